This design comes from an exercise in tuning for small area, a short achievable clock period and few clock cycles per item on the open sky130 flow, not from production work.
In this exercise RTL edits were held to simulation tests only and were not proved equivalent to the original.
Order is by start time. A run may have started before the one above it ended, and the first run may already hold edits.
The series may have gaps, and a smaller design here may also do less where the tests do not look.

$ cat design/flow/config.mk
export PLATFORM = sky130hd
export DESIGN_NAME = aes256_enc
export DESIGN_NICKNAME = aes256_enc
export VERILOG_FILES = /design/flow/design.v
export SDC_FILE = /design/flow/constraint.sdc
export NUM_CORES = 4
export LEC_CHECK = 0
export CAP_MARGIN = 20
export CELL_PAD_IN_SITES_DETAIL_PLACEMENT = 2
export CELL_PAD_IN_SITES_GLOBAL_PLACEMENT = 4
export CORE_MARGIN = 2
export CORE_UTILIZATION = 25
export PLACE_DENSITY = 0.4
export SLEW_MARGIN = 20
$ cat design/flow/constraint.sdc
create_clock -name core_clock -period 7.0 [get_ports {clk}]
set_input_delay 1.4000 -clock core_clock [delete_from_list [all_inputs] [get_ports {clk}]]
set_output_delay 1.4000 -clock core_clock [all_outputs]
set_load 0.01 [all_outputs]
$ cat design/flow/design.v
module aes_sbox (
    input  wire [7:0] a,
    output reg  [7:0] y
);
    always @(*) begin
        case (a)
            8'h00: y = 8'h63;
            8'h01: y = 8'h7c;
            8'h02: y = 8'h77;
            8'h03: y = 8'h7b;
            8'h04: y = 8'hf2;
            8'h05: y = 8'h6b;
            8'h06: y = 8'h6f;
            8'h07: y = 8'hc5;
            8'h08: y = 8'h30;
            8'h09: y = 8'h01;
            8'h0a: y = 8'h67;
            8'h0b: y = 8'h2b;
            8'h0c: y = 8'hfe;
            8'h0d: y = 8'hd7;
            8'h0e: y = 8'hab;
            8'h0f: y = 8'h76;
            8'h10: y = 8'hca;
            8'h11: y = 8'h82;
            8'h12: y = 8'hc9;
            8'h13: y = 8'h7d;
            8'h14: y = 8'hfa;
            8'h15: y = 8'h59;
            8'h16: y = 8'h47;
            8'h17: y = 8'hf0;
            8'h18: y = 8'had;
            8'h19: y = 8'hd4;
            8'h1a: y = 8'ha2;
            8'h1b: y = 8'haf;
            8'h1c: y = 8'h9c;
            8'h1d: y = 8'ha4;
            8'h1e: y = 8'h72;
            8'h1f: y = 8'hc0;
            8'h20: y = 8'hb7;
            8'h21: y = 8'hfd;
            8'h22: y = 8'h93;
            8'h23: y = 8'h26;
            8'h24: y = 8'h36;
            8'h25: y = 8'h3f;
            8'h26: y = 8'hf7;
            8'h27: y = 8'hcc;
            8'h28: y = 8'h34;
            8'h29: y = 8'ha5;
            8'h2a: y = 8'he5;
            8'h2b: y = 8'hf1;
            8'h2c: y = 8'h71;
            8'h2d: y = 8'hd8;
            8'h2e: y = 8'h31;
            8'h2f: y = 8'h15;
            8'h30: y = 8'h04;
            8'h31: y = 8'hc7;
            8'h32: y = 8'h23;
            8'h33: y = 8'hc3;
            8'h34: y = 8'h18;
            8'h35: y = 8'h96;
            8'h36: y = 8'h05;
            8'h37: y = 8'h9a;
            8'h38: y = 8'h07;
            8'h39: y = 8'h12;
            8'h3a: y = 8'h80;
            8'h3b: y = 8'he2;
            8'h3c: y = 8'heb;
            8'h3d: y = 8'h27;
            8'h3e: y = 8'hb2;
            8'h3f: y = 8'h75;
            8'h40: y = 8'h09;
            8'h41: y = 8'h83;
            8'h42: y = 8'h2c;
            8'h43: y = 8'h1a;
            8'h44: y = 8'h1b;
            8'h45: y = 8'h6e;
            8'h46: y = 8'h5a;
            8'h47: y = 8'ha0;
            8'h48: y = 8'h52;
            8'h49: y = 8'h3b;
            8'h4a: y = 8'hd6;
            8'h4b: y = 8'hb3;
            8'h4c: y = 8'h29;
            8'h4d: y = 8'he3;
            8'h4e: y = 8'h2f;
            8'h4f: y = 8'h84;
            8'h50: y = 8'h53;
            8'h51: y = 8'hd1;
            8'h52: y = 8'h00;
            8'h53: y = 8'hed;
            8'h54: y = 8'h20;
            8'h55: y = 8'hfc;
            8'h56: y = 8'hb1;
            8'h57: y = 8'h5b;
            8'h58: y = 8'h6a;
            8'h59: y = 8'hcb;
            8'h5a: y = 8'hbe;
            8'h5b: y = 8'h39;
            8'h5c: y = 8'h4a;
            8'h5d: y = 8'h4c;
            8'h5e: y = 8'h58;
            8'h5f: y = 8'hcf;
            8'h60: y = 8'hd0;
            8'h61: y = 8'hef;
            8'h62: y = 8'haa;
            8'h63: y = 8'hfb;
            8'h64: y = 8'h43;
            8'h65: y = 8'h4d;
            8'h66: y = 8'h33;
            8'h67: y = 8'h85;
            8'h68: y = 8'h45;
            8'h69: y = 8'hf9;
            8'h6a: y = 8'h02;
            8'h6b: y = 8'h7f;
            8'h6c: y = 8'h50;
            8'h6d: y = 8'h3c;
            8'h6e: y = 8'h9f;
            8'h6f: y = 8'ha8;
            8'h70: y = 8'h51;
            8'h71: y = 8'ha3;
            8'h72: y = 8'h40;
            8'h73: y = 8'h8f;
            8'h74: y = 8'h92;
            8'h75: y = 8'h9d;
            8'h76: y = 8'h38;
            8'h77: y = 8'hf5;
            8'h78: y = 8'hbc;
            8'h79: y = 8'hb6;
            8'h7a: y = 8'hda;
            8'h7b: y = 8'h21;
            8'h7c: y = 8'h10;
            8'h7d: y = 8'hff;
            8'h7e: y = 8'hf3;
            8'h7f: y = 8'hd2;
            8'h80: y = 8'hcd;
            8'h81: y = 8'h0c;
            8'h82: y = 8'h13;
            8'h83: y = 8'hec;
            8'h84: y = 8'h5f;
            8'h85: y = 8'h97;
            8'h86: y = 8'h44;
            8'h87: y = 8'h17;
            8'h88: y = 8'hc4;
            8'h89: y = 8'ha7;
            8'h8a: y = 8'h7e;
            8'h8b: y = 8'h3d;
            8'h8c: y = 8'h64;
            8'h8d: y = 8'h5d;
            8'h8e: y = 8'h19;
            8'h8f: y = 8'h73;
            8'h90: y = 8'h60;
            8'h91: y = 8'h81;
            8'h92: y = 8'h4f;
            8'h93: y = 8'hdc;
            8'h94: y = 8'h22;
            8'h95: y = 8'h2a;
            8'h96: y = 8'h90;
            8'h97: y = 8'h88;
            8'h98: y = 8'h46;
            8'h99: y = 8'hee;
            8'h9a: y = 8'hb8;
            8'h9b: y = 8'h14;
            8'h9c: y = 8'hde;
            8'h9d: y = 8'h5e;
            8'h9e: y = 8'h0b;
            8'h9f: y = 8'hdb;
            8'ha0: y = 8'he0;
            8'ha1: y = 8'h32;
            8'ha2: y = 8'h3a;
            8'ha3: y = 8'h0a;
            8'ha4: y = 8'h49;
            8'ha5: y = 8'h06;
            8'ha6: y = 8'h24;
            8'ha7: y = 8'h5c;
            8'ha8: y = 8'hc2;
            8'ha9: y = 8'hd3;
            8'haa: y = 8'hac;
            8'hab: y = 8'h62;
            8'hac: y = 8'h91;
            8'had: y = 8'h95;
            8'hae: y = 8'he4;
            8'haf: y = 8'h79;
            8'hb0: y = 8'he7;
            8'hb1: y = 8'hc8;
            8'hb2: y = 8'h37;
            8'hb3: y = 8'h6d;
            8'hb4: y = 8'h8d;
            8'hb5: y = 8'hd5;
            8'hb6: y = 8'h4e;
            8'hb7: y = 8'ha9;
            8'hb8: y = 8'h6c;
            8'hb9: y = 8'h56;
            8'hba: y = 8'hf4;
            8'hbb: y = 8'hea;
            8'hbc: y = 8'h65;
            8'hbd: y = 8'h7a;
            8'hbe: y = 8'hae;
            8'hbf: y = 8'h08;
            8'hc0: y = 8'hba;
            8'hc1: y = 8'h78;
            8'hc2: y = 8'h25;
            8'hc3: y = 8'h2e;
            8'hc4: y = 8'h1c;
            8'hc5: y = 8'ha6;
            8'hc6: y = 8'hb4;
            8'hc7: y = 8'hc6;
            8'hc8: y = 8'he8;
            8'hc9: y = 8'hdd;
            8'hca: y = 8'h74;
            8'hcb: y = 8'h1f;
            8'hcc: y = 8'h4b;
            8'hcd: y = 8'hbd;
            8'hce: y = 8'h8b;
            8'hcf: y = 8'h8a;
            8'hd0: y = 8'h70;
            8'hd1: y = 8'h3e;
            8'hd2: y = 8'hb5;
            8'hd3: y = 8'h66;
            8'hd4: y = 8'h48;
            8'hd5: y = 8'h03;
            8'hd6: y = 8'hf6;
            8'hd7: y = 8'h0e;
            8'hd8: y = 8'h61;
            8'hd9: y = 8'h35;
            8'hda: y = 8'h57;
            8'hdb: y = 8'hb9;
            8'hdc: y = 8'h86;
            8'hdd: y = 8'hc1;
            8'hde: y = 8'h1d;
            8'hdf: y = 8'h9e;
            8'he0: y = 8'he1;
            8'he1: y = 8'hf8;
            8'he2: y = 8'h98;
            8'he3: y = 8'h11;
            8'he4: y = 8'h69;
            8'he5: y = 8'hd9;
            8'he6: y = 8'h8e;
            8'he7: y = 8'h94;
            8'he8: y = 8'h9b;
            8'he9: y = 8'h1e;
            8'hea: y = 8'h87;
            8'heb: y = 8'he9;
            8'hec: y = 8'hce;
            8'hed: y = 8'h55;
            8'hee: y = 8'h28;
            8'hef: y = 8'hdf;
            8'hf0: y = 8'h8c;
            8'hf1: y = 8'ha1;
            8'hf2: y = 8'h89;
            8'hf3: y = 8'h0d;
            8'hf4: y = 8'hbf;
            8'hf5: y = 8'he6;
            8'hf6: y = 8'h42;
            8'hf7: y = 8'h68;
            8'hf8: y = 8'h41;
            8'hf9: y = 8'h99;
            8'hfa: y = 8'h2d;
            8'hfb: y = 8'h0f;
            8'hfc: y = 8'hb0;
            8'hfd: y = 8'h54;
            8'hfe: y = 8'hbb;
            8'hff: y = 8'h16;
            default: y = 8'h00;
        endcase
    end
endmodule
module aes256_enc (
    input  wire         clk,
    input  wire         rst,         
    input  wire         in_valid,
    output wire         in_ready,
    input  wire [255:0] in_key,
    input  wire [127:0] in_data,
    output wire         out_valid,
    input  wire         out_ready,
    output wire [127:0] out_data
);
    localparam [1:0] S_IDLE = 2'd0,
                     S_RUN  = 2'd1,
                     S_DONE = 2'd2;
    reg [1:0]   fsm;
    reg [3:0]   rnd;         
    reg [7:0]   rcon;        
    reg [127:0] state;
    reg [127:0] ka;          
    reg [127:0] kb;          
    assign in_ready  = (fsm == S_IDLE);
    assign out_valid = (fsm == S_DONE);
    assign out_data  = state;
    wire [127:0] sb;         
    wire [127:0] sr;         
    wire [127:0] mc;         
    wire         last = (rnd == 4'd14);
    wire [127:0] round_out = (last ? sr : mc) ^ kb;
    genvar i, c, r;
    generate
        for (i = 0; i < 16; i = i + 1) begin : g_sub
            aes_sbox u_sbox (.a(state[127-8*i -: 8]), .y(sb[127-8*i -: 8]));
        end
        for (c = 0; c < 4; c = c + 1) begin : g_shift_col
            for (r = 0; r < 4; r = r + 1) begin : g_shift_row
                assign sr[127-8*(4*c+r) -: 8] = sb[127-8*(4*((c+r)%4)+r) -: 8];
            end
        end
        for (c = 0; c < 4; c = c + 1) begin : g_mix
            wire [7:0] a0 = sr[127-32*c    -: 8];
            wire [7:0] a1 = sr[127-32*c-8  -: 8];
            wire [7:0] a2 = sr[127-32*c-16 -: 8];
            wire [7:0] a3 = sr[127-32*c-24 -: 8];
            wire [7:0] x0 = {a0[6:0], 1'b0} ^ (a0[7] ? 8'h1b : 8'h00);
            wire [7:0] x1 = {a1[6:0], 1'b0} ^ (a1[7] ? 8'h1b : 8'h00);
            wire [7:0] x2 = {a2[6:0], 1'b0} ^ (a2[7] ? 8'h1b : 8'h00);
            wire [7:0] x3 = {a3[6:0], 1'b0} ^ (a3[7] ? 8'h1b : 8'h00);
            assign mc[127-32*c    -: 8] = x0 ^ x1 ^ a1 ^ a2 ^ a3;
            assign mc[127-32*c-8  -: 8] = a0 ^ x1 ^ x2 ^ a2 ^ a3;
            assign mc[127-32*c-16 -: 8] = a0 ^ a1 ^ x2 ^ x3 ^ a3;
            assign mc[127-32*c-24 -: 8] = x0 ^ a0 ^ a1 ^ a2 ^ x3;
        end
    endgenerate
    wire [31:0] kw_last = kb[31:0];
    wire [31:0] kw_in   = rnd[0] ? {kw_last[23:0], kw_last[31:24]} : kw_last;
    wire [31:0] kw_sub;
    generate
        for (i = 0; i < 4; i = i + 1) begin : g_ksub
            aes_sbox u_sbox (.a(kw_in[31-8*i -: 8]), .y(kw_sub[31-8*i -: 8]));
        end
    endgenerate
    wire [31:0]  kw_t = kw_sub ^ (rnd[0] ? {rcon, 24'h000000} : 32'h00000000);
    wire [31:0]  n0 = ka[127:96] ^ kw_t;
    wire [31:0]  n1 = ka[95:64]  ^ n0;
    wire [31:0]  n2 = ka[63:32]  ^ n1;
    wire [31:0]  n3 = ka[31:0]   ^ n2;
    wire [127:0] k_next = {n0, n1, n2, n3};
    wire [7:0] rcon_next = {rcon[6:0], 1'b0} ^ (rcon[7] ? 8'h1b : 8'h00);
    always @(posedge clk) begin
        if (rst) begin
            fsm <= S_IDLE;
        end else begin
            case (fsm)
                S_IDLE: begin
                    if (in_valid) begin
                        state <= in_data ^ in_key[255:128];
                        ka    <= in_key[255:128];
                        kb    <= in_key[127:0];
                        rnd   <= 4'd1;
                        rcon  <= 8'h01;
                        fsm   <= S_RUN;
                    end
                end
                S_RUN: begin
                    state <= round_out;
                    ka    <= kb;
                    kb    <= k_next;
                    rnd   <= rnd + 4'd1;
                    if (rnd[0])
                        rcon <= rcon_next;
                    if (last)
                        fsm <= S_DONE;
                end
                S_DONE: begin
                    if (out_ready)
                        fsm <= S_IDLE;
                end
                default: fsm <= S_IDLE;
            endcase
        end
    end
endmodule
$ cat design/flow/run.sh
#!/bin/bash
# synth_recipe.tcl (not shown) runs the flow's synth.tcl, then flattens the netlist and writes it again
# the make line also repeats each setting of config.mk as NAME=value (left out here)
make -C /OpenROAD-flow-scripts/flow DESIGN_CONFIG=/design/flow/config.mk WORK_HOME=/design/flow/orfs CLKGATE_MAP_FILE= SYNTH_SCRIPT=/design/flow/synth_recipe.tcl finish
==> results of run 1 <==
-- layout make-up --
cell class              instances  area [um2]
flip-flops and latches        526       14500
repair buffers               1501       13300
multi-input cells           12300       76100
well taps                    5197        6500
fillers                     45600      274000
inverters                     114         444
diodes                         15        37.5
clock buffers                 104        2330
clock inverters                57         747
-- worst max path at each step --
stage	from	end	slack (ps)	depth (start not counted)
2_1_floorplan	rst	g_mix[0].a1[1]	380	11
3_3_place_gp	rst	g_mix[3].a2[5]	40	15
3_5_place_dp	rst	g_mix[3].a2[5]	60	15
4_1_cts	rnd[0]	g_mix[2].a3[3]	510	18
5_1_grt	rnd[0]	g_mix[2].a3[3]	390	18
6_report	rnd[0]	g_mix[2].a3[3]	390	18
-- state kept, by name, indices dropped and copies added, names as in the netlist --
register  flops
fsm           2
g_mix.a0     32
g_mix.a1     32
g_mix.a2     32
g_mix.a3     32
ka          128
kb          128
rcon          8
rnd           4
state       128
-- layer usage --
metal	track usage	vias up
met3	0.0747	1896
li1	-	54600
met5	0	-
met1	0.506	68900
met4	0.265	28
met2	0.626	7452
-- critical path, delay by kind of cell (launching register included) --
family,cells,cell delay (ps)
flip-flops,1,390
AO/OA/AOI/OAI,6,1640
buffers and inverters,5,1600
XOR/XNOR,1,250
AND/OR/NAND/NOR,3,800
adder cells (fa/ha/maj),2,690
multiplexers,1,830
-- cell usage after synthesis, types with 176 or more instances --
master / number / share of area
o21ai_0: 1444 / 0.074
o22ai_1: 209 / 0.013
a31oi_1: 365 / 0.023
nor3_1: 482 / 0.025
o211ai_1: 313 / 0.024
a21oi_1: 1360 / 0.070
nand2_1: 2147 / 0.083
edfxtp_1: 396 / 0.12
a311oi_1: 212 / 0.019
xnor2_1: 505 / 0.045
nand3_1: 498 / 0.026
a221oi_1: 176 / 0.016
clkbuf_1: 735 / 0.028
nor2_1: 1334 / 0.051
a211oi_1: 300 / 0.023
ha_1: 239 / 0.031
o311ai_0: 185 / 0.017
xor2_1: 290 / 0.026
buf_2: 662 / 0.034
-- logic make-up after synthesis --
group	synth area share
AOI/OAI and AO/OA	0.389
and+or+nand+nor	0.229
buffers and inverters	0.0785
xor gates and xnor gates	0.0989
DFF	0.149
adders and majority gates	0.0307
muxes	0.0259
-- metrics by stage --
step | setup WS, ps | utilization | hold slack [ps]
2_1_floorplan | 375 | - | 518
3_3_place_gp | 35.7 | 0.285 | 530
3_5_place_dp | 60.5 | 0.285 | 545
4_1_cts | 510 | 0.293 | 536
5_1_grt | 386 | 0.293 | 551
6_report | 393 | 0.294 | 532
==> results.sh, run 1 <==
export IMPL_finalCriticalPeriod_ps=6610
export IMPL_dr_total_vias=133000
export IMPL_cp_max_fo=73
export IMPL_place_inst=19600
export IMPL_cts_setup_buffers=0
export IMPL_r2r_slack_ps=390
export IMPL_layout_drive_gt1_share=0.101
export IMPL_cts_made_buffers=89
export IMPL_hold_path_class="reg -> reg"
export IMPL_coreArea_um2=388000
export IMPL_antenna_found_initial=40
export IMPL_port_buffers=517
export IMPL_grt_start_max_net_pins=151
export IMPL_clk_pin_slew_ps=70
export IMPL_cts_root_buf="clkbuf_16"
export IMPL_cpPeakStageDelay_ps=830
export IMPL_final_nets=15100
export IMPL_maxCapViolCount=0
export IMPL_final_instance_count_excl_fill=19800
export IMPL_reg2reg_depth=18
export IMPL_hp_start="kb[127]"
export IMPL_clockBufferDepth=4
export IMPL_cts_max_level=3
export IMPL_netlist_instances=14500
export IMPL_cts_tree="built"
export IMPL_cp_end_kind="register"
export IMPL_synthDistinctLibCells=123
export IMPL_setup_viol=0
export IMPL_cp_cell_sequence="buf_12 > clkinv_1 > ha_1 > nand3_4 > buf_12 > mux2i_1 > xor2_1 > a21bo_2 > inv_2 > buf_4 > ha_1 > nor2_1 > o21ai_0 > a21oi_1 > a21oi_1 > o221ai_1 > nor2_1 > a2111oi_1"
export IMPL_avgViaCountPerCell=6.71
export IMPL_layout_commonest_cell="nand2_1"
export IMPL_numClockSinks=526
export IMPL_grt_pass1_vias=134000
export IMPL_slowest_stage="mux2i_1"
export IMPL_final_period_utilization=0.944
export IMPL_synth_edf_count=396
export IMPL_final_cell_mix="nand2_1 (2145), o21ai_0 (1437), a21oi_1 (1352)"
export IMPL_wl_met1_um=334000
export IMPL_worstPathRequired_ps=7730
export IMPL_worst_slew_pin_slew_ps=1280
export IMPL_dr_pass1_iters=8
export IMPL_routedWlPerCell_um=42.2
export IMPL_final_cell_area_um2=114000
export IMPL_async_flop_share=0
export IMPL_grt_overflow=0
export IMPL_relSlewSlack=0.124
export IMPL_dp_hpwl_um=635000
export IMPL_place_area_um2=111000
export IMPL_wl_um=835000
export IMPL_syn_area_per_cell_um2=6.70
export IMPL_start_kind="register"
export IMPL_holdPathEnd="ka[127]"
export IMPL_rsz0062_at_grt="no"
export IMPL_cp_arrival_ps=7330
export IMPL_area_delta_synth_final_pct=17.1
export IMPL_reg2reg_to="g_mix[2].a3[3]"
export IMPL_synth_seq_cells=526
export IMPL_seq_area_frac_synth=0.149
export IMPL_wl_met2_um=367000
export IMPL_worstSetupPathType="reg -> reg"
export IMPL_clock_latency_ps=950
export IMPL_fp_dieW_um=628
export IMPL_initial_utilization=0.251
export IMPL_fin_skew_ps=101
export IMPL_grt_pass1_wl_um=1150000
export IMPL_top_layer="met5"
export IMPL_slew_violations=0
export IMPL_dr_wl_met3_um=67600
export IMPL_max_clock_freq_ghz=0.151
export IMPL_ios=518
export IMPL_status="no timing/DRC/antenna violations"
export IMPL_r2r_start="rnd[0]"
export IMPL_cts_resized=0
export IMPL_rows=229
export IMPL_synth_area_um2=97400
export IMPL_synth_yosys_warnings=2
export IMPL_synth_nets=15100
export IMPL_hold_depth=2
export IMPL_grt_use_total=0.402
export IMPL_hold_violations=0
export IMPL_cts_hold_buf=0
export IMPL_drt_initial_drc_count=16500
export IMPL_final_antenna_net_count=0
export IMPL_gp_congestion=1.03
export IMPL_die_h_um=628
export IMPL_die_area_um2=394000
export IMPL_fin_tns_setup_ps=0
export IMPL_ys_flop_type="edfxtp_1"
export IMPL_drc=0
Testbench counts, summed over its fixed seeds: cycles 32,768, blocks 2,048.
Power of run 1 is not shown: the default activity estimate is doubtful for this run.
==> run 2: changes to the inputs <==
==> design/flow/design.v (replaced) <==
module aes_sb_in (
    input  wire [7:0] a,
    output wire [7:0] c,
    output wire [3:0] d
);
    function automatic [3:0] gf4_mul(input [3:0] a, input [3:0] b);
        reg [6:0] c;
        begin
            c[0] = a[0]&b[0];
            c[1] = (a[1]&b[0]) ^ (a[0]&b[1]);
            c[2] = (a[2]&b[0]) ^ (a[1]&b[1]) ^ (a[0]&b[2]);
            c[3] = (a[3]&b[0]) ^ (a[2]&b[1]) ^ (a[1]&b[2]) ^ (a[0]&b[3]);
            c[4] = (a[3]&b[1]) ^ (a[2]&b[2]) ^ (a[1]&b[3]);
            c[5] = (a[3]&b[2]) ^ (a[2]&b[3]);
            c[6] = a[3]&b[3];
            gf4_mul = {c[3]^c[6], c[2]^c[5]^c[6], c[1]^c[4]^c[5], c[0]^c[4]};
        end
    endfunction
    assign c = {a[5] ^ a[7], a[1] ^ a[4] ^ a[6] ^ a[7], a[2] ^ a[3], a[1] ^ a[5] ^ a[7], a[3] ^ a[4], a[2], a[2] ^ a[5] ^ a[6] ^ a[7], a[0] ^ a[2] ^ a[5] ^ a[7]};
    wire [3:0] ch = c[7:4];
    wire [3:0] cl = c[3:0];
    assign d = {ch[0] ^ ch[1] ^ ch[2], ch[1] ^ ch[2], ch[0] ^ ch[1], ch[2] ^ ch[3]} ^ {cl[3], cl[1] ^ cl[3], cl[2], cl[0] ^ cl[2]} ^ gf4_mul(ch, cl);
endmodule
module aes_sb_mid (
    input  wire [7:0] c,
    input  wire [3:0] d,
    output wire [7:0] ci
);
    function automatic [3:0] gf4_mul(input [3:0] a, input [3:0] b);
        reg [6:0] c;
        begin
            c[0] = a[0]&b[0];
            c[1] = (a[1]&b[0]) ^ (a[0]&b[1]);
            c[2] = (a[2]&b[0]) ^ (a[1]&b[1]) ^ (a[0]&b[2]);
            c[3] = (a[3]&b[0]) ^ (a[2]&b[1]) ^ (a[1]&b[2]) ^ (a[0]&b[3]);
            c[4] = (a[3]&b[1]) ^ (a[2]&b[2]) ^ (a[1]&b[3]);
            c[5] = (a[3]&b[2]) ^ (a[2]&b[3]);
            c[6] = a[3]&b[3];
            gf4_mul = {c[3]^c[6], c[2]^c[5]^c[6], c[1]^c[4]^c[5], c[0]^c[4]};
        end
    endfunction
    function automatic [3:0] gf4_inv(input [3:0] d);
        case (d)
            4'h0: gf4_inv = 4'h0;
            4'h1: gf4_inv = 4'h1;
            4'h2: gf4_inv = 4'h9;
            4'h3: gf4_inv = 4'he;
            4'h4: gf4_inv = 4'hd;
            4'h5: gf4_inv = 4'hb;
            4'h6: gf4_inv = 4'h7;
            4'h7: gf4_inv = 4'h6;
            4'h8: gf4_inv = 4'hf;
            4'h9: gf4_inv = 4'h2;
            4'ha: gf4_inv = 4'hc;
            4'hb: gf4_inv = 4'h5;
            4'hc: gf4_inv = 4'ha;
            4'hd: gf4_inv = 4'h4;
            4'he: gf4_inv = 4'h3;
            4'hf: gf4_inv = 4'h8;
        endcase
    endfunction
    wire [3:0] di = gf4_inv(d);
    assign ci = {gf4_mul(c[7:4], di), gf4_mul(c[7:4] ^ c[3:0], di)};
endmodule
module aes_sb_out (
    input  wire [7:0] ci,
    output wire [7:0] y
);
    assign y = {ci[1] ^ ci[2] ^ ci[3], ci[4] ^ ci[5] ^ ci[6], ci[1] ^ ci[2] ^ ci[5] ^ ci[6], ci[0] ^ ci[3] ^ ci[4], ci[0] ^ ci[1] ^ ci[2] ^ ci[3] ^ ci[6], ci[0] ^ ci[2] ^ ci[3] ^ ci[5] ^ ci[6] ^ ci[7], ci[0] ^ ci[1] ^ ci[4], ci[0] ^ ci[1] ^ ci[2] ^ ci[3] ^ ci[5] ^ ci[7]} ^ 8'h63;
endmodule
module aes_sbox (
    input  wire [7:0] a,
    output wire [7:0] y
);
    wire [7:0] c, ci;
    wire [3:0] d;
    aes_sb_in  u_in  (.a(a), .c(c), .d(d));
    aes_sb_mid u_mid (.c(c), .d(d), .ci(ci));
    aes_sb_out u_out (.ci(ci), .y(y));
endmodule
module aes256_enc (
    input  wire         clk,
    input  wire         rst,         
    input  wire         in_valid,
    output wire         in_ready,
    input  wire [255:0] in_key,
    input  wire [127:0] in_data,
    output wire         out_valid,
    input  wire         out_ready,
    output wire [127:0] out_data
);
    reg [127:0] s0;              
    reg [127:0] s1_c;            
    reg [63:0]  s1_d;            
    reg [127:0] s2;              
    reg [127:0] ka0, ka1, ka2;
    reg [127:0] kb0, kb1, kb2;
    reg [31:0]  kc1;             
    reg [15:0]  kd1;
    reg [31:0]  kc2;
    reg         v0, v1, v2;      
    reg         p0, p1, p2;      
    reg         h0, h1, h2;      
    reg [3:0]   r0, r1, r2;      
    reg [1:0]   t0, t1, t2;      
    reg [1:0]   tag_in;          
    reg [1:0]   tag_out;         
    reg         ovalid;
    reg [127:0] obuf;
    assign out_valid = ovalid;
    assign out_data  = obuf;
    genvar i, c, r;
    wire [127:0] ark = s0 ^ ka0;
    wire [127:0] c_n;
    wire [63:0]  d_n;
    wire [31:0]  kc_n;
    wire [15:0]  kd_n;
    generate
        for (i = 0; i < 16; i = i + 1) begin : g_in
            aes_sb_in u (.a(ark[127-8*i -: 8]), .c(c_n[127-8*i -: 8]), .d(d_n[63-4*i -: 4]));
        end
        for (i = 0; i < 4; i = i + 1) begin : g_kin
            aes_sb_in u (.a(kb0[31-8*i -: 8]), .c(kc_n[31-8*i -: 8]), .d(kd_n[15-4*i -: 4]));
        end
    endgenerate
    wire [127:0] ci_n;
    wire [31:0]  kci_n;
    generate
        for (i = 0; i < 16; i = i + 1) begin : g_mid
            aes_sb_mid u (.c(s1_c[127-8*i -: 8]), .d(s1_d[63-4*i -: 4]), .ci(ci_n[127-8*i -: 8]));
        end
        for (i = 0; i < 4; i = i + 1) begin : g_kmid
            aes_sb_mid u (.c(kc1[31-8*i -: 8]), .d(kd1[15-4*i -: 4]), .ci(kci_n[31-8*i -: 8]));
        end
    endgenerate
    wire [127:0] sb, sr, mc;
    wire [31:0]  ksub;
    generate
        for (i = 0; i < 16; i = i + 1) begin : g_out
            aes_sb_out u (.ci(s2[127-8*i -: 8]), .y(sb[127-8*i -: 8]));
        end
        for (i = 0; i < 4; i = i + 1) begin : g_kout
            aes_sb_out u (.ci(kc2[31-8*i -: 8]), .y(ksub[31-8*i -: 8]));
        end
        for (c = 0; c < 4; c = c + 1) begin : g_shift_col
            for (r = 0; r < 4; r = r + 1) begin : g_shift_row
                assign sr[127-8*(4*c+r) -: 8] = sb[127-8*(4*((c+r)%4)+r) -: 8];
            end
        end
        for (c = 0; c < 4; c = c + 1) begin : g_mix
            wire [7:0] a0 = sr[127-32*c    -: 8];
            wire [7:0] a1 = sr[127-32*c-8  -: 8];
            wire [7:0] a2 = sr[127-32*c-16 -: 8];
            wire [7:0] a3 = sr[127-32*c-24 -: 8];
            wire [7:0] x0 = {a0[6:0], 1'b0} ^ (a0[7] ? 8'h1b : 8'h00);
            wire [7:0] x1 = {a1[6:0], 1'b0} ^ (a1[7] ? 8'h1b : 8'h00);
            wire [7:0] x2 = {a2[6:0], 1'b0} ^ (a2[7] ? 8'h1b : 8'h00);
            wire [7:0] x3 = {a3[6:0], 1'b0} ^ (a3[7] ? 8'h1b : 8'h00);
            assign mc[127-32*c    -: 8] = x0 ^ x1 ^ a1 ^ a2 ^ a3;
            assign mc[127-32*c-8  -: 8] = a0 ^ x1 ^ x2 ^ a2 ^ a3;
            assign mc[127-32*c-16 -: 8] = a0 ^ a1 ^ x2 ^ x3 ^ a3;
            assign mc[127-32*c-24 -: 8] = x0 ^ a0 ^ a1 ^ a2 ^ x3;
        end
    endgenerate
    wire [7:0]  rcon = r2[0] ? (8'h01 << r2[3:1]) : 8'h00;
    wire [31:0] kw_t = (r2[0] ? {ksub[23:0], ksub[31:24]} : ksub) ^ {rcon, 24'h000000};
    wire [31:0] p_0 = ka2[127:96];
    wire [31:0] p_1 = p_0 ^ ka2[95:64];
    wire [31:0] p_2 = p_1 ^ ka2[63:32];
    wire [31:0] p_3 = p_2 ^ ka2[31:0];
    wire [127:0] k_next = {p_0 ^ kw_t, p_1 ^ kw_t, p_2 ^ kw_t, p_3 ^ kw_t};
    wire turn      = (t2 == tag_out) && !ovalid;
    wire fin       = v2 && !p2 && (r2 == 4'd14);
    wire out_fin   = fin && turn;
    wire out_park  = v2 && p2 && h2 && turn;
    wire write_out = out_fin || out_park;
    wire enter     = fin && !turn;
    wire free      = !v2 || write_out;
    wire accept    = free && in_valid;
    assign in_ready = free;
    wire [127:0] result = (sr & {128{!out_park}}) ^ kb2;
    always @(posedge clk) begin
        s1_c <= c_n;
        s1_d <= d_n;
        ka1  <= ka0;
        kb1  <= kb0;
        kc1  <= kc_n;
        kd1  <= kd_n;
        p1   <= p0;
        h1   <= h0;
        r1   <= r0;
        t1   <= t0;
        s2   <= ci_n;
        ka2  <= ka1;
        kb2  <= kb1;
        kc2  <= kci_n;
        p2   <= p1;
        h2   <= h1;
        r2   <= r1;
        t2   <= t1;
        s0   <= free ? in_data          : mc;
        ka0  <= free ? in_key[255:128]  : (enter ? result : kb2);
        kb0  <= free ? in_key[127:0]    : (p2 ? ka2 : k_next);
        r0   <= free ? 4'd1             : r2 + 4'd1;
        p0   <= !free && (p2 || enter);
        h0   <= p2 && !h2;
        t0   <= free ? tag_in           : t2;
        if (write_out)
            obuf <= result;
        if (rst) begin
            v0      <= 1'b0;
            v1      <= 1'b0;
            v2      <= 1'b0;
            ovalid  <= 1'b0;
            tag_in  <= 2'd0;
            tag_out <= 2'd0;
        end else begin
            v1      <= v0;
            v2      <= v1;
            v0      <= free ? in_valid : v2;
            ovalid  <= write_out || (ovalid && !out_ready);
            if (accept)
                tag_in <= tag_in + 2'd1;
            if (write_out)
                tag_out <= tag_out + 2'd1;
        end
    end
endmodule
==> results.sh, run 2 <==
export IMPL_status="no timing/DRC/antenna violations"
export IMPL_cpPeakStageDelay_ps=660
export IMPL_avgViaCountPerCell=4.40
export IMPL_ys_flop_type="dfxtp_1"
export IMPL_cts_setup_buffers=0
export IMPL_place_area_um2=82500
export IMPL_fin_skew_ps=45.1
export IMPL_rows=197
export IMPL_final_antenna_net_count=0
export IMPL_max_clock_freq_ghz=0.191
export IMPL_die_area_um2=294000
export IMPL_path_buf_inv=3
export IMPL_final_nets=8878
export IMPL_synthTopCellsByCount="xnor2_1 (1756), dfxtp_1 (1324), nand2_1 (1296)"
export IMPL_slowest_stage="clkdlybuf4s50_1"
export IMPL_area_delta_synth_final_pct=23.0
export IMPL_setup_viol=0
export IMPL_cts_tree="built"
export IMPL_grt_use_total=0.210
export IMPL_dr_pass1_iters=7
export IMPL_cts_made_buffers=184
export IMPL_synthDistinctLibCells=78
export IMPL_cp_max_fo=117
export IMPL_worstSetupPathType="reg -> out"
export IMPL_initial_utilization=0.251
export IMPL_gp_congestion=0.821
export IMPL_numClockSinks=1452
export IMPL_dp_hpwl_um=249000
export IMPL_cts_hold_buf=0
export IMPL_cp_end_kind="primary output"
export IMPL_grt_pass1_vias=59000
export IMPL_layout_commonest_cell="xnor2_1"
export IMPL_drt_initial_drc_count=2317
export IMPL_cts_root_buf="clkbuf_16"
export IMPL_dr_total_vias=54100
export IMPL_cts_max_level=4
export IMPL_layout_drive_gt1_share=0.0686
export IMPL_synth_top_area_share=0.366
export IMPL_rsz0062_at_grt="no"
export IMPL_syn_area_per_cell_um2=9.30
export IMPL_worstPathRequired_ps=5600
export IMPL_synth_area_um2=72400
export IMPL_finalCriticalPeriod_ps=5240
export IMPL_synth_yosys_warnings=3
export IMPL_final_cell_mix="xnor2_1 (1738), dfxtp_1 (1323), nand2_1 (1296)"
export IMPL_fp_dieW_um=542
export IMPL_grt_overflow=0
export IMPL_wl_um=314000
export IMPL_cp_cell_sequence="inv_1 > ha_1 > nand3_1 > o21ai_0 > and3_4 > nor2b_1 > inv_8 > clkdlybuf4s50_1"
export IMPL_hold_violations=0
export IMPL_grt_pass1_wl_um=445000
export IMPL_maxCapViolCount=0
export IMPL_clock_latency_ps=850
export IMPL_fin_tns_setup_ps=0
export IMPL_synth_seq_cells=1452
export IMPL_die_h_um=542
export IMPL_seq_area_frac_synth=0.419
export IMPL_holdWs_ps=313
export IMPL_routedWlPerCell_um=25.6
export IMPL_ys_top_cells_by_area="dfxtp_1 (37%), xnor2_1 (21%), xor2_1 (9.0%)"
export IMPL_yosysTopAreaCell="dfxtp_1"
export IMPL_grt_start_max_net_pins=223
export IMPL_worst_slew_pin_slew_ps=1270
export IMPL_cp_arrival_ps=3840
export IMPL_async_flop_share=0
export IMPL_start_kind="register"
export IMPL_hold_path_class="reg -> reg"
export IMPL_synth_edf_count=128
export IMPL_relSlewSlack=0.149
export IMPL_synth_nets=8320
export IMPL_drc=0
export IMPL_antenna_found_initial=25
export IMPL_port_buffers=517
export IMPL_final_period_utilization=0.748
export IMPL_slew_violations=0
export IMPL_final_cell_area_um2=89100
export IMPL_cts_resized=0
export IMPL_synth_most_common_cell="xnor2_1"
export IMPL_clockBufferDepth=4
export IMPL_ios=518
export IMPL_coreArea_um2=288000
export IMPL_clk_pin_slew_ps=60
export IMPL_cp_top_family="buffers and inverters"
export IMPL_netlist_instances=7785
## run 2: worst paths after layout
kind | from | end | slack (ps) | cells past startpoint
max | r2[0] | in_ready | 1760 | 8
min | kb0[73] | kb1[73] | 310 | 0
max reg2reg | ka0[4] | g_mid[15].u.di[0] | 2450 | 11
min reg2reg | kb0[73] | kb1[73] | 310 | 0
## run 2: cell families after synthesis
family / Yosys count / synth area share
buffers and inverters: 490 / 0.0255
xor gates and xnor gates: 2530 / 0.311
adders and majority gates: 154 / 0.0264
AOI/OAI and AO/OA: 980 / 0.0773
muxes: 186 / 0.0294
and+or+nand+nor: 1993 / 0.111
DFF: 1452 / 0.419
## run 2: worst reg2reg max path, delay by kind of cell, from the launching register on
| family | cells | cell delay (ps) |
|---|---|---|
| xor+xnor | 4 | 2050 |
| compound gates | 2 | 760 |
| mux | 2 | 690 |
| fa+ha+maj | 1 | 360 |
| flops | 1 | 320 |
| buf+inv | 2 | 230 |
## run 2: per-stage QoR
stage	instances	setup WS [ps]	util
global route	12300	1450	0.309
CTS	12300	1560	0.309
floorplan	7785	1320	-
detailed placement	11900	2450	0.286
global placement	11900	2340	0.286
finish	12300	1760	0.309
## run 2: layer usage
| layer | global-route usage | up-vias | share of wire | wire [um] |
|---|---|---|---|---|
| li1 | - | 26200 | - | - |
| met2 | 0.353 | 747 | 0.47 | 148000 |
| met5 | 0 | - | 0.000086 | 27 |
| met1 | 0.284 | 26800 | 0.48 | 150000 |
| met3 | 0.0214 | 311 | 0.026 | 8030 |
| met4 | 0.0561 | 4 | 0.026 | 8290 |
## run 2: final cells by class
class | count | area [um2]
Antenna cell | 20 | 50.0
Clock buffer | 247 | 5300
Clock inverter | 93 | 1100
Fill cell | 31600 | 199000
Inverter | 190 | 721
Multi-Input combinational cell | 5843 | 40400
Sequential cell | 1452 | 30400
Tap cell | 3781 | 4730
Timing Repair Buffer | 672 | 6400
Testbench counts for the RTL of run 2, summed over its fixed seeds: cycles 28,912, blocks 2,048.
Power of run 2 is left out: the tool's default activity adds up to more than one toggle a clock period on the data nets, which glitch-free logic cannot reach.
==> run 3: changes to the inputs <==
--- a/design/flow/design.v
+++ b/design/flow/design.v
@@ -40,24 +40,12 @@
         end
     endfunction
     function automatic [3:0] gf4_inv(input [3:0] d);
-        case (d)
-            4'h0: gf4_inv = 4'h0;
-            4'h1: gf4_inv = 4'h1;
-            4'h2: gf4_inv = 4'h9;
-            4'h3: gf4_inv = 4'he;
-            4'h4: gf4_inv = 4'hd;
-            4'h5: gf4_inv = 4'hb;
-            4'h6: gf4_inv = 4'h7;
-            4'h7: gf4_inv = 4'h6;
-            4'h8: gf4_inv = 4'hf;
-            4'h9: gf4_inv = 4'h2;
-            4'ha: gf4_inv = 4'hc;
-            4'hb: gf4_inv = 4'h5;
-            4'hc: gf4_inv = 4'ha;
-            4'hd: gf4_inv = 4'h4;
-            4'he: gf4_inv = 4'h3;
-            4'hf: gf4_inv = 4'h8;
-        endcase
+        begin
+            gf4_inv[0] = d[0] ^ d[1] ^ d[2] ^ (d[0]&d[2]) ^ (d[1]&d[2]) ^ (d[0]&d[1]&d[2]) ^ d[3] ^ (d[1]&d[2]&d[3]);
+            gf4_inv[1] = (d[0]&d[1]) ^ (d[0]&d[2]) ^ (d[1]&d[2]) ^ d[3] ^ (d[1]&d[3]) ^ (d[0]&d[1]&d[3]);
+            gf4_inv[2] = (d[0]&d[1]) ^ d[2] ^ (d[0]&d[2]) ^ d[3] ^ (d[0]&d[3]) ^ (d[0]&d[2]&d[3]);
+            gf4_inv[3] = d[1] ^ d[2] ^ d[3] ^ (d[0]&d[3]) ^ (d[1]&d[3]) ^ (d[2]&d[3]) ^ (d[1]&d[2]&d[3]);
+        end
     endfunction
     wire [3:0] di = gf4_inv(d);
     assign ci = {gf4_mul(c[7:4], di), gf4_mul(c[7:4] ^ c[3:0], di)};
@@ -169,14 +157,14 @@
     wire [31:0] p_2 = p_1 ^ ka2[63:32];
     wire [31:0] p_3 = p_2 ^ ka2[31:0];
     wire [127:0] k_next = {p_0 ^ kw_t, p_1 ^ kw_t, p_2 ^ kw_t, p_3 ^ kw_t};
-    wire turn      = (t2 == tag_out) && !ovalid;
-    wire fin       = v2 && !p2 && (r2 == 4'd14);
-    wire out_fin   = fin && turn;
-    wire out_park  = v2 && p2 && h2 && turn;
-    wire write_out = out_fin || out_park;
-    wire enter     = fin && !turn;
-    wire free      = !v2 || write_out;
-    wire accept    = free && in_valid;
+    reg  free, write_out, out_park, enter;
+    wire [1:0] tag_out_n = tag_out + {1'b0, write_out};
+    wire       ovalid_n  = write_out || (ovalid && !out_ready);
+    wire       turn_n    = (t1 == tag_out_n) && !ovalid_n;
+    wire       fin_n     = v1 && !p1 && (r1 == 4'd14);
+    wire       opark_n   = v1 && p1 && h1 && turn_n;
+    wire       wout_n    = (fin_n && turn_n) || opark_n;
+    wire accept = free && in_valid;
     assign in_ready = free;
     wire [127:0] result = (sr & {128{!out_park}}) ^ kb2;
     always @(posedge clk) begin
@@ -214,11 +202,19 @@
             ovalid  <= 1'b0;
             tag_in  <= 2'd0;
             tag_out <= 2'd0;
+            free      <= 1'b1;
+            write_out <= 1'b0;
+            out_park  <= 1'b0;
+            enter     <= 1'b0;
         end else begin
+            free      <= !v1 || wout_n;
+            write_out <= wout_n;
+            out_park  <= opark_n;
+            enter     <= fin_n && !turn_n;
             v1      <= v0;
             v2      <= v1;
             v0      <= free ? in_valid : v2;
-            ovalid  <= write_out || (ovalid && !out_ready);
+            ovalid  <= ovalid_n;
             if (accept)
                 tag_in <= tag_in + 2'd1;
             if (write_out)
==> results.sh, run 3 <==
export IMPL_holdWs_ps=310
export IMPL_grt_pass1_wl_um=449000
export IMPL_hp_start="kb1[125]"
export IMPL_cpPeakStageDelay_ps=750
export IMPL_slew_violations=0
export IMPL_cts_resized=0
export IMPL_relSlewSlack=0.202
export IMPL_synth_nets=7988
export IMPL_max_clock_freq_ghz=0.271
export IMPL_reg2reg_to="kb0[8]"
export IMPL_cp_end_kind="primary output"
export IMPL_synth_most_common_cell="xnor2_1"
export IMPL_final_period_utilization=0.527
export IMPL_worst_slew_pin_slew_ps=1190
export IMPL_cts_max_level=4
export IMPL_worstPathRequired_ps=5600
export IMPL_reg2reg_depth=8
export IMPL_fin_skew_ps=41.0
export IMPL_layout_commonest_cell="xnor2_1"
export IMPL_async_flop_share=0
export IMPL_hold_violations=0
export IMPL_dr_total_vias=52800
export IMPL_cts_hold_buf=0
export IMPL_cts_root_buf="clkbuf_16"
export IMPL_fp_dieW_um=543
export IMPL_r2r_start="kc2[1]"
export IMPL_ys_flop_type="dfxtp_1"
export IMPL_ys_top_cells_by_area="dfxtp_1 (37%), xnor2_1 (22%), xor2_1 (8.7%)"
export IMPL_final_cell_mix="xnor2_1 (1806), dfxtp_1 (1323), nand2_1 (851)"
export IMPL_routedWlPerCell_um=26.3
export IMPL_rows=197
export IMPL_cts_tree="built"
export IMPL_avgViaCountPerCell=4.35
export IMPL_drt_initial_drc_count=2310
export IMPL_synth_edf_count=128
export IMPL_synth_area_um2=72600
export IMPL_grt_overflow=0
export IMPL_dp_hpwl_um=254000
export IMPL_area_delta_synth_final_pct=22.9
export IMPL_synth_seq_cells=1456
export IMPL_setup_viol=0
export IMPL_cp_arrival_ps=2290
export IMPL_port_buffers=517
export IMPL_finalCriticalPeriod_ps=3690
export IMPL_synth_yosys_warnings=3
export IMPL_slowest_stage="dfxtp_4"
export IMPL_grt_use_total=0.214
export IMPL_grt_pass1_vias=57800
export IMPL_cp_max_fo=44
export IMPL_cp_cell_sequence="clkdlybuf4s50_1"
export IMPL_synth_top_area_share=0.366
export IMPL_maxCapViolCount=0
export IMPL_initial_utilization=0.252
export IMPL_die_area_um2=295000
export IMPL_cts_setup_buffers=0
export IMPL_syn_area_per_cell_um2=9.66
export IMPL_cts_made_buffers=187
export IMPL_seq_area_frac_synth=0.419
export IMPL_worstSetupPathType="reg -> out"
export IMPL_drc=0
export IMPL_dr_pass1_iters=5
export IMPL_ios=518
export IMPL_synthTopCellsByCount="xnor2_1 (1811), dfxtp_1 (1328), nand2_1 (851)"
export IMPL_die_h_um=543
export IMPL_netlist_instances=7518
export IMPL_yosysTopAreaCell="dfxtp_1"
export IMPL_synthDistinctLibCells=67
export IMPL_r2r_slack_ps=3650
export IMPL_hold_depth=0
export IMPL_hold_path_class="reg -> reg"
export IMPL_antenna_found_initial=45
export IMPL_wl_um=319000
export IMPL_path_buf_inv=1
export IMPL_rsz0062_at_grt="no"
export IMPL_coreArea_um2=289000
export IMPL_layout_drive_gt1_share=0.0804
export IMPL_clock_latency_ps=870
export IMPL_final_antenna_net_count=0
export IMPL_start_kind="register"
export IMPL_holdPathEnd="kb2[125]"
export IMPL_cp_top_family="flip-flops"
export IMPL_fin_tns_setup_ps=0
export IMPL_status="no timing/DRC/antenna violations"
export IMPL_clk_pin_slew_ps=60
export IMPL_gp_congestion=0.800
export IMPL_clockBufferDepth=4
export IMPL_numClockSinks=1456
export IMPL_final_nets=8543
export IMPL_grt_start_max_net_pins=158
run 3: metrics by stage:
stage	worst slack, ps	cell area, um2	instances	utilization
final	3310	89300	12100	0.309
after global routing	3210	89300	12100	0.309
after CTS	3160	89200	12100	0.309
after detailed placement	3470	82700	11800	0.286
after global placement	3510	82700	11800	0.286
after floorplan	2600	72600	7518	-
run 3: per-layer routing:
layer | part of all wire | up-vias | wire [um] | GRT usage
met2 | 0.47 | 743 | 150000 | 0.357
met5 | 0.00039 | - | 123 | 0
met1 | 0.48 | 26400 | 154000 | 0.295
met3 | 0.027 | 287 | 8580 | 0.0223
li1 | - | 25300 | - | -
met4 | 0.020 | 18 | 6500 | 0.0456
run 3: how the worst max path moves through the flow:
stage	slack, ps	endpoint	depth (start not counted)	from
floorplan	2600	out_park	5	write_out
global placement	3510	kb0[0]	8	kc2[1]
detailed placement	3470	kb0[0]	8	kc2[1]
CTS	3160	in_ready	1	free
global route	3210	in_ready	1	free
finish	3310	in_ready	1	free
run 3: layout make-up:
class | instances | area [um2]
Fill cell | 31500 | 199000
Multi-Input combinational cell | 5627 | 40600
Sequential cell | 1456 | 30400
Timing Repair Buffer | 639 | 6150
Clock buffer | 258 | 5500
Tap cell | 3880 | 4850
Clock inverter | 87 | 1050
Inverter | 162 | 608
Antenna cell | 15 | 37.5
run 3: cells by family after synthesis:
kind of cell	synth area share
adder cells (fa/ha/maj)	0.0172
multiplexers	0.0306
buffers and inverters	0.0227
XOR/XNOR	0.337
flip-flops	0.419
AND/OR/NAND/NOR	0.106
AO/OA/AOI/OAI	0.0677
Testbench counts for the RTL of run 3, summed over its fixed seeds: cycles 28,912, blocks 2,048.
Power of run 3 is left out for the same reason.
==> run 4: changes to the inputs <==
--- a/design/flow/design.v
+++ b/design/flow/design.v
@@ -151,7 +151,7 @@
         end
     endgenerate
     wire [7:0]  rcon = r2[0] ? (8'h01 << r2[3:1]) : 8'h00;
-    wire [31:0] kw_t = (r2[0] ? {ksub[23:0], ksub[31:24]} : ksub) ^ {rcon, 24'h000000};
+    wire [31:0] kw_t = ksub ^ {rcon, 24'h000000};
     wire [31:0] p_0 = ka2[127:96];
     wire [31:0] p_1 = p_0 ^ ka2[95:64];
     wire [31:0] p_2 = p_1 ^ ka2[63:32];
@@ -172,8 +172,8 @@
         s1_d <= d_n;
         ka1  <= ka0;
         kb1  <= kb0;
-        kc1  <= kc_n;
-        kd1  <= kd_n;
+        kc1  <= r0[0] ? {kc_n[23:0], kc_n[31:24]} : kc_n;
+        kd1  <= r0[0] ? {kd_n[11:0], kd_n[15:12]} : kd_n;
         p1   <= p0;
         h1   <= h0;
         r1   <= r0;
==> design/flow/config.mk (replaced) <==
export PLATFORM = sky130hd
export DESIGN_NAME = aes256_enc
export DESIGN_NICKNAME = aes256_enc
export VERILOG_FILES = /design/flow/design.v
export SDC_FILE = /design/flow/constraint.sdc
export NUM_CORES = 4
export LEC_CHECK = 0
export CAP_MARGIN = 20
export CELL_PAD_IN_SITES_DETAIL_PLACEMENT = 0
export CELL_PAD_IN_SITES_GLOBAL_PLACEMENT = 1
export CORE_MARGIN = 2
export CORE_UTILIZATION = 55
export PLACE_DENSITY = 0.7
export SETUP_SLACK_MARGIN = 4.5
export SLEW_MARGIN = 20
==> results.sh, run 4 <==
export IMPL_status="no timing/DRC/antenna violations"
export IMPL_fp_dieW_um=370
export IMPL_synthSimpleGateAreaFrac=0.111
export IMPL_avgViaCountPerCell=5.33
export IMPL_synth_edf_count=128
export IMPL_synth_seq_cells=1460
export IMPL_fin_tns_setup_ps=0
export IMPL_r2r_start="s2[48]"
export IMPL_relSlewSlack=0.295
export IMPL_max_clock_freq_ghz=0.345
export IMPL_synth_most_common_cell="xnor2_1"
export IMPL_dr_pass1_iters=5
export IMPL_synth_xor_area_share=0.341
export IMPL_drt_initial_drc_count=4501
export IMPL_wl_um=231000
export IMPL_cp_arrival_ps=1500
export IMPL_port_buffers=517
export IMPL_final_instance_count_excl_fill=10100
export IMPL_grt_start_max_net_pins=215
export IMPL_cts_root_buf="clkbuf_16"
export IMPL_worst_slew_pin_slew_ps=1050
export IMPL_dp_hpwl_um=172000
export IMPL_synthTopCellsByCount="xnor2_1 (1687), dfxtp_1 (1332), nand2_1 (894)"
export IMPL_gp_congestion=0.937
export IMPL_worstSetupPathType="reg -> out"
export IMPL_async_flop_share=0
export IMPL_hold_violations=0
export IMPL_clockBufferDepth=3
export IMPL_final_cell_area_um2=90500
export IMPL_antenna_found_initial=13
export IMPL_path_buf_inv=1
export IMPL_worstPathRequired_ps=5600
export IMPL_cp_cell_sequence="buf_2"
export IMPL_cpPeakStageDelay_ps=500
export IMPL_final_nets=8646
export IMPL_maxCapViolCount=0
export IMPL_synthDistinctLibCells=78
export IMPL_grt_overflow=0
export IMPL_place_inst=9616
export IMPL_synth_top_area_share=0.362
export IMPL_synth_compound_area_frac=0.0672
export IMPL_synth_fa_ha_area_frac=0.0177
export IMPL_synth_comb_area_leader="XOR/XNOR gates"
export IMPL_routedWlPerCell_um=22.9
export IMPL_rows=134
export IMPL_rsz0062_at_grt="yes"
export IMPL_startpoint="obuf[45]"
export IMPL_ys_top_cells_by_area="dfxtp_1 (36%), xnor2_1 (20%), xor2_1 (9.0%)"
export IMPL_fin_skew_ps=19.1
export IMPL_setup_viol=0
export IMPL_final_period_utilization=0.415
export IMPL_cts_made_buffers=158
export IMPL_cp_max_fo=1
export IMPL_start_kind="register"
export IMPL_area_delta_synth_final_pct=22.7
export IMPL_final_cell_mix="xnor2_1 (1514), dfxtp_1 (1258), nand2_1 (893)"
export IMPL_hold_path_class="reg -> reg"
export IMPL_grt_pass1_vias=52000
export IMPL_ios=518
export IMPL_cts_tree="built"
export IMPL_grt_pass1_wl_um=334000
export IMPL_slew_violations=0
export IMPL_slowest_stage="edfxtp_1"
export IMPL_netlist_instances=7542
export IMPL_layout_commonest_cell="xnor2_1"
export IMPL_dr_total_vias=53800
export IMPL_place_area_um2=80700
export IMPL_numClockSinks=1460
export IMPL_die_area_um2=137000
export IMPL_initial_utilization=0.553
export IMPL_final_antenna_net_count=0
export IMPL_grt_use_total=0.329
export IMPL_clk_pin_slew_ps=60
export IMPL_synth_yosys_warnings=3
export IMPL_layout_drive_gt1_share=0.151
export IMPL_seq_area_frac_synth=0.414
export IMPL_synth_mux_area_frac=0.0275
export IMPL_clock_latency_ps=810
export IMPL_synth_area_um2=73700
export IMPL_finalCoreUtilization=0.679
export IMPL_coreArea_um2=133000
export IMPL_cts_hold_buf=0
export IMPL_syn_area_per_cell_um2=9.77
export IMPL_cts_max_level=4
export IMPL_yosysTopAreaCell="dfxtp_1"
export IMPL_cp_top_family="flip-flops"
export IMPL_finalCriticalPeriod_ps=2900
export IMPL_die_h_um=370
export IMPL_ys_flop_type="dfxtp_1"
export IMPL_drc=0
export IMPL_synth_nets=8012
export IMPL_cp_end_kind="primary output"
export IMPL_hp_start="ka1[63]"
## run 4: cell count changes after synthesis, moves of 27 or more
cell	change
a211oi_1	-28
clkbuf_1	-27
nand2_1	+43
nand3_1	+51
nor2_1	-31
xnor2_1	-124
xnor3_1	+56
xor2_1	+39
## run 4: kinds of logic (layout without fill, tap and decap cells)
family / after synthesis / after routing
AOI/OAI and AO/OA: 850 / 850
xor gates and xnor gates: 2626 / 2626
adders and majority gates: 95 / 95
buffers and inverters: 412 / 1180
DFF: 1460 / 1460
muxes: 186 / 186
other: 0 / 1
and+or+nand+nor: 1913 / 1913
## run 4: stage by stage
stage | worst slack [ps] | hold slack (ps)
final | 4100 | 317
after global routing | 4090 | 323
after CTS | 4060 | 319
after detailed placement | 3890 | 312
after global placement | 3660 | 310
after floorplan | 4480 | 310
## run 4: worst paths after layout
check | slack (ps) | end | cells after the start
worst max-delay path | 4100 | out_data[45] | 1
worst max register to register | 4400 | s0[66] | 6
worst min register to register | 320 | ka2[63] | 0
worst min-delay path | 320 | ka2[63] | 0
## run 4: final cells by class
cell class | instances | area (um2)
sequential | 1460 | 30700
antenna | 1 | 2.50
multi-input combinational | 5670 | 44900
inverter | 138 | 544
tap | 1768 | 2210
fill | 10600 | 42800
clock buffer | 209 | 4500
timing repair buffer | 748 | 6530
clock inverter | 85 | 1070
## run 4: metal layers
layer | share of wire | routed length [um] | global-route usage
met1 | 0.44 | 102000 | 0.459
met3 | 0.064 | 14800 | 0.0441
met4 | 0.039 | 8900 | 0.126
met2 | 0.45 | 105000 | 0.517
met5 | 0.00017 | 40 | 0
## run 4: timing repair
item,in CTS,in global routing
gates resized for setup,774,273
cloned,1,0
setup buffers,60,107
pin swaps,48,133
setup endpoints to repair,535,374
Testbench counts for the RTL of run 4, summed over its fixed seeds: cycles 28,912, blocks 2,048.
Power of run 4 is left out for the same reason.
==> run 5: changes to the inputs <==
==> design/flow/flow/run.sh (new file) <==
#!/bin/bash
# The standard layout, with the port buffers that the placement step inserts
# on every input and output made sky130_fd_sc_hd__buf_2 (the default picks a
# delay cell). Everything else is the standard flow's own flow (standard.sh).
set -euo pipefail
export BUFFER_PORTS_ARGS="-buffer_cell sky130_fd_sc_hd__buf_2"
bash standard.sh > standard.log 2>&1
==> design/flow/standard.sh (new file) <==
#!/bin/bash
# synth_recipe.tcl (not shown) runs the flow's synth.tcl, then flattens the netlist and writes it again
# the make line also repeats each setting of config.mk as NAME=value (left out here)
make -C /OpenROAD-flow-scripts/flow DESIGN_CONFIG=/design/flow/config.mk WORK_HOME=/design/flow/orfs CLKGATE_MAP_FILE= SYNTH_SCRIPT=/design/flow/synth_recipe.tcl "${@:-finish}"
--- a/design/flow/config.mk
+++ b/design/flow/config.mk
@@ -10,6 +10,8 @@
 export CELL_PAD_IN_SITES_GLOBAL_PLACEMENT = 1
 export CORE_MARGIN = 2
 export CORE_UTILIZATION = 55
+export CTS_CLUSTER_DIAMETER = 80
+export CTS_CLUSTER_SIZE = 25
 export PLACE_DENSITY = 0.7
 export SETUP_SLACK_MARGIN = 4.5
 export SLEW_MARGIN = 20
removed: design/flow/run.sh
==> results.sh, run 5 <==
export IMPL_synthTopCellsByCount="xnor2_1 (1687), dfxtp_1 (1332), nand2_1 (894)"
export IMPL_dr_pass1_iters=8
export IMPL_maxCapViolCount=0
export IMPL_netlist_instances=7542
export IMPL_drc=0
export IMPL_dp_hpwl_um=176000
export IMPL_synth_mux_area_frac=0.0275
export IMPL_place_area_um2=78100
export IMPL_rows=134
export IMPL_syn_area_per_cell_um2=9.77
export IMPL_relSlewSlack=0.208
export IMPL_max_clock_freq_ghz=0.366
export IMPL_fin_skew_ps=37.6
export IMPL_synth_comb_area_leader="XOR/XNOR gates"
export IMPL_cp_cell_sequence="buf_2"
export IMPL_worstSetupPathType="reg -> out"
export IMPL_clockBufferDepth=3
export IMPL_worstPathRequired_ps=5600
export IMPL_clk_pin_slew_ps=100
export IMPL_fp_dieW_um=370
export IMPL_synth_xor_area_share=0.341
export IMPL_synth_area_um2=73700
export IMPL_slew_violations=0
export IMPL_path_buf_inv=1
export IMPL_status="no timing/DRC/antenna violations"
export IMPL_holdWs_ps=309
export IMPL_synth_compound_area_frac=0.0672
export IMPL_slowest_stage="edfxtp_1"
export IMPL_fin_tns_setup_ps=0
export IMPL_layout_commonest_cell="xnor2_1"
export IMPL_ys_top_cells_by_area="dfxtp_1 (36%), xnor2_1 (20%), xor2_1 (9.0%)"
export IMPL_ys_flop_type="dfxtp_1"
export IMPL_antenna_found_initial=16
export IMPL_grt_use_total=0.327
export IMPL_cp_end_kind="primary output"
export IMPL_hold_path_class="reg -> reg"
export IMPL_ios=518
export IMPL_final_antenna_net_count=0
export IMPL_synth_seq_cells=1460
export IMPL_cpPeakStageDelay_ps=430
export IMPL_synth_nets=8012
export IMPL_place_inst=9607
export IMPL_wl_um=231000
export IMPL_rsz0062_at_grt="yes"
export IMPL_avgViaCountPerCell=5.34
export IMPL_final_cell_mix="xnor2_1 (1502), dfxtp_1 (1253), nand2_1 (890)"
export IMPL_synth_top_area_share=0.362
export IMPL_die_h_um=370
export IMPL_hold_depth=0
export IMPL_cts_made_buffers=82
export IMPL_final_instance_count_excl_fill=9973
export IMPL_final_nets=8613
export IMPL_final_cell_area_um2=86200
export IMPL_hp_start="kb0[78]"
export IMPL_drt_initial_drc_count=4127
export IMPL_hold_violations=0
export IMPL_yosysTopAreaCell="dfxtp_1"
export IMPL_grt_pass1_wl_um=331000
export IMPL_async_flop_share=0
export IMPL_layout_drive_gt1_share=0.190
export IMPL_cp_max_fo=1
export IMPL_seq_area_frac_synth=0.414
export IMPL_worst_slew_pin_slew_ps=1190
export IMPL_r2r_start="s2[53]"
export IMPL_clock_latency_ps=740
export IMPL_synth_most_common_cell="xnor2_1"
export IMPL_grt_pass1_vias=50400
export IMPL_synth_fa_ha_area_frac=0.0177
export IMPL_synthDistinctLibCells=78
export IMPL_grt_overflow=0
export IMPL_start_kind="register"
export IMPL_cp_arrival_ps=1330
export IMPL_synth_yosys_warnings=3
export IMPL_cts_tree="built"
export IMPL_dr_total_vias=53200
export IMPL_area_delta_synth_final_pct=16.9
export IMPL_synth_edf_count=128
export IMPL_final_period_utilization=0.391
export IMPL_gp_congestion=0.938
export IMPL_numClockSinks=1460
export IMPL_holdPathEnd="kb1[78]"
export IMPL_synthSimpleGateAreaFrac=0.111
export IMPL_reg2reg_to="s0[64]"
export IMPL_reg2reg_depth=6
export IMPL_startpoint="obuf[42]"
export IMPL_grt_start_max_net_pins=219
export IMPL_cts_root_buf="clkbuf_16"
export IMPL_finalCriticalPeriod_ps=2730
export IMPL_cts_max_level=3
export IMPL_coreArea_um2=133000
export IMPL_setup_viol=0
export IMPL_r2r_slack_ps=4470
export IMPL_die_area_um2=137000
export IMPL_cp_top_family="flip-flops"
export IMPL_routedWlPerCell_um=23.1
export IMPL_port_buffers=517
export IMPL_initial_utilization=0.553
-- run 5: per-layer routing --
metal  routed length (um)  global-route usage
met1               103000               0.463
met2               106000               0.520
met3                14300              0.0387
met4                 8260               0.106
met5                   35                   0
-- run 5: final cells by class --
class,instances,area (um2)
antenna,3,7.51
clock buffer,107,2240
clock inverter,36,517
fill,11200,47100
inverter,138,538
multi-input combinational,5672,45100
sequential,1460,30700
tap,1768,2210
timing repair buffer,789,4880
-- run 5: logic make-up (layout without fill, tap and decap cells) --
kind of cell | after synthesis | after routing
and+or+nand+nor | 1913 | 1915
xor gates and xnor gates | 2626 | 2626
AOI/OAI and AO/OA | 850 | 850
other | 0 | 3
adders and majority gates | 95 | 95
DFF | 1460 | 1460
muxes | 186 | 186
buffers and inverters | 412 | 1070
-- run 5: how the worst max path moves through the flow --
stage                   endpoint  slack [ps]  depth (start not counted)
floorplan                 s2[89]        4480                          9
global placement         kb0[24]        3550                          7
detailed placement       ka0[50]        3910                          5
CTS                 out_data[54]        4210                          1
global route        out_data[12]        4210                          1
finish              out_data[42]        4270                          1
-- run 5: repair_timing --
action                                  CTS  global route
pin swaps                                43           135
endpoints found under the setup margin  538           366
hold buffers                              0             0
resized for setup                       264           303
setup buffers                            58           160
gates cloned                              2             0
-- run 5: worst register-to-register path, cell delays in order (launching register included) --
cell and delay, ps:
dfxtp_1 350, xnor2_1 450, xnor2_1 230, xnor2_1 500, xor2_1 510, xnor2_1 130, o21ai_0 270
-- run 5: through the flow --
step	util	setup slack, ps
3_3_place_gp	0.586	3550
6_report	0.647	4270
5_1_grt	0.647	4210
2_1_floorplan	-	4480
4_1_cts	0.623	4210
3_5_place_dp	0.586	3910
Power of run 5 is left out for the same reason.
==> run 6: changes to the inputs <==
--- a/design/flow/config.mk
+++ b/design/flow/config.mk
@@ -10,8 +10,6 @@
 export CELL_PAD_IN_SITES_GLOBAL_PLACEMENT = 1
 export CORE_MARGIN = 2
 export CORE_UTILIZATION = 55
-export CTS_CLUSTER_DIAMETER = 80
-export CTS_CLUSTER_SIZE = 25
 export PLACE_DENSITY = 0.7
 export SETUP_SLACK_MARGIN = 4.5
 export SLEW_MARGIN = 20
==> results.sh, run 6 <==
export IMPL_status="no timing/DRC/antenna violations"
export IMPL_syn_area_per_cell_um2=9.77
export IMPL_worstPathRequired_ps=5600
export IMPL_final_instance_count_excl_fill=10100
export IMPL_synthDistinctLibCells=78
export IMPL_cp_end_kind="primary output"
export IMPL_dp_hpwl_um=176000
export IMPL_path_buf_inv=1
export IMPL_relSlewSlack=0.233
export IMPL_cp_top_family="flip-flops"
export IMPL_gp_congestion=0.938
export IMPL_synth_yosys_warnings=3
export IMPL_yosysTopAreaCell="dfxtp_1"
export IMPL_multi_input_area_um2=45000
export IMPL_grt_pass1_wl_um=334000
export IMPL_initial_utilization=0.553
export IMPL_rows=134
export IMPL_async_flop_share=0
export IMPL_ys_top_cells_by_area="dfxtp_1 (36%), xnor2_1 (20%), xor2_1 (9.0%)"
export IMPL_cp_max_fo=1
export IMPL_cts_tree="built"
export IMPL_final_antenna_net_count=0
export IMPL_cp_arrival_ps=1400
export IMPL_grt_overflow=0
export IMPL_fp_dieW_um=370
export IMPL_netlist_instances=7542
export IMPL_slew_violations=0
export IMPL_drc=0
export IMPL_synth_seq_cells=1460
export IMPL_reg2reg_depth=7
export IMPL_place_inst=9607
export IMPL_die_area_um2=137000
export IMPL_cts_max_level=4
export IMPL_synth_nets=8012
export IMPL_clockBufferDepth=3
export IMPL_synthTopCellsByCount="xnor2_1 (1687), dfxtp_1 (1332), nand2_1 (894)"
export IMPL_max_clock_freq_ghz=0.358
export IMPL_cp_cell_sequence="buf_2"
export IMPL_finalCriticalPeriod_ps=2800
export IMPL_die_h_um=370
export IMPL_antenna_found_initial=16
export IMPL_worstSetupPathType="reg -> out"
export IMPL_hold_depth=0
export IMPL_hold_violations=0
export IMPL_numClockSinks=1460
export IMPL_hold_path_class="reg -> reg"
export IMPL_slowest_stage="edfxtp_1"
export IMPL_synth_edf_count=128
export IMPL_path_depth=1
export IMPL_cts_root_buf="clkbuf_16"
export IMPL_final_period_utilization=0.399
export IMPL_routedWlPerCell_um=23.1
export IMPL_synth_top_area_share=0.362
export IMPL_coreArea_um2=133000
export IMPL_grt_start_max_net_pins=219
export IMPL_synth_area_um2=73700
export IMPL_synth_most_common_cell="xnor2_1"
export IMPL_wl_um=233000
export IMPL_ios=518
export IMPL_layout_commonest_cell="xnor2_1"
export IMPL_fillers=10800
export IMPL_fin_skew_ps=24.4
export IMPL_drt_initial_drc_count=4260
export IMPL_area_delta_synth_final_pct=20.2
export IMPL_final_seq_area_um2=30700
export IMPL_maxCapViolCount=0
export IMPL_start_kind="register"
export IMPL_final_cell_mix="xnor2_1 (1512), dfxtp_1 (1252), nand2_1 (891)"
export IMPL_seq_area_frac_synth=0.414
export IMPL_rsz0062_at_grt="yes"
export IMPL_fin_tns_setup_ps=0
export IMPL_worst_slew_pin_slew_ps=1150
export IMPL_clock_latency_ps=800
export IMPL_pre_cts_slack_ps=3910
export IMPL_final_nets=8670
export IMPL_setup_viol=0
export IMPL_fin_ws_ps=4200
export IMPL_grt_pass1_vias=51200
export IMPL_port_buffers=517
export IMPL_cpPeakStageDelay_ps=440
export IMPL_layout_drive_gt1_share=0.199
export IMPL_grt_use_total=0.330
export IMPL_ys_flop_type="dfxtp_1"
export IMPL_dr_pass1_iters=5
export IMPL_avgViaCountPerCell=5.35
export IMPL_cts_hold_buf=0
export IMPL_cts_made_buffers=156
export IMPL_clk_pin_slew_ps=60
export IMPL_dr_total_vias=54000
## run 6: cell counts after synthesis
Identical to the previous run, type by type.
## run 6: layout make-up
type,instances,area share
multi-input combinational,5672,0.508
sequential,1460,0.347
timing repair buffer,772,0.0536
clock buffer,215,0.0501
tap,1768,0.0250
clock inverter,71,0.0103
inverter,138,0.00612
antenna,4,0.000113
## run 6: metal layers
layer | part of all wire | wire, um | track usage | vias to the layer above
met5 | 0.000082 | 19 | 0 | -
met4 | 0.037 | 8520 | 0.117 | 4
met3 | 0.064 | 14900 | 0.0431 | 332
met2 | 0.45 | 106000 | 0.521 | 1845
met1 | 0.44 | 104000 | 0.465 | 26200
li1 | - | - | - | 25600
## run 6: what timing repair did
item | in CTS | in global routing
hold endpoints to repair | 0 | 0
setup buffers | 54 | 147
resized for setup | 251 | 304
pin swaps | 47 | 140
gates cloned | 2 | 0
endpoints found under the setup margin | 535 | 371
## run 6: final timing paths
| kind | from | to | slack, ps |
|---|---|---|---|
| setup reg to reg | kc2[21] | kb0[50] | 4460 |
| hold reg to reg | kb0[109] | kb1[109] | 310 |
| hold / removal | kb0[109] | kb1[109] | 310 |
| setup / recovery | obuf[56] | out_data[56] | 4200 |
## run 6: through the flow
stage | area (um2) | utilization | hold slack (ps)
2_1_floorplan | 73900 | - | 310
3_3_place_gp | 78100 | 0.586 | 310
3_5_place_dp | 78100 | 0.586 | 312
4_1_cts | 85600 | 0.642 | 311
5_1_grt | 88600 | 0.665 | 326
6_report | 88600 | 0.665 | 313
## run 6: cell families after synthesis
| kind of cell | count (synthesis) | synth area share |
|---|---|---|
| compound gates | 850 | 0.0672 |
| mux | 186 | 0.0275 |
| flops | 1460 | 0.414 |
| simple gates | 1913 | 0.111 |
| xor+xnor | 2626 | 0.341 |
| buf+inv | 412 | 0.0217 |
| fa+ha+maj | 95 | 0.0177 |
Power of run 6 is left out for the same reason.
==> run 7: changes to the inputs <==
--- a/design/flow/config.mk
+++ b/design/flow/config.mk
@@ -10,6 +10,8 @@
 export CELL_PAD_IN_SITES_GLOBAL_PLACEMENT = 1
 export CORE_MARGIN = 2
 export CORE_UTILIZATION = 55
+export CTS_CLUSTER_DIAMETER = 80
+export CTS_CLUSTER_SIZE = 25
 export PLACE_DENSITY = 0.7
-export SETUP_SLACK_MARGIN = 4.5
+export SETUP_SLACK_MARGIN = 4.3
 export SLEW_MARGIN = 20
==> results.sh, run 7 <==
export IMPL_status="no timing/DRC/antenna violations"
export IMPL_grt_pass1_vias=50000
export IMPL_fin_skew_ps=33.2
export IMPL_final_cell_mix="xnor2_1 (1585), dfxtp_1 (1292), nand2_1 (894)"
export IMPL_grt_overflow=0
export IMPL_cp_arrival_ps=1590
export IMPL_synthDistinctLibCells=78
export IMPL_worst_slew_pin_slew_ps=1100
export IMPL_yosysTopAreaCell="dfxtp_1"
export IMPL_ys_flop_type="dfxtp_1"
export IMPL_layout_commonest_cell="xnor2_1"
export IMPL_cts_hold_buf=0
export IMPL_cpPeakStageDelay_ps=640
export IMPL_worstPathRequired_ps=5600
export IMPL_die_h_um=370
export IMPL_synth_nets=8012
export IMPL_grt_pass1_wl_um=326000
export IMPL_antenna_found_initial=10
export IMPL_dp_hpwl_um=173000
export IMPL_coreArea_um2=133000
export IMPL_slowest_stage="edfxtp_1"
export IMPL_final_antenna_net_count=0
export IMPL_path_depth=1
export IMPL_clockBufferDepth=3
export IMPL_synth_most_common_cell="xnor2_1"
export IMPL_cp_cell_sequence="buf_2"
export IMPL_rsz0062_at_grt="yes"
export IMPL_hold_violations=0
export IMPL_path_buf_inv=1
export IMPL_routedWlPerCell_um=22.9
export IMPL_avgViaCountPerCell=5.33
export IMPL_synth_seq_cells=1460
export IMPL_gp_congestion=0.939
export IMPL_synth_yosys_warnings=3
export IMPL_ios=518
export IMPL_seq_area_frac_synth=0.414
export IMPL_cts_made_buffers=82
export IMPL_synth_edf_count=128
export IMPL_ys_top_cells_by_area="dfxtp_1 (36%), xnor2_1 (20%), xor2_1 (9.0%)"
export IMPL_rows=134
export IMPL_netlist_instances=7542
export IMPL_die_area_um2=137000
export IMPL_maxCapViolCount=0
export IMPL_initial_utilization=0.553
export IMPL_final_nets=8455
export IMPL_cp_end_kind="primary output"
export IMPL_cp_top_family="flip-flops"
export IMPL_async_flop_share=0
export IMPL_clk_pin_slew_ps=100
export IMPL_max_clock_freq_ghz=0.335
export IMPL_cp_max_fo=1
export IMPL_layout_drive_gt1_share=0.151
export IMPL_grt_use_total=0.321
export IMPL_drt_initial_drc_count=4425
export IMPL_hold_path_class="reg -> reg"
export IMPL_synth_top_area_share=0.362
export IMPL_drc=0
export IMPL_cts_tree="built"
export IMPL_cts_root_buf="clkbuf_16"
export IMPL_synth_area_um2=73700
export IMPL_relSlewSlack=0.261
export IMPL_reg2reg_depth=6
export IMPL_wl_um=225000
export IMPL_worstSetupPathType="reg -> out"
export IMPL_start_kind="register"
export IMPL_port_buffers=517
export IMPL_fp_dieW_um=370
export IMPL_synthTopCellsByCount="xnor2_1 (1687), dfxtp_1 (1332), nand2_1 (894)"
export IMPL_slew_violations=0
export IMPL_area_delta_synth_final_pct=12.9
export IMPL_numClockSinks=1460
export IMPL_clock_latency_ps=720
export IMPL_fin_tns_setup_ps=0
export IMPL_dr_pass1_iters=7
export IMPL_dr_total_vias=52300
export IMPL_cts_max_level=3
export IMPL_setup_viol=0
export IMPL_hold_depth=0
export IMPL_finalCriticalPeriod_ps=2990
export IMPL_final_period_utilization=0.427
export IMPL_grt_start_max_net_pins=159
export IMPL_syn_area_per_cell_um2=9.77
==> run 7: cell counts after synthesis <==
Identical to the previous run, type by type.
==> run 7: layout make-up <==
| class | instances | area (um2) |
|---|---|---|
| fill | 11300 | 50100 |
| multi-input combinational | 5670 | 43500 |
| sequential | 1460 | 30600 |
| timing repair buffer | 633 | 3590 |
| clock buffer | 111 | 2300 |
| tap | 1768 | 2210 |
| inverter | 138 | 537 |
| clock inverter | 39 | 495 |
| antenna | 5 | 12.5 |
==> run 7: per-stage QoR <==
step / utilization / instances / area [um2] / setup WS, ps / hold WS [ps]
after floorplan: - / 7542 / 73700 / 4470 / 310
after global placement: 0.584 / 9601 / 77900 / 3300 / 310
after detailed placement: 0.585 / 9603 / 77900 / 3760 / 312
after CTS: 0.614 / 9779 / 81800 / 4020 / 309
after global routing: 0.624 / 9819 / 83200 / 4030 / 305
final: 0.624 / 9824 / 83200 / 4010 / 311
==> run 7: kinds of logic (layout without fill, tap and decap cells) <==
kind of cell / count (synthesis) / after routing / synth area share
AOI/OAI and AO/OA: 850 / 850 / 0.0672
DFF: 1460 / 1460 / 0.414
buffers and inverters: 412 / 921 / 0.0217
xor gates and xnor gates: 2626 / 2626 / 0.341
other: 0 / 5 / 0
adders and majority gates: 95 / 95 / 0.0177
muxes: 186 / 186 / 0.0275
and+or+nand+nor: 1913 / 1913 / 0.111
==> run 7: timing repair <==
item	4_1_cts	5_1_grt
pin swaps	8	22
setup buffers	26	40
endpoints found under the setup margin	333	201
resized for setup	123	168
==> run 7: worst paths after layout <==
check	startpoint	end	slack, ps
worst min register to register	ka1[46]	ka2[46]	310
worst min-delay path	ka1[46]	ka2[46]	310
worst max register to register	kc2[16]	kb0[52]	4290
worst max-delay path	obuf[45]	out_data[45]	4010
==> run 7: per-layer routing <==
layer | part of all wire | global-route usage | vias up | routed length [um]
met5 | 0.00014 | 0 | - | 32
met4 | 0.042 | 0.120 | 6 | 9510
met3 | 0.057 | 0.0370 | 307 | 12900
met2 | 0.45 | 0.501 | 1701 | 100000
met1 | 0.46 | 0.456 | 25200 | 102000
li1 | - | - | 25200 | -
Power of run 7 is left out for the same reason.
==> run 8: changes to the inputs <==
--- a/design/flow/config.mk
+++ b/design/flow/config.mk
@@ -10,8 +10,8 @@
 export CELL_PAD_IN_SITES_GLOBAL_PLACEMENT = 1
 export CORE_MARGIN = 2
 export CORE_UTILIZATION = 55
-export CTS_CLUSTER_DIAMETER = 80
-export CTS_CLUSTER_SIZE = 25
+export CTS_CLUSTER_DIAMETER = 100
+export CTS_CLUSTER_SIZE = 30
 export PLACE_DENSITY = 0.7
-export SETUP_SLACK_MARGIN = 4.3
+export SETUP_SLACK_MARGIN = 4.5
 export SLEW_MARGIN = 20
==> results.sh, run 8 <==
export IMPL_worstSetupPathType="reg -> out"
export IMPL_start_kind="register"
export IMPL_max_clock_freq_ghz=0.363
export IMPL_cts_made_buffers=59
export IMPL_clk_pin_slew_ps=120
export IMPL_fillers=11200
export IMPL_area_delta_synth_final_pct=15.4
export IMPL_final_seq_area_um2=30700
export IMPL_final_cell_area_um2=85100
export IMPL_wl_um=230000
export IMPL_r2r_start="s2[1]"
export IMPL_synth_seq_cells=1460
export IMPL_relSlewSlack=0.171
export IMPL_slew_violations=0
export IMPL_multi_input_area_um2=45100
export IMPL_yosysTopAreaCell="dfxtp_1"
export IMPL_fp_dieW_um=370
export IMPL_routedWlPerCell_um=23.2
export IMPL_synth_yosys_warnings=3
export IMPL_cp_arrival_ps=1360
export IMPL_die_h_um=370
export IMPL_synthTopCellsByCount="xnor2_1 (1687), dfxtp_1 (1332), nand2_1 (894)"
export IMPL_rows=134
export IMPL_holdPathEnd="kb2[13]"
export IMPL_clock_latency_ps=740
export IMPL_r2r_slack_ps=4480
export IMPL_cp_end_kind="primary output"
export IMPL_hold_violations=0
export IMPL_synth_most_common_cell="xnor2_1"
export IMPL_drc=0
export IMPL_grt_pass1_vias=50200
export IMPL_synthDistinctLibCells=78
export IMPL_grt_use_total=0.325
export IMPL_reg2reg_depth=6
export IMPL_worstPathRequired_ps=5600
export IMPL_path_depth=1
export IMPL_ios=518
export IMPL_worst_slew_pin_slew_ps=1240
export IMPL_synth_nets=8012
export IMPL_path_buf_inv=1
export IMPL_seq_area_frac_synth=0.414
export IMPL_final_nets=8570
export IMPL_cp_max_fo=1
export IMPL_avgViaCountPerCell=5.36
export IMPL_layout_commonest_cell="xnor2_1"
export IMPL_final_antenna_net_count=0
export IMPL_synth_area_um2=73700
export IMPL_port_buffers=517
export IMPL_final_period_utilization=0.394
export IMPL_finalCriticalPeriod_ps=2760
export IMPL_fin_skew_ps=45.6
export IMPL_cts_tree="built"
export IMPL_numClockSinks=1460
export IMPL_cpPeakStageDelay_ps=450
export IMPL_die_area_um2=137000
export IMPL_hp_start="kb1[13]"
export IMPL_netlist_instances=7542
export IMPL_place_area_um2=78100
export IMPL_reg2reg_to="s0[120]"
export IMPL_cts_max_level=2
export IMPL_dp_hpwl_um=176000
export IMPL_maxCapViolCount=0
export IMPL_clockBufferDepth=3
export IMPL_rsz0062_at_grt="yes"
export IMPL_gp_congestion=0.938
export IMPL_synth_top_area_share=0.362
export IMPL_dr_pass1_iters=6
export IMPL_drt_initial_drc_count=4239
export IMPL_coreArea_um2=133000
export IMPL_initial_utilization=0.553
export IMPL_cp_top_family="flip-flops"
export IMPL_slowest_stage="edfxtp_1"
export IMPL_status="no timing/DRC/antenna violations"
export IMPL_final_cell_mix="xnor2_1 (1501), dfxtp_1 (1254), nand2_1 (891)"
export IMPL_ys_flop_type="dfxtp_1"
export IMPL_grt_overflow=0
export IMPL_ys_top_cells_by_area="dfxtp_1 (36%), xnor2_1 (20%), xor2_1 (9.0%)"
export IMPL_async_flop_share=0
export IMPL_cp_cell_sequence="buf_2"
export IMPL_syn_area_per_cell_um2=9.77
export IMPL_cts_root_buf="clkbuf_16"
export IMPL_grt_start_max_net_pins=219
export IMPL_hold_depth=0
export IMPL_antenna_found_initial=21
export IMPL_hold_path_class="reg -> reg"
export IMPL_setup_viol=0
export IMPL_dr_total_vias=53100
export IMPL_fin_tns_setup_ps=0
export IMPL_layout_drive_gt1_share=0.183
export IMPL_synth_edf_count=128
export IMPL_grt_pass1_wl_um=330000
-- run 8: routing by layer --
metal | track usage | share of wire
met1 | 0.465 | 0.45
met5 | 0 | 0.00019
met4 | 0.109 | 0.038
met3 | 0.0291 | 0.059
met2 | 0.516 | 0.45
-- run 8: what timing repair did --
action | CTS | global route
resized for setup | 271 | 286
pin swaps | 39 | 126
endpoints found under the setup margin | 535 | 364
hold buffers | 0 | 0
setup buffers | 57 | 141
gates cloned | 2 | 0
-- run 8: area by class of cell --
class | instances | area share
clock buffer | 82 | 0.0191
sequential | 1460 | 0.361
multi-input combinational | 5672 | 0.530
timing repair buffer | 769 | 0.0556
antenna | 4 | 0.000118
inverter | 138 | 0.00632
clock inverter | 16 | 0.00226
tap | 1768 | 0.0260
-- run 8: worst max path at each step --
| stage | from | slack [ps] | to |
|---|---|---|---|
| finish | obuf[56] | 4240 | out_data[56] |
| global route | obuf[54] | 4210 | out_data[54] |
| CTS | obuf[54] | 4190 | out_data[54] |
| detailed placement | out_park | 3910 | ka0[50] |
| global placement | r2[0] | 3550 | kb0[24] |
| floorplan | s1_d[44] | 4480 | s2[89] |
-- run 8: worst register-to-register path, cell delays in order (launching register included) --
cell and delay [ps]:
dfxtp_1 420, xor2_1 560, xnor2_1 300, xnor2_2 530, xor2_1 150, xnor2_1 310, o21ai_0 120
-- run 8: logic make-up (layout without fill, tap and decap cells) --
| family | after synthesis | in the layout | share of synthesized area |
|---|---|---|---|
| buffers and inverters | 412 | 1005 | 0.0217 |
| adder cells (fa/ha/maj) | 95 | 95 | 0.0177 |
| other | 0 | 4 | 0 |
| XOR/XNOR | 2626 | 2626 | 0.341 |
| flip-flops | 1460 | 1460 | 0.414 |
| AO/OA/AOI/OAI | 850 | 850 | 0.0672 |
| multiplexers | 186 | 186 | 0.0275 |
| AND/OR/NAND/NOR | 1913 | 1915 | 0.111 |
-- run 8: stage by stage --
stage | cells | hold WS [ps] | setup WS [ps] | util
finish | 9909 | 314 | 4240 | 0.638
global route | 9905 | 327 | 4210 | 0.638
CTS | 9764 | 319 | 4190 | 0.616
detailed placement | 9607 | 312 | 3910 | 0.586
global placement | 9606 | 310 | 3550 | 0.586
floorplan | 7542 | 310 | 4480 | -
Power of run 8 is left out for the same reason.
==> run 9: changes to the inputs <==
--- a/design/flow/design.v
+++ b/design/flow/design.v
@@ -151,12 +151,11 @@
         end
     endgenerate
     wire [7:0]  rcon = r2[0] ? (8'h01 << r2[3:1]) : 8'h00;
-    wire [31:0] kw_t = ksub ^ {rcon, 24'h000000};
-    wire [31:0] p_0 = ka2[127:96];
+    wire [31:0] p_0 = ka2[127:96] ^ {rcon, 24'h000000};
     wire [31:0] p_1 = p_0 ^ ka2[95:64];
     wire [31:0] p_2 = p_1 ^ ka2[63:32];
     wire [31:0] p_3 = p_2 ^ ka2[31:0];
-    wire [127:0] k_next = {p_0 ^ kw_t, p_1 ^ kw_t, p_2 ^ kw_t, p_3 ^ kw_t};
+    wire [127:0] k_next = {p_0 ^ ksub, p_1 ^ ksub, p_2 ^ ksub, p_3 ^ ksub};
     reg  free, write_out, out_park, enter;
     wire [1:0] tag_out_n = tag_out + {1'b0, write_out};
     wire       ovalid_n  = write_out || (ovalid && !out_ready);
@@ -167,6 +166,8 @@
     wire accept = free && in_valid;
     assign in_ready = free;
     wire [127:0] result = (sr & {128{!out_park}}) ^ kb2;
+    wire [127:0] obuf_d;
+    aes_hold128 u_obuf_d (.load(write_out), .a(result), .q(obuf), .d(obuf_d));
     always @(posedge clk) begin
         s1_c <= c_n;
         s1_d <= d_n;
@@ -193,8 +194,7 @@
         p0   <= !free && (p2 || enter);
         h0   <= p2 && !h2;
         t0   <= free ? tag_in           : t2;
-        if (write_out)
-            obuf <= result;
+        obuf <= obuf_d;
         if (rst) begin
             v0      <= 1'b0;
             v1      <= 1'b0;
@@ -222,3 +222,11 @@
         end
     end
 endmodule
+module aes_hold128 (
+    input  wire         load,
+    input  wire [127:0] a,
+    input  wire [127:0] q,
+    output wire [127:0] d
+);
+    assign d = load ? a : q;
+endmodule
--- a/design/flow/config.mk
+++ b/design/flow/config.mk
@@ -10,8 +10,10 @@
 export CELL_PAD_IN_SITES_GLOBAL_PLACEMENT = 1
 export CORE_MARGIN = 2
 export CORE_UTILIZATION = 55
-export CTS_CLUSTER_DIAMETER = 100
-export CTS_CLUSTER_SIZE = 30
+export CTS_CLUSTER_DIAMETER = 80
+export CTS_CLUSTER_SIZE = 25
 export PLACE_DENSITY = 0.7
 export SETUP_SLACK_MARGIN = 4.5
 export SLEW_MARGIN = 20
+export SYNTH_HIERARCHICAL = 1
+export SYNTH_MINIMUM_KEEP_SIZE = 100
==> results.sh, run 9 <==
export IMPL_status="no timing/DRC/antenna violations"
export IMPL_multi_input_area_um2=46300
export IMPL_grt_start_max_net_pins=193
export IMPL_clk_pin_slew_ps=100
export IMPL_busiest_layer="met2"
export IMPL_grt_use_total=0.321
export IMPL_final_instance_count_excl_fill=10100
export IMPL_seq_area_frac_synth=0.397
export IMPL_place_inst=9778
export IMPL_relSlewSlack=0.269
export IMPL_cts_made_buffers=79
export IMPL_final_seq_area_um2=29600
export IMPL_cpPeakStageDelay_ps=380
export IMPL_grt_met2_usage=0.528
export IMPL_finalCoreUtilization=0.650
export IMPL_synthTopCellsByCount="xnor2_1 (1667), dfxtp_1 (1460), nand2_1 (911)"
export IMPL_hold_violations=0
export IMPL_syn_area_per_cell_um2=9.54
export IMPL_final_nets=8751
export IMPL_finalCriticalPeriod_ps=2600
export IMPL_clock_latency_ps=710
export IMPL_synthDistinctLibCells=78
export IMPL_reg2reg_depth=6
export IMPL_grt_overflow=0
export IMPL_die_area_um2=137000
export IMPL_cp_cell_sequence="buf_6"
export IMPL_startpoint="free"
export IMPL_grt_pass1_wl_um=329000
export IMPL_reg2reg_to="s0[6]"
export IMPL_coreArea_um2=133000
export IMPL_drc=0
export IMPL_slowest_stage="dfxtp_4"
export IMPL_r2r_slack_ps=4400
export IMPL_avgViaCountPerCell=5.35
export IMPL_hp_start="kb0[103]"
export IMPL_slew_violations=0
export IMPL_dp_hpwl_um=175000
export IMPL_port_buffers=517
export IMPL_routedWlPerCell_um=22.5
export IMPL_cp_arrival_ps=1200
export IMPL_grt_pass1_vias=51200
export IMPL_yosysTopAreaCell="dfxtp_1"
export IMPL_dr_pass1_iters=6
export IMPL_gp_congestion=0.930
export IMPL_fillers=11200
export IMPL_fp_dieW_um=370
export IMPL_fin_skew_ps=37.4
export IMPL_worstSetupPathType="reg -> out"
export IMPL_cts_max_level=3
export IMPL_hold_path_class="reg -> reg"
export IMPL_synth_top_area_share=0.397
export IMPL_synth_nets=8179
export IMPL_max_clock_freq_ghz=0.384
export IMPL_r2r_start="s2[117]"
export IMPL_synth_yosys_warnings=9
export IMPL_wl_um=227000
export IMPL_area_delta_synth_final_pct=17.7
export IMPL_cp_end_kind="primary output"
export IMPL_netlist_instances=7709
export IMPL_fin_tns_setup_ps=0
export IMPL_gr_usage_met3=0.0351
export IMPL_synth_seq_cells=1460
export IMPL_start_kind="register"
export IMPL_cp_max_fo=3
export IMPL_ys_top_cells_by_area="dfxtp_1 (40%), xnor2_1 (20%), xor2_1 (9.4%)"
export IMPL_rows=134
export IMPL_synth_edf_count=0
export IMPL_layout_drive_gt1_share=0.212
export IMPL_worst_slew_pin_slew_ps=1100
export IMPL_maxCapViolCount=0
export IMPL_final_cell_mix="xnor2_1 (1477), dfxtp_1 (1249), nand2_1 (908)"
export IMPL_drt_initial_drc_count=4415
export IMPL_cp_top_family="flip-flops"
export IMPL_final_antenna_net_count=0
export IMPL_die_h_um=370
export IMPL_synth_area_um2=73600
export IMPL_ios=518
export IMPL_met1_usage=0.449
export IMPL_rsz0062_at_grt="yes"
export IMPL_numClockSinks=1460
export IMPL_path_depth=1
export IMPL_final_period_utilization=0.372
export IMPL_dr_total_vias=54000
export IMPL_cts_tree="built"
export IMPL_clockBufferDepth=3
export IMPL_path_buf_inv=1
export IMPL_cts_root_buf="clkbuf_16"
export IMPL_async_flop_share=0
export IMPL_setup_viol=0
export IMPL_synth_most_common_cell="xnor2_1"
export IMPL_antenna_found_initial=7
export IMPL_cp_endpoint="in_ready"
export IMPL_ys_flop_type="dfxtp_1"
export IMPL_worstPathRequired_ps=5600
export IMPL_layout_commonest_cell="xnor2_1"
export IMPL_initial_utilization=0.553
-- run 9: changes by cell type after synthesis, sizes merged, moves of 8 or more --
cell    before   now
a31oi       26    16
o22ai       15    33
xnor2     1745  1697
nand2      894   911
xor2       785   805
a211oi      24    16
edfxtp     128     0
mux2       101   228
o21ai      440   492
dfxtp     1332  1460
xnor3       81    92
-- run 9: cells by family (layout without fill, tap and decap cells) --
family / after synthesis / count (layout) / synth area share
mux: 311 / 311 / 0.0465
buf+inv: 421 / 1034 / 0.0234
compound gates: 892 / 892 / 0.0697
xor+xnor: 2604 / 2604 / 0.334
flops: 1460 / 1460 / 0.397
other cells: 0 / 1 / 0
fa+ha+maj: 98 / 98 / 0.0182
simple gates: 1923 / 1925 / 0.111
-- run 9: per-stage QoR --
stage	setup slack, ps	hold WS (ps)	cell area, um2
after global placement	3820	310	77800
after detailed placement	4010	312	77900
after global routing	4340	325	86600
after CTS	4350	317	83800
final	4400	318	86600
after floorplan	4480	310	73700
-- run 9: cell type report --
class	instances	share of cell area
clock buffer	87	0.0241
antenna	1	0.0000289
multi-input combinational	5830	0.535
tap	1768	0.0256
inverter	150	0.00675
clock inverter	37	0.00504
sequential	1460	0.342
timing repair buffer	760	0.0622
-- run 9: Yosys stat by module, one instance, submodules excluded --
module | cell area, um2 | flip-flops and latches | cells inside | copies in the design
aes256_enc | 72000 | 1460 | 7567 | 1
aes_hold128 | 1620 | 0 | 142 | 1
-- run 9: metal layers --
layer / vias up / part of all wire
li1: 25900 / -
met1: 26100 / 0.44
met2: 1693 / 0.47
met3: 317 / 0.057
met4: 4 / 0.033
met5: - / 0.00011
-- run 9: repair_timing --
item,in CTS,in global routing
pin swaps,51,133
gates cloned,2,0
setup buffers,66,122
hold buffers,0,0
endpoints found under the hold margin,0,0
gates resized for setup,550,298
setup endpoints to repair,604,421
-- run 9: worst min path at each step --
stage	end	slack [ps]	depth (start not counted)
4_1_cts	kb1[103]	320	0
5_1_grt	ka2[107]	320	0
2_1_floorplan	h1	310	0
3_3_place_gp	kb2[104]	310	0
6_report	kb1[103]	320	0
3_5_place_dp	ka2[102]	310	0
Testbench counts for the RTL of run 9, summed over its fixed seeds: cycles 28,912, blocks 2,048.
Power of run 9 is left out for the same reason.
==> run 10: changes to the inputs <==
--- a/design/flow/design.v
+++ b/design/flow/design.v
@@ -164,10 +164,15 @@
     wire       opark_n   = v1 && p1 && h1 && turn_n;
     wire       wout_n    = (fin_n && turn_n) || opark_n;
     wire accept = free && in_valid;
-    assign in_ready = free;
+    reg ready;
+    assign in_ready = ready;
     wire [127:0] result = (sr & {128{!out_park}}) ^ kb2;
     wire [127:0] obuf_d;
-    aes_hold128 u_obuf_d (.load(write_out), .a(result), .q(obuf), .d(obuf_d));
+    wire         ready_d;
+    aes_hold128 u_obuf_d (
+        .load(write_out), .a(result), .q(obuf), .d(obuf_d),
+        .v1(v1), .wout_n(wout_n), .ready_d(ready_d)
+    );
     always @(posedge clk) begin
         s1_c <= c_n;
         s1_d <= d_n;
@@ -203,11 +208,13 @@
             tag_in  <= 2'd0;
             tag_out <= 2'd0;
             free      <= 1'b1;
+            ready     <= 1'b1;
             write_out <= 1'b0;
             out_park  <= 1'b0;
             enter     <= 1'b0;
         end else begin
             free      <= !v1 || wout_n;
+            ready     <= ready_d;
             write_out <= wout_n;
             out_park  <= opark_n;
             enter     <= fin_n && !turn_n;
@@ -226,7 +233,11 @@
     input  wire         load,
     input  wire [127:0] a,
     input  wire [127:0] q,
-    output wire [127:0] d
-);
-    assign d = load ? a : q;
-endmodule
+    output wire [127:0] d,
+    input  wire         v1,
+    input  wire         wout_n,
+    output wire         ready_d
+);
+    assign d       = load ? a : q;
+    assign ready_d = !v1 || wout_n;
+endmodule
==> results.sh, run 10 <==
export IMPL_cp_cell_sequence="buf_6"
export IMPL_fin_tns_setup_ps=0
export IMPL_hold_path_class="reg -> reg"
export IMPL_cpPeakStageDelay_ps=380
export IMPL_syn_area_per_cell_um2=9.54
export IMPL_ys_top_cells_by_area="dfxtp_1 (40%), xnor2_1 (20%), xor2_1 (9.3%)"
export IMPL_ios=518
export IMPL_reg2reg_to="kb0[31]"
export IMPL_synth_mux_area_frac=0.0475
export IMPL_path_depth=1
export IMPL_cp_max_fo=2
export IMPL_final_nets=8710
export IMPL_synthDistinctLibCells=81
export IMPL_synth_area_um2=73500
export IMPL_netlist_instances=7705
export IMPL_cp_end_kind="primary output"
export IMPL_wl_um=224000
export IMPL_synthTopCellsByCount="xnor2_1 (1693), dfxtp_1 (1461), nand2_1 (912)"
export IMPL_synth_xor_area_share=0.332
export IMPL_area_delta_synth_final_pct=17.4
export IMPL_routedWlPerCell_um=22.3
export IMPL_final_antenna_net_count=0
export IMPL_grt_pass1_wl_um=324000
export IMPL_drc=0
export IMPL_path_buf_inv=1
export IMPL_synth_compound_area_frac=0.0701
export IMPL_fp_dieW_um=370
export IMPL_yosysTopAreaCell="dfxtp_1"
export IMPL_cts_tree="built"
export IMPL_synth_top_area_share=0.398
export IMPL_startpoint="obuf[74]"
export IMPL_coreArea_um2=133000
export IMPL_multi_input_area_um2=46100
export IMPL_layout_commonest_cell="xnor2_1"
export IMPL_holdWs_ps=319
export IMPL_synth_seq_cells=1461
export IMPL_rsz0062_at_grt="yes"
export IMPL_slowest_stage="dfxtp_4"
export IMPL_final_seq_area_um2=29600
export IMPL_worstSetupPathType="reg -> out"
export IMPL_worstPathRequired_ps=5600
export IMPL_final_cell_area_um2=86300
export IMPL_synth_most_common_cell="xnor2_1"
export IMPL_synth_nets=8175
export IMPL_place_area_um2=77800
export IMPL_hold_violations=0
export IMPL_cp_top_family="flip-flops"
export IMPL_r2r_start="kc2[25]"
export IMPL_dr_total_vias=53600
export IMPL_synth_fa_ha_area_frac=0.0179
export IMPL_r2r_slack_ps=4440
export IMPL_cts_made_buffers=82
export IMPL_setup_viol=0
export IMPL_die_h_um=370
export IMPL_synth_yosys_warnings=9
export IMPL_grt_start_max_net_pins=210
export IMPL_dr_pass1_iters=5
export IMPL_grt_use_total=0.316
export IMPL_synth_edf_count=0
export IMPL_numClockSinks=1461
export IMPL_drt_initial_drc_count=4054
export IMPL_avgViaCountPerCell=5.33
export IMPL_gp_congestion=0.952
export IMPL_pre_cts_slack_ps=3850
export IMPL_relSlewSlack=0.253
export IMPL_final_cell_mix="xnor2_1 (1494), dfxtp_1 (1255), nand2_1 (911)"
export IMPL_synthSimpleGateAreaFrac=0.111
export IMPL_dp_hpwl_um=173000
export IMPL_status="no timing/DRC/antenna violations"
export IMPL_reg2reg_depth=8
export IMPL_fin_ws_ps=4380
export IMPL_grt_pass1_vias=51300
export IMPL_layout_drive_gt1_share=0.207
export IMPL_worst_slew_pin_slew_ps=1120
export IMPL_ys_flop_type="dfxtp_1"
export IMPL_max_clock_freq_ghz=0.382
export IMPL_finalCriticalPeriod_ps=2620
export IMPL_final_period_utilization=0.374
export IMPL_cts_hold_buf=0
export IMPL_port_buffers=517
export IMPL_synth_comb_area_leader="XOR/XNOR gates"
export IMPL_initial_utilization=0.552
export IMPL_cts_max_level=3
export IMPL_clk_pin_slew_ps=100
export IMPL_cp_endpoint="out_data[74]"
export IMPL_clockBufferDepth=3
export IMPL_maxCapViolCount=0
export IMPL_grt_overflow=0
export IMPL_rows=134
export IMPL_die_area_um2=137000
export IMPL_fillers=11000
export IMPL_fin_skew_ps=29.7
export IMPL_start_kind="register"
export IMPL_slew_violations=0
export IMPL_async_flop_share=0
export IMPL_cp_arrival_ps=1220
export IMPL_antenna_found_initial=13
export IMPL_seq_area_frac_synth=0.398
export IMPL_cts_root_buf="clkbuf_16"
export IMPL_clock_latency_ps=720
run 10: per-stage QoR:
step,util,cells
detailed placement,0.585,9776
global placement,0.585,9776
floorplan,-,7705
CTS,0.630,9953
finish,0.648,10100
global route,0.648,10100
run 10: worst min path at each step:
stage	startpoint	endpoint	slack, ps	cells after the start
5_1_grt	r0[3]	r1[3]	330	0
3_5_place_dp	kb1[14]	kb2[14]	310	0
3_3_place_gp	kb1[123]	kb2[123]	310	0
4_1_cts	kb1[81]	kb2[81]	320	0
6_report	kb1[81]	kb2[81]	320	0
2_1_floorplan	h0	h1	310	0
run 10: Yosys stat by module, one instance, submodules excluded:
module,cells,flip-flops and latches,cell area [um2],copies in the design
aes256_enc,7562,1461,71900,1
aes_hold128,143,0,1630,1
run 10: cell families after synthesis:
group / after synthesis
flops: 1461
buf+inv: 428
fa+ha+maj: 96
xor+xnor: 2603
mux: 315
simple gates: 1921
compound gates: 881
run 10: final cells by class:
cell class,instances,area share
clock buffer,94,0.0259
clock inverter,33,0.00549
sequential,1461,0.343
inverter,155,0.00710
timing repair buffer,724,0.0591
tap,1768,0.0256
multi-input combinational,5816,0.534
antenna,1,0.0000290
run 10: repair_timing:
item / in CTS / in global routing
pin swaps: 41 / 114
setup buffers: 50 / 98
setup endpoints to repair: 402 / 370
gates resized for setup: 550 / 270
run 10: per-layer routing:
metal / vias up / GRT usage / share of wire
met5: - / 0 / 0.000049
met4: 2 / 0.114 / 0.038
met3: 304 / 0.0337 / 0.058
met2: 1713 / 0.511 / 0.46
met1: 25700 / 0.439 / 0.44
li1: 25900 / - / -
Testbench counts for the RTL of run 10, summed over its fixed seeds: cycles 28,912, blocks 2,048.
Power of run 10 is left out for the same reason.
==> run 11: changes to the inputs <==
--- a/design/flow/design.v
+++ b/design/flow/design.v
@@ -95,7 +95,8 @@
     reg [1:0]   tag_out;         
     reg         ovalid;
     reg [127:0] obuf;
-    assign out_valid = ovalid;
+    reg oflag;
+    assign out_valid = oflag;
     assign out_data  = obuf;
     genvar i, c, r;
     wire [127:0] ark = s0 ^ ka0;
@@ -169,9 +170,11 @@
     wire [127:0] result = (sr & {128{!out_park}}) ^ kb2;
     wire [127:0] obuf_d;
     wire         ready_d;
+    wire         oflag_d;
     aes_hold128 u_obuf_d (
         .load(write_out), .a(result), .q(obuf), .d(obuf_d),
-        .v1(v1), .wout_n(wout_n), .ready_d(ready_d)
+        .v1(v1), .wout_n(wout_n), .ready_d(ready_d),
+        .wout(write_out), .ovalid(oflag), .out_ready(out_ready), .ovalid_d(oflag_d)
     );
     always @(posedge clk) begin
         s1_c <= c_n;
@@ -209,12 +212,14 @@
             tag_out <= 2'd0;
             free      <= 1'b1;
             ready     <= 1'b1;
+            oflag     <= 1'b0;
             write_out <= 1'b0;
             out_park  <= 1'b0;
             enter     <= 1'b0;
         end else begin
             free      <= !v1 || wout_n;
             ready     <= ready_d;
+            oflag     <= oflag_d;
             write_out <= wout_n;
             out_park  <= opark_n;
             enter     <= fin_n && !turn_n;
@@ -236,8 +241,13 @@
     output wire [127:0] d,
     input  wire         v1,
     input  wire         wout_n,
-    output wire         ready_d
+    output wire         ready_d,
+    input  wire         wout,
+    input  wire         ovalid,
+    input  wire         out_ready,
+    output wire         ovalid_d
 );
     assign d       = load ? a : q;
     assign ready_d = !v1 || wout_n;
-endmodule
+    assign ovalid_d = wout || (ovalid && !out_ready);
+endmodule
--- a/design/flow/config.mk
+++ b/design/flow/config.mk
@@ -13,7 +13,7 @@
 export CTS_CLUSTER_DIAMETER = 80
 export CTS_CLUSTER_SIZE = 25
 export PLACE_DENSITY = 0.7
-export SETUP_SLACK_MARGIN = 4.5
+export SETUP_SLACK_MARGIN = 4.7
 export SLEW_MARGIN = 20
 export SYNTH_HIERARCHICAL = 1
 export SYNTH_MINIMUM_KEEP_SIZE = 100
==> results.sh, run 11 <==
export IMPL_status="no timing/DRC/antenna violations"
export IMPL_netlist_instances=7555
export IMPL_worst_slew_pin_slew_ps=1070
export IMPL_clockBufferDepth=3
export IMPL_worstPathRequired_ps=5600
export IMPL_finalCriticalPeriod_ps=2600
export IMPL_dp_hpwl_um=175000
export IMPL_async_flop_share=0
export IMPL_die_area_um2=135000
export IMPL_drt_initial_drc_count=4659
export IMPL_cp_arrival_ps=1200
export IMPL_cts_made_buffers=78
export IMPL_grt_use_total=0.337
export IMPL_final_period_utilization=0.372
export IMPL_syn_area_per_cell_um2=9.64
export IMPL_layout_commonest_cell="xnor2_1"
export IMPL_setup_viol=0
export IMPL_final_cell_mix="xnor2_1 (1366), dfxtp_1 (1204), nand2_1 (895)"
export IMPL_cp_cell_sequence="buf_6"
export IMPL_numClockSinks=1462
export IMPL_fillers=10300
export IMPL_grt_start_max_net_pins=100
export IMPL_yosysTopAreaCell="dfxtp_1"
export IMPL_routedWlPerCell_um=23.3
export IMPL_clock_latency_ps=720
export IMPL_drc=0
export IMPL_hold_violations=0
export IMPL_synth_most_common_cell="xnor2_1"
export IMPL_dr_pass1_iters=5
export IMPL_cts_root_buf="clkbuf_16"
export IMPL_fin_tns_setup_ps=0
export IMPL_ios=518
export IMPL_slew_violations=0
export IMPL_die_h_um=368
export IMPL_port_buffers=517
export IMPL_pre_cts_slack_ps=3720
export IMPL_grt_pass1_vias=52200
export IMPL_cpPeakStageDelay_ps=380
export IMPL_multi_input_area_um2=47900
export IMPL_wl_um=238000
export IMPL_synthDistinctLibCells=77
export IMPL_synth_area_um2=72800
export IMPL_ys_flop_type="dfxtp_1"
export IMPL_synthTopCellsByCount="xnor2_1 (1664), dfxtp_1 (1462), nand2_1 (921)"
export IMPL_synth_nets=8025
export IMPL_grt_pass1_wl_um=341000
export IMPL_grt_overflow=0
export IMPL_synth_top_area_share=0.402
export IMPL_gp_congestion=0.929
export IMPL_fp_dieW_um=368
export IMPL_slowest_stage="dfxtp_2"
export IMPL_maxCapViolCount=0
export IMPL_final_antenna_net_count=0
export IMPL_rows=133
export IMPL_ys_top_cells_by_area="dfxtp_1 (40%), xnor2_1 (20%), xor2_1 (9.0%)"
export IMPL_final_nets=8874
export IMPL_avgViaCountPerCell=5.37
export IMPL_final_seq_area_um2=29800
export IMPL_synth_yosys_warnings=9
export IMPL_synth_edf_count=0
export IMPL_fin_skew_ps=37.9
export IMPL_max_clock_freq_ghz=0.384
export IMPL_cp_max_fo=2
export IMPL_finalCoreUtilization=0.689
export IMPL_cts_max_level=3
export IMPL_fin_ws_ps=4400
export IMPL_seq_area_frac_synth=0.402
export IMPL_cp_top_family="flip-flops"
export IMPL_worstSetupPathType="reg -> out"
export IMPL_coreArea_um2=131000
export IMPL_cts_tree="built"
export IMPL_clk_pin_slew_ps=100
export IMPL_synth_seq_cells=1462
export IMPL_start_kind="register"
export IMPL_dr_total_vias=54700
export IMPL_cp_end_kind="primary output"
export IMPL_area_delta_synth_final_pct=24.4
export IMPL_layout_drive_gt1_share=0.287
export IMPL_relSlewSlack=0.286
export IMPL_rsz0062_at_grt="yes"
export IMPL_antenna_found_initial=14
export IMPL_hold_path_class="reg -> reg"
export IMPL_path_buf_inv=1
export IMPL_initial_utilization=0.554
run 11: timing repair:
action / 4_1_cts / 5_1_grt
hold buffers: 0 / 0
setup buffers: 215 / 234
pin swaps: 189 / 275
hold endpoints to repair: 0 / 0
setup endpoints to repair: 636 / 447
gates cloned: 5 / 1
resized for setup: 843 / 488
run 11: final cells by class:
| type | count | area share |
|---|---|---|
| multi-input combinational | 5695 | 0.529 |
| sequential | 1462 | 0.329 |
| timing repair buffer | 1013 | 0.0835 |
| tap | 1755 | 0.0243 |
| clock buffer | 92 | 0.0234 |
| inverter | 154 | 0.00672 |
| clock inverter | 28 | 0.00384 |
| antenna | 1 | 0.0000276 |
run 11: modules after synthesis, one instance, submodules excluded:
module / flops+latches / times used / cells
aes_hold128: 0 / 1 / 145
aes256_enc: 1462 / 1 / 7410
run 11: final timing paths:
path,start,to,slack [ps],cells after the start
max,obuf[52],out_data[52],4400,1
min,kb1[107],kb2[107],320,0
max reg2reg,s1_d[53],s2[105],4550,8
min reg2reg,kb1[107],kb2[107],320,0
run 11: per-layer routing:
| metal | vias up | track usage | share of wire |
|---|---|---|---|
| met5 | - | 0 | 0.00012 |
| li1 | 25800 | - | - |
| met4 | 4 | 0.111 | 0.038 |
| met1 | 26700 | 0.475 | 0.44 |
| met2 | 1836 | 0.542 | 0.46 |
| met3 | 343 | 0.0345 | 0.057 |
run 11: cell families after synthesis:
| logic type | Yosys count | share of synthesized area |
|---|---|---|
| multiplexers | 301 | 0.0455 |
| adder cells (fa/ha/maj) | 86 | 0.0167 |
| XOR/XNOR | 2595 | 0.339 |
| AND/OR/NAND/NOR | 1883 | 0.109 |
| flip-flops | 1462 | 0.402 |
| AO/OA/AOI/OAI | 827 | 0.0656 |
| buffers and inverters | 401 | 0.0225 |
run 11: through the flow:
step | area (um2) | hold slack, ps | cells
finish | 90500 | 319 | 10200
global route | 90500 | 324 | 10200
CTS | 86000 | 321 | 9964
detailed placement | 77300 | 312 | 9624
global placement | 77300 | 310 | 9624
floorplan | 73500 | 310 | 7555
Testbench counts for the RTL of run 11, summed over its fixed seeds: cycles 28,912, blocks 2,048.
Power of run 11 is left out for the same reason.
==> run 12: changes to the inputs <==
--- a/design/flow/config.mk
+++ b/design/flow/config.mk
@@ -9,11 +9,11 @@
 export CELL_PAD_IN_SITES_DETAIL_PLACEMENT = 0
 export CELL_PAD_IN_SITES_GLOBAL_PLACEMENT = 1
 export CORE_MARGIN = 2
-export CORE_UTILIZATION = 55
+export CORE_UTILIZATION = 62
 export CTS_CLUSTER_DIAMETER = 80
 export CTS_CLUSTER_SIZE = 25
-export PLACE_DENSITY = 0.7
-export SETUP_SLACK_MARGIN = 4.7
+export PLACE_DENSITY = 0.75
+export SETUP_SLACK_MARGIN = 4.5
 export SLEW_MARGIN = 20
 export SYNTH_HIERARCHICAL = 1
 export SYNTH_MINIMUM_KEEP_SIZE = 100
==> results.sh, run 12 <==
export IMPL_layout_commonest_cell="xnor2_1"
export IMPL_cts_made_buffers=75
export IMPL_synth_top_area_share=0.402
export IMPL_hold_violations=0
export IMPL_avgViaCountPerCell=5.54
export IMPL_cts_hold_buf=0
export IMPL_clock_latency_ps=700
export IMPL_grt_pass1_vias=51100
export IMPL_synth_yosys_warnings=9
export IMPL_dr_total_vias=53400
export IMPL_holdWs_ps=315
export IMPL_slowest_stage="xor2_1"
export IMPL_seq_area_frac_synth=0.402
export IMPL_yosysTopAreaCell="dfxtp_1"
export IMPL_worstPathRequired_ps=7520
export IMPL_netlist_instances=7555
export IMPL_grt_pass1_wl_um=319000
export IMPL_fin_tns_setup_ps=0
export IMPL_status="no timing/DRC/antenna violations"
export IMPL_max_clock_freq_ghz=0.375
export IMPL_cp_max_fo=6
export IMPL_rows=125
export IMPL_synth_most_common_cell="xnor2_1"
export IMPL_clockBufferDepth=3
export IMPL_final_antenna_net_count=0
export IMPL_ys_flop_type="dfxtp_1"
export IMPL_final_cell_mix="xnor2_1 (1529), dfxtp_1 (1253), nand2_1 (917)"
export IMPL_wl_met1_um=93400
export IMPL_clk_pin_slew_ps=100
export IMPL_synth_seq_cells=1462
export IMPL_hold_path_class="reg -> reg"
export IMPL_fin_skew_ps=35.1
export IMPL_cp_arrival_ps=3190
export IMPL_layout_drive_gt1_share=0.203
export IMPL_dr_pass1_iters=8
export IMPL_worst_slew_pin_slew_ps=1060
export IMPL_synth_area_um2=72800
export IMPL_initial_utilization=0.626
export IMPL_path_buf_inv=0
export IMPL_cpPeakStageDelay_ps=810
export IMPL_wl_met2_um=100000
export IMPL_die_h_um=347
export IMPL_crit_top_cell="xnor2_1"
export IMPL_worstSetupPathType="reg -> reg"
export IMPL_antenna_found_initial=11
export IMPL_synth_edf_count=0
export IMPL_die_area_um2=120000
export IMPL_numClockSinks=1462
export IMPL_grt_use_total=0.352
export IMPL_start_kind="register"
export IMPL_wl_um=220000
export IMPL_synth_nets=8025
export IMPL_area_delta_synth_final_pct=15.5
export IMPL_top_layer="met5"
export IMPL_ys_top_cells_by_area="dfxtp_1 (40%), xnor2_1 (20%), xor2_1 (9.0%)"
export IMPL_fillers=8762
export IMPL_cts_max_level=3
export IMPL_final_nets=8565
export IMPL_slew_violations=0
export IMPL_cp_top_family="XOR/XNOR gates"
export IMPL_dr_wl_met3_um=15400
export IMPL_maxCapViolCount=0
export IMPL_grt_overflow=0
export IMPL_port_buffers=517
export IMPL_coreArea_um2=116000
export IMPL_fp_dieW_um=347
export IMPL_finalCoreUtilization=0.722
export IMPL_async_flop_share=0
export IMPL_cp_end_kind="register"
export IMPL_synthDistinctLibCells=77
export IMPL_cp_cell_sequence="xnor2_1 > xor2_1 > xor2_1 > xnor2_1 > xnor2_1 > o21ai_1"
export IMPL_finalCriticalPeriod_ps=2670
export IMPL_relSlewSlack=0.291
export IMPL_syn_area_per_cell_um2=9.64
export IMPL_drt_initial_drc_count=4682
export IMPL_dp_hpwl_um=169000
export IMPL_final_period_utilization=0.381
export IMPL_drc=0
export IMPL_gp_congestion=0.964
export IMPL_rsz0062_at_grt="yes"
export IMPL_setup_viol=0
export IMPL_ios=518
export IMPL_grt_start_max_net_pins=197
export IMPL_synthTopCellsByCount="xnor2_1 (1664), dfxtp_1 (1462), nand2_1 (921)"
export IMPL_routedWlPerCell_um=22.7
export IMPL_cts_tree="built"
export IMPL_cts_root_buf="clkbuf_16"
## run 12: metal layers
| metal | GRT usage | vias up |
|---|---|---|
| met3 | 0.0456 | 396 |
| li1 | - | 25200 |
| met4 | 0.145 | 4 |
| met2 | 0.563 | 2073 |
| met5 | 0 | - |
| met1 | 0.482 | 25800 |
## run 12: worst paths after layout
path,from,cells after the start,to,slack (ps)
worst max-delay path,s2[99],6,s0[69],4330
worst max register to register,s2[99],6,s0[69],4330
worst min register to register,t0[0],0,t1[0],320
worst min-delay path,t0[0],0,t1[0],320
## run 12: kinds of logic after synthesis
logic type      Yosys count  synth area share
simple gates           1883             0.109
xor+xnor               2595             0.339
flops                  1462             0.402
compound gates          827            0.0656
fa+ha+maj                86            0.0167
mux                     301            0.0455
buf+inv                 401            0.0225
## run 12: Yosys stat by module, one instance, submodules excluded
module / flops+latches / times used
aes256_enc: 1462 / 1
aes_hold128: 0 / 1
## run 12: timing repair
item / CTS / global route
setup buffers: 38 / 111
endpoints found under the setup margin: 418 / 389
pin swaps: 29 / 121
gates resized for setup: 480 / 248
## run 12: stage by stage
step	setup WS [ps]	area (um2)	std cells
after floorplan	4490	72900	7555
after global placement	4020	76700	9393
after detailed placement	3920	76700	9393
after CTS	4290	81800	9540
after global routing	4300	84100	9651
final	4330	84100	9652
## run 12: layout make-up
type                       count  area [um2]  share of cell area
clock buffer                  85        2010              0.0239
antenna                        1        2.50           0.0000298
sequential                  1462       29600               0.352
tap                         1524        1910              0.0227
inverter                     154         606             0.00720
multi-input combinational   5692       44600               0.531
clock inverter                24         358             0.00426
timing repair buffer         710        4920              0.0585
Power of run 12 is left out for the same reason.
==> run 13: changes to the inputs <==
--- a/design/flow/design.v
+++ b/design/flow/design.v
@@ -95,8 +95,7 @@
     reg [1:0]   tag_out;         
     reg         ovalid;
     reg [127:0] obuf;
-    reg oflag;
-    assign out_valid = oflag;
+    assign out_valid = ovalid;
     assign out_data  = obuf;
     genvar i, c, r;
     wire [127:0] ark = s0 ^ ka0;
@@ -170,11 +169,9 @@
     wire [127:0] result = (sr & {128{!out_park}}) ^ kb2;
     wire [127:0] obuf_d;
     wire         ready_d;
-    wire         oflag_d;
     aes_hold128 u_obuf_d (
         .load(write_out), .a(result), .q(obuf), .d(obuf_d),
-        .v1(v1), .wout_n(wout_n), .ready_d(ready_d),
-        .wout(write_out), .ovalid(oflag), .out_ready(out_ready), .ovalid_d(oflag_d)
+        .v1(v1), .wout_n(wout_n), .ready_d(ready_d)
     );
     always @(posedge clk) begin
         s1_c <= c_n;
@@ -212,14 +209,12 @@
             tag_out <= 2'd0;
             free      <= 1'b1;
             ready     <= 1'b1;
-            oflag     <= 1'b0;
             write_out <= 1'b0;
             out_park  <= 1'b0;
             enter     <= 1'b0;
         end else begin
             free      <= !v1 || wout_n;
             ready     <= ready_d;
-            oflag     <= oflag_d;
             write_out <= wout_n;
             out_park  <= opark_n;
             enter     <= fin_n && !turn_n;
@@ -241,13 +236,8 @@
     output wire [127:0] d,
     input  wire         v1,
     input  wire         wout_n,
-    output wire         ready_d,
-    input  wire         wout,
-    input  wire         ovalid,
-    input  wire         out_ready,
-    output wire         ovalid_d
+    output wire         ready_d
 );
     assign d       = load ? a : q;
     assign ready_d = !v1 || wout_n;
-    assign ovalid_d = wout || (ovalid && !out_ready);
-endmodule
+endmodule
--- a/design/flow/config.mk
+++ b/design/flow/config.mk
@@ -9,11 +9,11 @@
 export CELL_PAD_IN_SITES_DETAIL_PLACEMENT = 0
 export CELL_PAD_IN_SITES_GLOBAL_PLACEMENT = 1
 export CORE_MARGIN = 2
-export CORE_UTILIZATION = 62
+export CORE_UTILIZATION = 55
 export CTS_CLUSTER_DIAMETER = 80
 export CTS_CLUSTER_SIZE = 25
-export PLACE_DENSITY = 0.75
-export SETUP_SLACK_MARGIN = 4.5
+export PLACE_DENSITY = 0.7
+export SETUP_SLACK_MARGIN = 4.35
 export SLEW_MARGIN = 20
 export SYNTH_HIERARCHICAL = 1
 export SYNTH_MINIMUM_KEEP_SIZE = 100
==> results.sh, run 13 <==
export IMPL_status="no timing/DRC/antenna violations"
export IMPL_grt_overflow=0
export IMPL_hold_path_class="reg -> reg"
export IMPL_cpPeakStageDelay_ps=660
export IMPL_dr_total_vias=53100
export IMPL_final_cell_mix="xnor2_1 (1563), dfxtp_1 (1381), nand2_1 (912)"
export IMPL_fin_tns_setup_ps=0
export IMPL_rsz0062_at_grt="yes"
export IMPL_holdPathEnd="kb2[86]"
export IMPL_die_h_um=370
export IMPL_async_flop_share=0
export IMPL_ios=518
export IMPL_holdWs_ps=319
export IMPL_synthDistinctLibCells=81
export IMPL_clockBufferDepth=3
export IMPL_ys_top_cells_by_area="dfxtp_1 (40%), xnor2_1 (20%), xor2_1 (9.3%)"
export IMPL_synth_yosys_warnings=9
export IMPL_cts_made_buffers=81
export IMPL_coreArea_um2=133000
export IMPL_clock_latency_ps=730
export IMPL_max_clock_freq_ghz=0.370
export IMPL_synth_seq_cells=1461
export IMPL_layout_drive_gt1_share=0.166
export IMPL_worstSetupPathType="reg -> reg"
export IMPL_final_nets=8624
export IMPL_syn_area_per_cell_um2=9.54
export IMPL_synth_area_um2=73500
export IMPL_synth_most_common_cell="xnor2_1"
export IMPL_initial_utilization=0.552
export IMPL_r2r_start="s2[70]"
export IMPL_grt_pass1_vias=50900
export IMPL_grt_pass1_wl_um=326000
export IMPL_layout_commonest_cell="xnor2_1"
export IMPL_cp_end_kind="register"
export IMPL_synth_nets=8175
export IMPL_cp_top_family="XOR/XNOR gates"
export IMPL_synth_edf_count=0
export IMPL_dp_hpwl_um=174000
export IMPL_maxCapViolCount=0
export IMPL_cp_arrival_ps=3310
export IMPL_pre_cts_slack_ps=3920
export IMPL_worst_slew_pin_slew_ps=1160
export IMPL_reg2reg_to="s0[62]"
export IMPL_cts_root_buf="clkbuf_16"
export IMPL_fin_skew_ps=32.9
export IMPL_synthTopCellsByCount="xnor2_1 (1693), dfxtp_1 (1461), nand2_1 (912)"
export IMPL_final_period_utilization=0.386
export IMPL_finalCoreUtilization=0.625
export IMPL_area_delta_synth_final_pct=13.2
export IMPL_relSlewSlack=0.228
export IMPL_clk_pin_slew_ps=100
export IMPL_numClockSinks=1461
export IMPL_antenna_found_initial=8
export IMPL_avgViaCountPerCell=5.33
export IMPL_setup_viol=0
export IMPL_yosysTopAreaCell="dfxtp_1"
export IMPL_reg2reg_depth=6
export IMPL_cp_max_fo=4
export IMPL_path_buf_inv=0
export IMPL_synth_top_area_share=0.398
export IMPL_finalCriticalPeriod_ps=2700
export IMPL_fin_ws_ps=4300
export IMPL_grt_use_total=0.319
export IMPL_hold_depth=0
export IMPL_fillers=11500
export IMPL_die_area_um2=137000
export IMPL_final_antenna_net_count=0
export IMPL_crit_top_cell="xor2_1"
export IMPL_fp_dieW_um=370
export IMPL_worstPathRequired_ps=7610
export IMPL_r2r_slack_ps=4300
export IMPL_cts_tree="built"
export IMPL_drc=0
export IMPL_port_buffers=517
export IMPL_gp_congestion=0.950
export IMPL_routedWlPerCell_um=22.6
export IMPL_ys_flop_type="dfxtp_1"
export IMPL_cp_cell_sequence="xnor2_1 > xor2_1 > xor2_1 > xor2_1 > xnor2_1 > mux2_2"
export IMPL_slew_violations=0
export IMPL_seq_area_frac_synth=0.398
export IMPL_wl_um=225000
export IMPL_dr_pass1_iters=6
export IMPL_cts_hold_buf=0
export IMPL_start_kind="register"
export IMPL_hp_start="kb1[86]"
export IMPL_slowest_stage="xor2_1"
export IMPL_drt_initial_drc_count=4645
export IMPL_rows=134
export IMPL_netlist_instances=7705
export IMPL_cts_max_level=3
export IMPL_hold_violations=0
export IMPL_grt_start_max_net_pins=179
-- run 13: cell types whose count changed in the layout (fill, tap and decap cells not counted), moves of 28 or more --
| cell | delta |
|---|---|
| nor2_1 | +31 |
| xor2_1 | +38 |
| buf_6 | -125 |
| xnor2_1 | +34 |
| buf_2 | +119 |
| buf_4 | -69 |
| dfxtp_1 | +128 |
| xor2_4 | -28 |
| xnor2_2 | -38 |
| dfxtp_2 | -110 |
-- run 13: stage by stage --
step | cell area, um2 | cells
2_1_floorplan | 73500 | 7705
3_3_place_gp | 77700 | 9772
3_5_place_dp | 77700 | 9772
4_1_cts | 81700 | 9922
5_1_grt | 83200 | 9967
6_report | 83200 | 9971
-- run 13: how the worst max path moves through the flow --
| stage | start | to | slack [ps] | cells past startpoint |
|---|---|---|---|---|
| after floorplan | s1_d[48] | s2[101] | 4470 | 9 |
| after global placement | s1_d[52] | s2[109] | 3890 | 8 |
| after detailed placement | s1_d[52] | s2[109] | 3920 | 8 |
| after CTS | s1_d[53] | s2[109] | 4180 | 8 |
| after global routing | s2[38] | s0[7] | 4240 | 6 |
| final | s2[70] | s0[62] | 4300 | 6 |
-- run 13: layout make-up --
class	count	area, um2	area share
inverter	155	603	0.00725
clock buffer	89	2110	0.0253
timing repair buffer	637	3640	0.0438
multi-input combinational	5818	44700	0.537
antenna	4	10.0	0.000120
clock inverter	39	564	0.00678
sequential	1461	29400	0.353
tap	1768	2210	0.0266
-- run 13: routing by layer --
metal	wire [um]	up-vias	GRT usage
met3	13200	311	0.0366
li1	-	25700	-
met2	103000	1613	0.512
met4	9580	0	0.125
met1	99800	25500	0.439
met5	0	-	0
-- run 13: modules after synthesis (local to each module, per instance) --
module | flip-flops and latches | cell area [um2] | cells inside | times used
aes_hold128 | 0 | 1630 | 143 | 1
aes256_enc | 1461 | 71900 | 7562 | 1
-- run 13: logic make-up (layout without fill, tap and decap cells) --
kind of cell / after synthesis / in the layout / share of synthesized area
multiplexers: 315 / 315 / 0.0475
AO/OA/AOI/OAI: 881 / 881 / 0.0701
other: 0 / 4 / 0
adder cells (fa/ha/maj): 96 / 96 / 0.0179
buffers and inverters: 428 / 920 / 0.0238
XOR/XNOR: 2603 / 2603 / 0.332
AND/OR/NAND/NOR: 1921 / 1923 / 0.111
flip-flops: 1461 / 1461 / 0.398
-- run 13: what timing repair did --
item | CTS | global route
pin swaps | 10 | 35
setup buffers | 20 | 45
gates cloned | 2 | 0
gates resized for setup | 186 | 181
setup endpoints to repair | 210 | 195
-- run 13: worst reg2reg max path: cells and delay by family, from the launching register on --
kind | cells | cell delay [ps]
muxes | 1 | 290
DFF | 1 | 390
xor gates and xnor gates | 5 | 1920
Testbench counts for the RTL of run 13, summed over its fixed seeds: cycles 28,912, blocks 2,048.
Power of run 13 is left out for the same reason.

-- static timing again, ports no longer ideal --
No port has a modelled driver above. Below, the same layouts with a new extraction and two added sets of constraints. Step 1 assumes that a clkbuf_16 drives the clock port and a buf_2 every other input. Step 2 moves the port delays by t, midway between the first and last clock arrival at a register: inputs arrive t later, outputs are due t later. That takes back most of the time a late clock gives input paths. Three values: ideal, step 1, step 2; two values: the first two.
run | t (ns) | slack for setup (ns) | hold WS [ns] | slew at the worst register clock pin (ns) | worst slew at a driven data input, ns
run 1 | 1.012 | 0.393 / 0.393 / -0.220 | 0.532 / 0.532 / 0.532 | 0.08 / 0.08 | 0.18
run 2 | 0.934 | 1.765 / 1.664 / 2.454 | 0.313 / 0.313 / 0.313 | 0.07 / 0.07 | 0.16
run 3 | 0.946 | 3.311 / 3.211 / 3.653 | 0.310 / 0.310 / 0.310 | 0.06 / 0.06 | 0.13
run 4 | 0.888 | 4.098 / 4.013 / 4.305 | 0.317 / 0.317 / 0.317 | 0.07 / 0.07 | 0.11
run 5 | 0.806 | 4.266 / 4.180 / 4.473 | 0.309 / 0.309 / 0.309 | 0.10 / 0.10 | 0.12
run 6 | 0.871 | 4.204 / 4.116 / 4.458 | 0.313 / 0.313 / 0.313 | 0.07 / 0.07 | 0.12
run 7 | 0.792 | 4.013 / 3.927 / 4.292 | 0.311 / 0.311 / 0.311 | 0.10 / 0.10 | 0.13
run 8 | 0.805 | 4.243 / 4.157 / 4.482 | 0.314 / 0.314 / 0.314 | 0.12 / 0.12 | 0.13
run 9 | 0.774 | 4.398 / 4.316 / 4.404 | 0.318 / 0.318 / 0.318 | 0.10 / 0.10 | 0.09
run 10 | 0.784 | 4.385 / 4.304 / 4.443 | 0.319 / 0.319 / 0.319 | 0.10 / 0.10 | 0.11
run 11 | 0.784 | 4.398 / 4.313 / 4.461 | 0.319 / 0.319 / 0.319 | 0.10 / 0.10 | 0.09
run 12 | 0.772 | 4.333 / 4.329 / 4.333 | 0.315 / 0.315 / 0.315 | 0.10 / 0.10 | 0.08
run 13 | 0.794 | 4.297 / 4.287 / 4.297 | 0.319 / 0.319 / 0.319 | 0.10 / 0.10 | 0.07
Met with ideal ports but missed after step 2: setup timing in run 1. For run 1, which loses most, drivers alone change the setup slack by 0.000 ns; drivers and shift together by -0.613 ns.
